This is an optimization exercise on Yosys and OpenROAD, whose aim is small area, a short achievable clock period and few clock cycles per item, not a production implementation. Where RTL was checked, it was by simulation tests only, not by an equivalence proof against the original. The runs stand in the order in which they began. Some may have run side by side, so a run need not build on the results above it, and the first need not be the original design. Some runs may be left out. An edit can pass the tests and still lose a function that they never use. No functional check of the RTL was part of run 2. Power and IR drop assume default switching activity.

`flow/design.v`:
```
module sha384_core (
    input  wire         clk,
    input  wire         rst,          
    input  wire         in_valid,
    output wire         in_ready,
    input  wire [63:0]  in_data,
    input  wire         in_first,     
    output wire         out_valid,
    output wire [383:0] out_digest
);
    localparam [1:0] S_LOAD  = 2'd0,
                     S_ROUND = 2'd1,
                     S_DONE  = 2'd2;
    localparam [511:0] IV = {
        64'hcbbb9d5dc1059ed8, 64'h629a292a367cd507, 64'h9159015a3070dd17, 64'h152fecd8f70e5939, 64'h67332667ffc00b31, 64'h8eb44a8768581511, 64'hdb0c2e0d64f98fa7, 64'h47b5481dbefa4fa4
    };
    reg  [1:0]  state;
    reg  [3:0]  word_cnt;
    reg  [6:0]  round;
    reg         first_q;
    reg         out_valid_q;
    reg  [1023:0] w;
    wire [63:0] w0  = w[  0 +: 64];
    wire [63:0] w1  = w[ 64 +: 64];
    wire [63:0] w9  = w[576 +: 64];
    wire [63:0] w14 = w[896 +: 64];
    reg  [63:0] a, b, c, d, e, f, g, h;
    reg  [63:0] H0, H1, H2, H3, H4, H5, H6, H7;
    function [63:0] rotr(input [63:0] x, input integer n);
        rotr = (x >> n) | (x << (64 - n));
    endfunction
    reg [63:0] k_t;
    always @(*) begin
        case (round)
        7'd0: k_t = 64'h428a2f98d728ae22;
        7'd1: k_t = 64'h7137449123ef65cd;
        7'd2: k_t = 64'hb5c0fbcfec4d3b2f;
        7'd3: k_t = 64'he9b5dba58189dbbc;
        7'd4: k_t = 64'h3956c25bf348b538;
        7'd5: k_t = 64'h59f111f1b605d019;
        7'd6: k_t = 64'h923f82a4af194f9b;
        7'd7: k_t = 64'hab1c5ed5da6d8118;
        7'd8: k_t = 64'hd807aa98a3030242;
        7'd9: k_t = 64'h12835b0145706fbe;
        7'd10: k_t = 64'h243185be4ee4b28c;
        7'd11: k_t = 64'h550c7dc3d5ffb4e2;
        7'd12: k_t = 64'h72be5d74f27b896f;
        7'd13: k_t = 64'h80deb1fe3b1696b1;
        7'd14: k_t = 64'h9bdc06a725c71235;
        7'd15: k_t = 64'hc19bf174cf692694;
        7'd16: k_t = 64'he49b69c19ef14ad2;
        7'd17: k_t = 64'hefbe4786384f25e3;
        7'd18: k_t = 64'h0fc19dc68b8cd5b5;
        7'd19: k_t = 64'h240ca1cc77ac9c65;
        7'd20: k_t = 64'h2de92c6f592b0275;
        7'd21: k_t = 64'h4a7484aa6ea6e483;
        7'd22: k_t = 64'h5cb0a9dcbd41fbd4;
        7'd23: k_t = 64'h76f988da831153b5;
        7'd24: k_t = 64'h983e5152ee66dfab;
        7'd25: k_t = 64'ha831c66d2db43210;
        7'd26: k_t = 64'hb00327c898fb213f;
        7'd27: k_t = 64'hbf597fc7beef0ee4;
        7'd28: k_t = 64'hc6e00bf33da88fc2;
        7'd29: k_t = 64'hd5a79147930aa725;
        7'd30: k_t = 64'h06ca6351e003826f;
        7'd31: k_t = 64'h142929670a0e6e70;
        7'd32: k_t = 64'h27b70a8546d22ffc;
        7'd33: k_t = 64'h2e1b21385c26c926;
        7'd34: k_t = 64'h4d2c6dfc5ac42aed;
        7'd35: k_t = 64'h53380d139d95b3df;
        7'd36: k_t = 64'h650a73548baf63de;
        7'd37: k_t = 64'h766a0abb3c77b2a8;
        7'd38: k_t = 64'h81c2c92e47edaee6;
        7'd39: k_t = 64'h92722c851482353b;
        7'd40: k_t = 64'ha2bfe8a14cf10364;
        7'd41: k_t = 64'ha81a664bbc423001;
        7'd42: k_t = 64'hc24b8b70d0f89791;
        7'd43: k_t = 64'hc76c51a30654be30;
        7'd44: k_t = 64'hd192e819d6ef5218;
        7'd45: k_t = 64'hd69906245565a910;
        7'd46: k_t = 64'hf40e35855771202a;
        7'd47: k_t = 64'h106aa07032bbd1b8;
        7'd48: k_t = 64'h19a4c116b8d2d0c8;
        7'd49: k_t = 64'h1e376c085141ab53;
        7'd50: k_t = 64'h2748774cdf8eeb99;
        7'd51: k_t = 64'h34b0bcb5e19b48a8;
        7'd52: k_t = 64'h391c0cb3c5c95a63;
        7'd53: k_t = 64'h4ed8aa4ae3418acb;
        7'd54: k_t = 64'h5b9cca4f7763e373;
        7'd55: k_t = 64'h682e6ff3d6b2b8a3;
        7'd56: k_t = 64'h748f82ee5defb2fc;
        7'd57: k_t = 64'h78a5636f43172f60;
        7'd58: k_t = 64'h84c87814a1f0ab72;
        7'd59: k_t = 64'h8cc702081a6439ec;
        7'd60: k_t = 64'h90befffa23631e28;
        7'd61: k_t = 64'ha4506cebde82bde9;
        7'd62: k_t = 64'hbef9a3f7b2c67915;
        7'd63: k_t = 64'hc67178f2e372532b;
        7'd64: k_t = 64'hca273eceea26619c;
        7'd65: k_t = 64'hd186b8c721c0c207;
        7'd66: k_t = 64'heada7dd6cde0eb1e;
        7'd67: k_t = 64'hf57d4f7fee6ed178;
        7'd68: k_t = 64'h06f067aa72176fba;
        7'd69: k_t = 64'h0a637dc5a2c898a6;
        7'd70: k_t = 64'h113f9804bef90dae;
        7'd71: k_t = 64'h1b710b35131c471b;
        7'd72: k_t = 64'h28db77f523047d84;
        7'd73: k_t = 64'h32caab7b40c72493;
        7'd74: k_t = 64'h3c9ebe0a15c9bebc;
        7'd75: k_t = 64'h431d67c49c100d4c;
        7'd76: k_t = 64'h4cc5d4becb3e42b6;
        7'd77: k_t = 64'h597f299cfc657e2a;
        7'd78: k_t = 64'h5fcb6fab3ad6faec;
        7'd79: k_t = 64'h6c44198c4a475817;
        default: k_t = 64'h0;
        endcase
    end
    wire [63:0] bsig0 = rotr(a, 28) ^ rotr(a, 34) ^ rotr(a, 39);
    wire [63:0] bsig1 = rotr(e, 14) ^ rotr(e, 18) ^ rotr(e, 41);
    wire [63:0] ch    = (e & f) ^ (~e & g);
    wire [63:0] maj   = (a & b) ^ (a & c) ^ (b & c);
    wire [63:0] t1    = h + bsig1 + ch + k_t + w0;
    wire [63:0] t2    = bsig0 + maj;
    wire [63:0] ssig0 = rotr(w1, 1) ^ rotr(w1, 8) ^ (w1 >> 7);
    wire [63:0] ssig1 = rotr(w14, 19) ^ rotr(w14, 61) ^ (w14 >> 6);
    wire [63:0] w_new = ssig1 + w9 + ssig0 + w0;
    assign in_ready   = (state == S_LOAD);
    assign out_valid  = out_valid_q;
    assign out_digest = {H0, H1, H2, H3, H4, H5};
    always @(posedge clk) begin
        if (rst) begin
            state       <= S_LOAD;
            word_cnt    <= 4'd0;
            round       <= 7'd0;
            first_q     <= 1'b0;
            out_valid_q <= 1'b0;
        end else begin
            out_valid_q <= 1'b0;
            case (state)
            S_LOAD: begin
                if (in_valid) begin
                    w <= {in_data, w[1023:64]};
                    if (word_cnt == 4'd0)
                        first_q <= in_first;
                    word_cnt <= word_cnt + 4'd1;
                    if (word_cnt == 4'd15) begin
                        state <= S_ROUND;
                        round <= 7'd0;
                        if (first_q) begin
                            {H0, H1, H2, H3, H4, H5, H6, H7} <= IV;
                            {a, b, c, d, e, f, g, h}         <= IV;
                        end else begin
                            {a, b, c, d, e, f, g, h} <= {H0, H1, H2, H3, H4, H5, H6, H7};
                        end
                    end
                end
            end
            S_ROUND: begin
                h <= g;
                g <= f;
                f <= e;
                e <= d + t1;
                d <= c;
                c <= b;
                b <= a;
                a <= t1 + t2;
                w <= {w_new, w[1023:64]};
                round <= round + 7'd1;
                if (round == 7'd79)
                    state <= S_DONE;
            end
            S_DONE: begin
                H0 <= H0 + a;
                H1 <= H1 + b;
                H2 <= H2 + c;
                H3 <= H3 + d;
                H4 <= H4 + e;
                H5 <= H5 + f;
                H6 <= H6 + g;
                H7 <= H7 + h;
                out_valid_q <= 1'b1;
                state       <= S_LOAD;
            end
            default: state <= S_LOAD;
            endcase
        end
    end
endmodule
```
`flow/run.sh`:
```
#!/bin/bash
# synth_recipe.tcl (not shown) runs the flow's synth.tcl, then flattens the netlist and writes it again
# the make line also repeats each setting of config.mk as NAME=value (left out here)
make -C /OpenROAD-flow-scripts/flow DESIGN_CONFIG=/design/flow/config.mk WORK_HOME=/design/flow/orfs CLKGATE_MAP_FILE= SYNTH_SCRIPT=/design/flow/synth_recipe.tcl finish
```
`flow/config.mk`:
```
export PLATFORM = sky130hd
export DESIGN_NAME = sha384_core
export DESIGN_NICKNAME = sha384_core
export VERILOG_FILES = /design/flow/design.v
export SDC_FILE = /design/flow/constraint.sdc
export NUM_CORES = 4
export LEC_CHECK = 0
export CAP_MARGIN = 20
export CORE_MARGIN = 2
export CORE_UTILIZATION = 40
export SLEW_MARGIN = 20
export SYNTH_MEMORY_MAX_BITS = 16384
```
`flow/constraint.sdc`:
```
create_clock -name core_clock -period 12.0 [get_ports {clk}]
set_input_delay 2.4000 -clock core_clock [delete_from_list [all_inputs] [get_ports {clk}]]
set_output_delay 2.4000 -clock core_clock [all_outputs]
set_load 0.01 [all_outputs]
```
==> metrics.yaml, run 1 <==
clk_pin_slew_ns: 0.07
synthDistinctLibCells: 105
maxSlewViolCount: 0
drc: 0
areaGrowthSynthToFinish_pct: 12.15
synth_async_sr_flop_share_pct: 0
drt_iter0_drc: 16910
cts_setup_buffers: 0
clkLatencyLatePin_ns: 1.02
crit_end: "a[63]"
layout-drive-gt1-share_pct: 4.620
fp.coreArea_um2: 348900
max_freq_mhz: 105.6
pwr-share-seq_pct: 41.9
synth.largest_area_cell: "edfxtp_1"
ant_nets: 0
rsz0062_at_grt: "false"
dieArea_um2: 355000
syn_inst: 14010
fin_util_pct: 45.03
cts-buffers-inserted: 238
synth_warnings: 1
place_area_um2: 148900
critPathRequiredTime_ns: 12.66
relSlewSlack_pct: 6.845
synth_ff_type: "edfxtp_1"
seq_area_um2: 63080
tritoncts: "built"
r2r-end: "a[63]"
antenna_found_initial: 56
crit_top_cell: "a21oi_1"
gp_congestion: 1.059
port_buffers: 453
finClkSkew_ns: 0.1557
drt_wl_total_um: 566100
fin_tns_setup_ns: 0
pin_count: 454
yosysMostFrequentCell: "edfxtp_1"
syn_area_um2: 140100
nFillCells: 32910
intPower_mw: 14.02
final.min_clock_period_ns: 9.466
cts_resized: 0
reg2reg_depth: 32
finalSetupViolations: 0
avgSynthCellArea_um2: 10.00
hold_viol: 0
cts_sinks: 2127
yosys-top-cells-area: "edfxtp_1 (44%), ha_1 (6.9%), fa_1 (5.6%)"
final_nets: 15300
startpoint_type: "register"
clkPwrFrac_pct: 39.1
crit_start: "e[47]"
wire_per_inst_um: 29.99
design_area_um2: 157100
cp.arrival_ns: 10.13
grt-ovfl-total: 0
clk_path_buf_depth: 4
grt_max_degree: 193
swShare_pct: 29.66
firstDrtPassIters: 7
synth-edff-count: 2048
multi_input_area_um2: 70840
grt_use_total_pct: 30.78
path_class: "register to register"
synth_top_cell_area_share_pct: 43.90
crit_slowest_cell: "edfxtp_1"
power_leakage_nw: 56.55
pwr-share-comb_pct: 19.1
worstSetupEndpointType: "register"
ctsRootBufferMaster: "clkbuf_16"
worstHoldPathType: "register to register"
placed_cells: 18420
status: "no timing/DRC/antenna violations"
final_cells: 18880
yosysSeqAreaShare_pct: 45.03
ys_seq_elements: 2127
synth_common_cells: "edfxtp_1 (2048), a21oi_1 (1386), nand2_1 (1303), o21ai_0 (1030), nor2_1 (1014)"
finalCritPeriodShare_pct: 78.89
dieHeight_um: 595.8
die_x_um: 595.8
grt_pass1_wl_um: 788500
via_count: 115000
vias_per_cell: 6.091
tightest_slew_ns: 1.383
power_per_cell_area_nw_per_um2: 126.8
cts.hold.buffers_added: 0
start_util_pct: 40.15
max_stage_delay_ns: 0.63
r2r_slack_ns: 2.53
syn_nets: 15250
r2r_start: "e[47]"
num_rows: 217
maxCapViolCount: 0
peakVddDrop_mv: 0.1274
cts_max_level: 4
dpl.hpwl_um: 432600
grt_pass1_vias: 104700
crit_fanout: 7
switching_power_mw: 5.910
-- worst min-delay path by stage --
stage,start,end,depth (start not counted)
4_1_cts,w[510],w[446],0
3_5_place_dp,w[168],w[104],0
5_1_grt,w[808],w[744],0
6_report,w[254],w[190],0
2_1_floorplan,w[164],w[100],0
3_3_place_gp,w[691],w[627],0
-- sequential cells by signal, summed over array words and instances, names as in the netlist, 2 cells and up --
| register | cells |
|---|---|
| H0 | 64 |
| H1 | 64 |
| H2 | 64 |
| H3 | 64 |
| H4 | 64 |
| H5 | 64 |
| H6 | 64 |
| H7 | 64 |
| a | 64 |
| b | 64 |
| c | 64 |
| d | 64 |
| e | 64 |
| f | 64 |
| g | 64 |
| h | 64 |
| k_t | 64 |
| round | 7 |
| state | 2 |
| w | 1024 |
| word_cnt | 4 |
-- worst max-delay path: cells and delay by family, from the launching register on --
| kind | cells | cell delay, ns |
|---|---|---|
| compound gates | 15 | 3.84 |
| xor+xnor | 4 | 1.09 |
| fa+ha+maj | 5 | 2.25 |
| buf+inv | 3 | 0.49 |
| flops | 1 | 0.63 |
| simple gates | 5 | 0.84 |
-- layout by cell type, fill, tap and decap left out, types with 35 or more instances in the layout --
cell | netlist | routed
dfxtp_1 | 79 | 78
a21oi_1 | 1386 | 1386
edfxtp_1 | 2048 | 2048
a311oi_1 | 35 | 35
a31oi_1 | 128 | 128
o22ai_1 | 70 | 69
nor2b_1 | 122 | 120
xnor2_1 | 750 | 745
nand2b_1 | 108 | 105
inv_1 | 891 | 890
nor2_1 | 1014 | 1012
fa_1 | 391 | 391
o21a_1 | 66 | 66
buf_4 | 1 | 141
and2_1 | 60 | 60
or3_1 | 41 | 40
nor3_1 | 377 | 374
clkdlybuf4s50_1 | 0 | 453
clkinv_2 | 0 | 43
nand2_1 | 1303 | 1303
clkbuf_16 | 0 | 241
ha_1 | 778 | 776
o211ai_1 | 75 | 75
nand4_1 | 138 | 138
xor2_1 | 442 | 438
o21ai_0 | 1030 | 1030
mux2i_1 | 91 | 91
o31ai_1 | 62 | 62
and3_1 | 82 | 82
maj3_1 | 44 | 44
clkinv_1 | 2 | 41
nand3_1 | 259 | 259
a211oi_1 | 101 | 101
o21bai_1 | 135 | 135
a21o_1 | 525 | 523
-- layer usage --
metal | GRT usage [%] | wire, um
met5 | 0.2434 | 338
met1 | 45.11 | 241800
met4 | 11.25 | 24950
met2 | 43.93 | 233300
met3 | 7.168 | 65670
-- power groups by stage --
stage          Clock [mW]  Combinational, mW  Sequential [mW]
2_1_floorplan           0               2.50             8.56
3_3_place_gp            0               3.69             8.50
3_5_place_dp            0               3.67             8.50
4_1_cts              7.89               3.70             8.34
5_1_grt              8.15               4.10             8.35
6_report             7.78               3.80             8.34
-- cell type report --
class / instances / area share [%]
multi-input combinational: 10190 / 45.09
antenna: 14 / 0.02230
tap: 4599 / 3.663
clock buffer: 272 / 3.932
sequential: 2127 / 40.15
inverter: 895 / 2.144
timing repair buffer: 609 / 3.751
clock inverter: 170 / 1.246
-- per-stage QoR --
stage / setup WS, ns / hold WS (ns) / total power, mW
6_report: 2.534 / 0.2876 / 19.93
3_5_place_dp: 2.746 / 0.4045 / 12.18
2_1_floorplan: -15.31 / 0.4003 / 11.06
4_1_cts: 2.730 / 0.2616 / 19.93
3_3_place_gp: 2.896 / 0.4001 / 12.18
5_1_grt: 2.051 / 0.2779 / 20.60
-- logic make-up after synthesis --
| family | count (synthesis) | synth area share, % |
|---|---|---|
| AO/OA/AOI/OAI | 4050 | 17.70 |
| AND/OR/NAND/NOR | 3621 | 11.59 |
| flip-flops | 2127 | 45.03 |
| buffers and inverters | 1691 | 4.543 |
| adder cells (fa/ha/maj) | 1213 | 12.85 |
| XOR/XNOR | 1192 | 7.452 |
| multiplexers | 114 | 0.8351 |
Testbench counts, summed over its fixed seeds: cycles 37,256, items 384.
==> inputs of run 2 (changes only) <==
==> flow/design.v (replaced) <==
module sha384_core (
    input  wire         clk,
    input  wire         rst,          
    input  wire         in_valid,
    output wire         in_ready,
    input  wire [63:0]  in_data,
    input  wire         in_first,     
    output wire         out_valid,
    output wire [383:0] out_digest
);
    localparam [63:0] IV0 = 64'hcbbb9d5dc1059ed8, IV1 = 64'h629a292a367cd507,
                      IV2 = 64'h9159015a3070dd17, IV3 = 64'h152fecd8f70e5939,
                      IV4 = 64'h67332667ffc00b31, IV5 = 64'h8eb44a8768581511,
                      IV6 = 64'hdb0c2e0d64f98fa7, IV7 = 64'h47b5481dbefa4fa4;
    reg  [6:0]  s;             
    reg         u;             
    reg         nf;            
    reg         bf;            
    reg         out_valid_q;
    reg  [1023:0] w;
    wire [63:0] w0  = w[  0 +: 64];
    wire [63:0] w1  = w[ 64 +: 64];
    wire [63:0] w9  = w[576 +: 64];
    wire [63:0] w14 = w[896 +: 64];
    wire [63:0] w15 = w[960 +: 64];
    reg  [63:0] a, b, c, d, e, f, g, p;
    reg  [63:0] ha0, ha1, ha2, ha3, he0, he1, he2, he3;
    function [63:0] rotr(input [63:0] x, input integer n);
        rotr = (x >> n) | (x << (64 - n));
    endfunction
    reg [63:0] kv;
    always @(*) begin
        case (s)
        7'd0: kv = 64'h428a2f98d728ae22;
        7'd1: kv = 64'h7137449123ef65cd;
        7'd2: kv = 64'hb5c0fbcfec4d3b2f;
        7'd3: kv = 64'he9b5dba58189dbbc;
        7'd4: kv = 64'h3956c25bf348b538;
        7'd5: kv = 64'h59f111f1b605d019;
        7'd6: kv = 64'h923f82a4af194f9b;
        7'd7: kv = 64'hab1c5ed5da6d8118;
        7'd8: kv = 64'hd807aa98a3030242;
        7'd9: kv = 64'h12835b0145706fbe;
        7'd10: kv = 64'h243185be4ee4b28c;
        7'd11: kv = 64'h550c7dc3d5ffb4e2;
        7'd12: kv = 64'h72be5d74f27b896f;
        7'd13: kv = 64'h80deb1fe3b1696b1;
        7'd14: kv = 64'h9bdc06a725c71235;
        7'd15: kv = 64'hc19bf174cf692694;
        7'd16: kv = 64'he49b69c19ef14ad2;
        7'd17: kv = 64'hefbe4786384f25e3;
        7'd18: kv = 64'h0fc19dc68b8cd5b5;
        7'd19: kv = 64'h240ca1cc77ac9c65;
        7'd20: kv = 64'h2de92c6f592b0275;
        7'd21: kv = 64'h4a7484aa6ea6e483;
        7'd22: kv = 64'h5cb0a9dcbd41fbd4;
        7'd23: kv = 64'h76f988da831153b5;
        7'd24: kv = 64'h983e5152ee66dfab;
        7'd25: kv = 64'ha831c66d2db43210;
        7'd26: kv = 64'hb00327c898fb213f;
        7'd27: kv = 64'hbf597fc7beef0ee4;
        7'd28: kv = 64'hc6e00bf33da88fc2;
        7'd29: kv = 64'hd5a79147930aa725;
        7'd30: kv = 64'h06ca6351e003826f;
        7'd31: kv = 64'h142929670a0e6e70;
        7'd32: kv = 64'h27b70a8546d22ffc;
        7'd33: kv = 64'h2e1b21385c26c926;
        7'd34: kv = 64'h4d2c6dfc5ac42aed;
        7'd35: kv = 64'h53380d139d95b3df;
        7'd36: kv = 64'h650a73548baf63de;
        7'd37: kv = 64'h766a0abb3c77b2a8;
        7'd38: kv = 64'h81c2c92e47edaee6;
        7'd39: kv = 64'h92722c851482353b;
        7'd40: kv = 64'ha2bfe8a14cf10364;
        7'd41: kv = 64'ha81a664bbc423001;
        7'd42: kv = 64'hc24b8b70d0f89791;
        7'd43: kv = 64'hc76c51a30654be30;
        7'd44: kv = 64'hd192e819d6ef5218;
        7'd45: kv = 64'hd69906245565a910;
        7'd46: kv = 64'hf40e35855771202a;
        7'd47: kv = 64'h106aa07032bbd1b8;
        7'd48: kv = 64'h19a4c116b8d2d0c8;
        7'd49: kv = 64'h1e376c085141ab53;
        7'd50: kv = 64'h2748774cdf8eeb99;
        7'd51: kv = 64'h34b0bcb5e19b48a8;
        7'd52: kv = 64'h391c0cb3c5c95a63;
        7'd53: kv = 64'h4ed8aa4ae3418acb;
        7'd54: kv = 64'h5b9cca4f7763e373;
        7'd55: kv = 64'h682e6ff3d6b2b8a3;
        7'd56: kv = 64'h748f82ee5defb2fc;
        7'd57: kv = 64'h78a5636f43172f60;
        7'd58: kv = 64'h84c87814a1f0ab72;
        7'd59: kv = 64'h8cc702081a6439ec;
        7'd60: kv = 64'h90befffa23631e28;
        7'd61: kv = 64'ha4506cebde82bde9;
        7'd62: kv = 64'hbef9a3f7b2c67915;
        7'd63: kv = 64'hc67178f2e372532b;
        7'd64: kv = 64'hca273eceea26619c;
        7'd65: kv = 64'hd186b8c721c0c207;
        7'd66: kv = 64'heada7dd6cde0eb1e;
        7'd67: kv = 64'hf57d4f7fee6ed178;
        7'd68: kv = 64'h06f067aa72176fba;
        7'd69: kv = 64'h0a637dc5a2c898a6;
        7'd70: kv = 64'h113f9804bef90dae;
        7'd71: kv = 64'h1b710b35131c471b;
        7'd72: kv = 64'h28db77f523047d84;
        7'd73: kv = 64'h32caab7b40c72493;
        7'd74: kv = 64'h3c9ebe0a15c9bebc;
        7'd75: kv = 64'h431d67c49c100d4c;
        7'd76: kv = 64'h4cc5d4becb3e42b6;
        7'd77: kv = 64'h597f299cfc657e2a;
        7'd78: kv = 64'h5fcb6fab3ad6faec;
        7'd79: kv = 64'h6c44198c4a475817;
        7'd81: kv = 64'h428a2f98d728ae22;
        default: kv = 64'h0;
        endcase
    end
    wire s_fin  = (s == 7'd81);
    wire s_zero = (s == 7'd0);
    wire s_le15 = (s <= 7'd15);
    wire s_fill = (s >= 7'd16) && (s <= 7'd80);
    assign in_ready = (s <= 7'd14) || ((s == 7'd15) && !u) || (s == 7'd79) ||
                      ((s == 7'd80) && !u) || s_fin;
    wire take  = in_valid && in_ready;
    wire word0 = take && ((s_zero && !u) || (s == 7'd79) || (s == 7'd80) || (s_fin && !u));
    wire step0 = u && (s_zero || s_fin);                       
    wire rnd   = (u && !s_zero && s_le15) || s_fill;           
    wire sched = rnd && (s >= 7'd15) && (s <= 7'd78);          
    wire cons  = u && (s_le15 || s_fin);
    wire fadd  = (s >= 7'd78);                                 
    wire [63:0] bsig0 = rotr(a, 28) ^ rotr(a, 34) ^ rotr(a, 39);
    wire [63:0] bsig1 = rotr(e, 14) ^ rotr(e, 18) ^ rotr(e, 41);
    wire [63:0] ch    = (e & f) ^ (~e & g);
    wire [63:0] maj   = (a & b) ^ (a & c) ^ (b & c);
    wire [63:0] a_r   = p + bsig1 + ch + bsig0 + maj;
    wire [63:0] e_r   = d + p + bsig1 + ch;
    wire [63:0] ssig0 = rotr(w1, 1) ^ rotr(w1, 8) ^ (w1 >> 7);
    wire [63:0] ssig1 = rotr(w14, 19) ^ rotr(w14, 61) ^ (w14 >> 6);
    wire [63:0] w_new = ssig1 + w9 + ssig0 + w0;
    wire [63:0] hsrc  = !step0 ? g : nf ? IV7 : s_fin ? he2 : he3;
    wire [63:0] p_n   = hsrc + kv + w15;
    reg  [63:0] ivx, ivy;
    always @(*) begin
        case (s[1:0])
        2'd2:    begin ivx = IV3; ivy = IV7; end    
        2'd3:    begin ivx = IV2; ivy = IV6; end    
        2'd0:    begin ivx = IV1; ivy = IV5; end    
        default: begin ivx = IV0; ivy = IV4; end    
        endcase
    end
    wire [63:0] xsum = (bf ? ivx : ha3) + a;
    wire [63:0] ysum = (bf ? ivy : he3) + e;
    assign out_valid  = out_valid_q;
    assign out_digest = {ha0, ha1, ha2, ha3, he0, he1};
    always @(posedge clk) begin
        if (rst) begin
            s           <= 7'd0;
            u           <= 1'b0;
            out_valid_q <= 1'b0;
        end else begin
            out_valid_q <= s_fin;
            u <= take || (u && !cons);
            if (s_zero || s_fin)
                s <= {6'd0, u};
            else if (rnd)
                s <= s + 7'd1;
        end
    end
    always @(posedge clk) begin
        if (word0)
            nf <= in_first;
        if (step0)
            bf <= nf;
        if (take)
            w <= {in_data, w[1023:64]};
        else if (sched)
            w <= {w_new, w[1023:64]};
        if (rnd || step0)
            p <= p_n;
        if (rnd) begin
            a <= a_r; b <= a; c <= b; d <= c;
            e <= e_r; f <= e; g <= f;
        end else if (step0 && nf) begin
            a <= IV0; b <= IV1; c <= IV2; d <= IV3;
            e <= IV4; f <= IV5; g <= IV6;
        end else if (s_fin) begin
            a <= xsum; b <= ha0; c <= ha1; d <= ha2;
            e <= ysum; f <= he0; g <= he1;
        end
        if (fadd) begin
            ha0 <= xsum; ha1 <= ha0; ha2 <= ha1; ha3 <= ha2;
            he0 <= ysum; he1 <= he0; he2 <= he1; he3 <= he2;
        end
    end
endmodule
==> run 2 against run 1 <==
Net effect: maximum frequency up 7.8%; final area down 16%; area after synthesis down 18%; highest routed layer unchanged; synthesized cell count down 33%; flip-flop and latch count down 68.
==> metrics.yaml, run 2 <==
clkLatencyLatePin_ns: 0.95
top_register: "w"
synth_common_cells: "edfxtp_1 (2050), inv_1 (782), a21oi_1 (652), xnor2_1 (571), nand2_1 (521)"
drt_wl_total_um: 465100
yosysMostFrequentCell: "edfxtp_1"
relSlewSlack_pct: 19.46
synth_ff_type: "edfxtp_1"
finalSetupViolations: 0
final_cells: 13660
start_util_pct: 40.25
cts.hold.buffers_added: 0
cts_resized: 0
cts_setup_buffers: 0
reg2reg_depth: 23
dieHeight_um: 540.0
critPathRequiredTime_ns: 12.71
grt_use_total_pct: 31.30
dpl.hpwl_um: 357000
ctsRootBufferMaster: "clkbuf_16"
status: "no timing/DRC/antenna violations"
num_rows: 196
fp.coreArea_um2: 285500
placed_cells: 13220
syn_nets: 10370
via_count: 80420
grt_pass1_wl_um: 641200
worstSetupEndpointType: "register"
rsz0062_at_grt: "false"
ys_seq_elements: 2059
path_delay_family: "compound AO/OA/AOI/OAI gates"
drt_iter0_drc: 9248
place_area_um2: 123700
largest_reg_flops: 1024
maxCapViolCount: 0
setup_ws_ns: 3.216
final_common_cell: "edfxtp_1"
startpoint_type: "register"
avgSynthCellArea_um2: 12.23
synth-edff-count: 2050
synth_top_cell_area_share_pct: 53.57
grt_max_degree: 202
final_nets: 10660
max_stage_delay_ns: 0.82
hold_viol: 0
crit_fanout: 32
yosysSeqAreaShare_pct: 53.73
synth_async_sr_flop_share_pct: 0
crit_slowest_cell: "ha_2"
port_buffers: 453
finClkSkew_ns: 0.08054
grt_pass1_vias: 79990
areaGrowthSynthToFinish_pct: 14.39
pin_count: 454
maxSlewViolCount: 0
drc: 0
die_x_um: 540.0
clk_pin_slew_ns: 0.08
nFillCells: 25860
tightest_slew_ns: 1.195
max_freq_mhz: 113.8
final_cell_mix: "edfxtp_1 (2050), inv_1 (780), a21oi_1 (650), xnor2_1 (570), nand2_1 (516)"
antenna_found_initial: 23
syn_inst: 9393
holdPathStages: 0
worstHoldPathType: "register to register"
layout-drive-gt1-share_pct: 6.871
yosys-top-cells-area: "edfxtp_1 (54%), fa_1 (8.8%), ha_1 (4.4%)"
synth_warnings: 1
r2r_slack_ns: 3.22
cts_max_level: 4
syn_area_um2: 114900
synthDistinctLibCells: 88
firstDrtPassIters: 6
clk_path_buf_depth: 4
path_class: "register to register"
wire_per_inst_um: 34.05
grt-ovfl-total: 0
ant_nets: 0
cts-buffers-inserted: 229
path_depth: 23
final.min_clock_period_ns: 8.784
path_cells: "buf_4 -> inv_1 -> ha_2 -> nand2_1 -> nor4_1 -> o21ai_4 -> inv_2 -> o211ai_1 -> o22a_1 -> fa_1 -> ha_1 -> a21oi_1 -> o21ai_0 -> a221oi_1 -> a21o_1 -> nand2_1 -> a211oi_1 -> o21a_1 -> o21ai_1 -> a211oi_1 -> o21bai_1 -> a2111o_1 -> o311ai_1"
cts_sinks: 2059
dpl_worst_slack_ns: 3.298
design_area_um2: 131400
gp_congestion: 1.020
vias_per_cell: 5.889
finalCritPeriodShare_pct: 73.20
critPathBufInv: 3
tritoncts: "built"
dieArea_um2: 291600
synth.largest_area_cell: "edfxtp_1"
cp.arrival_ns: 9.49
run 2: worst paths after layout:
kind         startpoint     end
min              w[814]  w[750]
min reg2reg      w[814]  w[750]
max reg2reg        s[0]   p[55]
max                s[0]   p[55]
run 2: logic make-up (layout without fill, tap and decap cells):
group,count (synthesis),after routing,synth area share (%)
muxes,101,101,0.9571
and+or+nand+nor,1591,1591,6.386
other,0,13,0
AOI/OAI and AO/OA,2464,2464,14.24
DFF,2059,2059,53.73
xor gates and xnor gates,867,867,6.615
buffers and inverters,1349,1838,4.413
adders and majority gates,962,962,13.66
run 2: through the flow:
step / utilization, % / hold slack (ns) / TNS (ns)
6_report: 46.05 / 0.3975 / 0
5_1_grt: 46.04 / 0.3960 / 0
4_1_cts: 46.01 / 0.3856 / 0
3_5_place_dp: 43.33 / 0.4045 / 0
3_3_place_gp: 43.33 / 0.4002 / 0
2_1_floorplan: - / 0.4003 / -7940.03
run 2: area by class of cell:
class                      instances  area (um2)  share of cell area (%)
inverter                         783        2942                   2.238
antenna                           13       32.53                 0.02475
timing repair buffer             630        6087                   4.631
sequential                      2059       61750                   46.98
clock buffer                     263        5922                   4.505
tap                             3762        4707                   3.581
clock inverter                   162        1723                   1.311
multi-input combinational       5985       48280                   36.73
run 2: per-layer routing:
metal,global-route usage [%],up-vias,share of wire [%]
met5,0,-,0.0099
met4,19.48,8,7.5
met3,4.508,931,6.5
met2,49.88,3900,46
met1,40.27,40860,40
li1,-,34720,-
Power of run 2 is not shown: the default activity estimate is doubtful for this run.
==> inputs of run 3 (changes only) <==
--- a/flow/design.v
+++ b/flow/design.v
@@ -15,4 +15,5 @@
     reg  [6:0]  s;             
     reg         u;             
+    reg         rnd_q, step0_q, sched_q, fadd_q, fin_q, ivld_q, rdy_q;
     reg         nf;            
     reg         bf;            
@@ -29,7 +30,9 @@
         rotr = (x >> n) | (x << (64 - n));
     endfunction
-    reg [63:0] kv;
+    reg  [63:0] kv;
+    reg  [63:0] kq;
+    wire [6:0]  s_nk;
     always @(*) begin
-        case (s)
+        case (s_nk)
         7'd0: kv = 64'h428a2f98d728ae22;
         7'd1: kv = 64'h7137449123ef65cd;
@@ -116,28 +119,78 @@
         endcase
     end
-    wire s_fin  = (s == 7'd81);
-    wire s_zero = (s == 7'd0);
-    wire s_le15 = (s <= 7'd15);
-    wire s_fill = (s >= 7'd16) && (s <= 7'd80);
-    assign in_ready = (s <= 7'd14) || ((s == 7'd15) && !u) || (s == 7'd79) ||
-                      ((s == 7'd80) && !u) || s_fin;
-    wire take  = in_valid && in_ready;
-    wire word0 = take && ((s_zero && !u) || (s == 7'd79) || (s == 7'd80) || (s_fin && !u));
-    wire step0 = u && (s_zero || s_fin);                       
-    wire rnd   = (u && !s_zero && s_le15) || s_fill;           
-    wire sched = rnd && (s >= 7'd15) && (s <= 7'd78);          
-    wire cons  = u && (s_le15 || s_fin);
-    wire fadd  = (s >= 7'd78);                                 
+    function acc(input [6:0] sv, input uv);    
+        acc = (sv <= 7'd14) || ((sv == 7'd15) && !uv) || (sv == 7'd79) ||
+              ((sv == 7'd80) && !uv) || (sv == 7'd81);
+    endfunction
+    assign in_ready = rdy_q;
+    wire take  = in_valid && rdy_q;
+    wire s_fin0 = (s == 7'd0) || (s == 7'd81);
+    wire word0 = take && (s_fin0 ? !u : (s >= 7'd79));
+    wire cons  = u && ((s <= 7'd15) || (s == 7'd81));
+    wire [6:0] s_nr = s_fin0 ? {6'd0, u} : s + {6'd0, rnd_q};
+    wire       u_nr = take || (u && !cons);
+    wire       nf_nx = word0 ? in_first : nf;
+    wire       rnd_nr   = (u_nr && (s_nr >= 7'd1) && (s_nr <= 7'd15)) ||
+                          ((s_nr >= 7'd16) && (s_nr <= 7'd80));
+    wire       step0_nr = u_nr && ((s_nr == 7'd0) || (s_nr == 7'd81));
+    assign s_nk = s_nr;
+    always @(posedge clk) begin
+        s       <= rst ? 7'd0 : s_nr;
+        u       <= !rst && u_nr;
+        nf      <= nf_nx;
+        rnd_q   <= !rst && rnd_nr;
+        step0_q <= !rst && step0_nr;
+        sched_q <= !rst && rnd_nr && (s_nr >= 7'd15) && (s_nr <= 7'd78);
+        fadd_q  <= !rst && (s_nr >= 7'd78);
+        fin_q   <= !rst && (s_nr == 7'd81);
+        ivld_q  <= !rst && step0_nr && nf_nx;
+        rdy_q   <= rst || acc(s_nr, u_nr);
+        out_valid_q <= !rst && fin_q;
+    end
+    function [63:0] x3(input [63:0] x, input [63:0] y, input [63:0] z);
+        x3 = x ^ y ^ z;
+    endfunction
+    function [63:0] m3(input [63:0] x, input [63:0] y, input [63:0] z);
+        m3 = ((x & y) | (x & z) | (y & z)) << 1;
+    endfunction
+    function [63:0] bk_add(input [63:0] x, input [63:0] y);
+        reg [63:0] gg, pp, p0;
+        integer d, i;
+        begin
+            gg = x & y;
+            pp = x ^ y;
+            p0 = pp;
+            for (d = 1; d < 64; d = d * 2)
+                for (i = 2 * d - 1; i < 64; i = i + 2 * d) begin
+                    gg[i] = gg[i] | (pp[i] & gg[i - d]);
+                    pp[i] = pp[i] & pp[i - d];
+                end
+            for (d = 16; d >= 1; d = d / 2)
+                for (i = 3 * d - 1; i < 64; i = i + 2 * d) begin
+                    gg[i] = gg[i] | (pp[i] & gg[i - d]);
+                    pp[i] = pp[i] & pp[i - d];
+                end
+            bk_add = p0 ^ {gg[62:0], 1'b0};
+        end
+    endfunction
     wire [63:0] bsig0 = rotr(a, 28) ^ rotr(a, 34) ^ rotr(a, 39);
     wire [63:0] bsig1 = rotr(e, 14) ^ rotr(e, 18) ^ rotr(e, 41);
-    wire [63:0] ch    = (e & f) ^ (~e & g);
-    wire [63:0] maj   = (a & b) ^ (a & c) ^ (b & c);
-    wire [63:0] a_r   = p + bsig1 + ch + bsig0 + maj;
-    wire [63:0] e_r   = d + p + bsig1 + ch;
+    wire [63:0] ch    = (e & f) | (~e & g);
+    wire [63:0] mj    = (a & (b | c)) | (b & c);
+    wire [63:0] as1 = x3(p, ch, mj),        ac1 = m3(p, ch, mj);
+    wire [63:0] as2 = x3(as1, ac1, bsig1),  ac2 = m3(as1, ac1, bsig1);
+    wire [63:0] as3 = x3(as2, ac2, bsig0),  ac3 = m3(as2, ac2, bsig0);
+    wire [63:0] a_r = as3 + ac3;
+    wire [63:0] es1 = x3(d, p, ch),         ec1 = m3(d, p, ch);
+    wire [63:0] es2 = x3(es1, ec1, bsig1),  ec2 = m3(es1, ec1, bsig1);
+    wire [63:0] e_r = es2 + ec2;
     wire [63:0] ssig0 = rotr(w1, 1) ^ rotr(w1, 8) ^ (w1 >> 7);
     wire [63:0] ssig1 = rotr(w14, 19) ^ rotr(w14, 61) ^ (w14 >> 6);
-    wire [63:0] w_new = ssig1 + w9 + ssig0 + w0;
-    wire [63:0] hsrc  = !step0 ? g : nf ? IV7 : s_fin ? he2 : he3;
-    wire [63:0] p_n   = hsrc + kv + w15;
+    wire [63:0] ws1 = x3(w0, w9, ssig0),    wc1 = m3(w0, w9, ssig0);
+    wire [63:0] ws2 = x3(ws1, wc1, ssig1),  wc2 = m3(ws1, wc1, ssig1);
+    wire [63:0] w_new = ws2 + wc2;
+    wire [63:0] hsrc  = !step0_q ? g : nf ? IV7 : fin_q ? he2 : he3;
+    wire [63:0] ps1 = x3(hsrc, kq, w15),   pc1 = m3(hsrc, kq, w15);
+    wire [63:0] p_n   = bk_add(ps1, pc1);
     reg  [63:0] ivx, ivy;
     always @(*) begin
@@ -149,44 +202,29 @@
         endcase
     end
-    wire [63:0] xsum = (bf ? ivx : ha3) + a;
-    wire [63:0] ysum = (bf ? ivy : he3) + e;
+    wire [63:0] xsum = bk_add(bf ? ivx : ha3, a);
+    wire [63:0] ysum = bk_add(bf ? ivy : he3, e);
     assign out_valid  = out_valid_q;
     assign out_digest = {ha0, ha1, ha2, ha3, he0, he1};
     always @(posedge clk) begin
-        if (rst) begin
-            s           <= 7'd0;
-            u           <= 1'b0;
-            out_valid_q <= 1'b0;
-        end else begin
-            out_valid_q <= s_fin;
-            u <= take || (u && !cons);
-            if (s_zero || s_fin)
-                s <= {6'd0, u};
-            else if (rnd)
-                s <= s + 7'd1;
-        end
-    end
-    always @(posedge clk) begin
-        if (word0)
-            nf <= in_first;
-        if (step0)
+        kq <= rst ? 64'h428a2f98d728ae22 : kv;
+        if (step0_q)
             bf <= nf;
         if (take)
             w <= {in_data, w[1023:64]};
-        else if (sched)
+        else if (sched_q)
             w <= {w_new, w[1023:64]};
-        if (rnd || step0)
+        if (rnd_q || step0_q)
             p <= p_n;
-        if (rnd) begin
+        if (rnd_q) begin
             a <= a_r; b <= a; c <= b; d <= c;
             e <= e_r; f <= e; g <= f;
-        end else if (step0 && nf) begin
+        end else if (ivld_q) begin
             a <= IV0; b <= IV1; c <= IV2; d <= IV3;
             e <= IV4; f <= IV5; g <= IV6;
-        end else if (s_fin) begin
+        end else if (fin_q) begin
             a <= xsum; b <= ha0; c <= ha1; d <= ha2;
             e <= ysum; f <= he0; g <= he1;
         end
-        if (fadd) begin
+        if (fadd_q) begin
             ha0 <= xsum; ha1 <= ha0; ha2 <= ha1; ha3 <= ha2;
             he0 <= ysum; he1 <= he0; he2 <= he1; he3 <= he2;
--- a/flow/config.mk
+++ b/flow/config.mk
@@ -8,5 +8,7 @@
 export CAP_MARGIN = 20
 export CORE_MARGIN = 2
-export CORE_UTILIZATION = 40
+export CORE_UTILIZATION = 55
+export CTS_BUF_LIST = sky130_fd_sc_hd__clkbuf_8
+export SETUP_SLACK_MARGIN = 5
 export SLEW_MARGIN = 20
 export SYNTH_MEMORY_MAX_BITS = 16384
==> run 3 against run 2 <==
Net effect: worst hold slack got worse by 0.043 ns; sequential share of layout area increased by 1.9 points; critical endpoint is now e[63]; cell count fell by 7.7%; clock skew rose by 0.040 ns; via count is 1.5% higher; die area is 27% lower; critical path depth up 1; first-iteration DRC count is 33% higher; clock-buffer cell count up 112; area after synthesis hardly changed.
==> metrics.yaml, run 3 <==
via_count: 81650
path_class: "register to register"
relSlewSlack_pct: 12.93
synth_warnings: 1
synth_ff_type: "edfxtp_1"
syn_area_um2: 115000
synth.largest_area_cell: "edfxtp_1"
areaGrowthSynthToFinish_pct: 12.41
crit_fanout: 103
drt_iter0_drc: 12310
largest_reg_flops: 1024
synthSimpleGateAreaFrac_pct: 5.384
cts.hold.buffers_added: 0
maxSlewViolCount: 0
wire_per_inst_um: 35.40
die_x_um: 461.2
num_rows: 167
synthAdderAreaFrac_pct: 15.40
synth-xor-area-share_pct: 6.042
synthMuxAreaShare_pct: 1.049
dieArea_um2: 212700
syn_inst: 9072
gp_congestion: 1.048
port_buffers: 453
cts_sinks: 2130
hold_viol: 0
rsz0062_at_grt: "false"
grt_max_degree: 202
final.min_clock_period_ns: 6.892
antenna_found_initial: 31
clk_pin_slew_ns: 0.06
cp.arrival_ns: 7.67
synth_compound_area_share_pct: 12.28
dpl.hpwl_um: 334800
critPathRequiredTime_ns: 12.77
top_register: "w"
ctsRootBufferMaster: "clkbuf_8"
startpoint_type: "register"
status: "no timing/DRC/antenna violations"
cts_max_level: 5
worstSetupEndpointType: "register"
pin_count: 454
ant_nets: 0
synthDistinctLibCells: 99
yosysSeqAreaShare_pct: 54.93
final_common_cell: "edfxtp_1"
synth_top_cell_area_share_pct: 53.52
r2r_start: "bf"
tightest_slew_ns: 1.306
yosys-top-cells-area: "edfxtp_1 (54%), fa_1 (10%), xnor2_1 (4.7%)"
final_nets: 10620
tritoncts: "built"
start_util_pct: 55.40
synth_async_sr_flop_share_pct: 0
layout-drive-gt1-share_pct: 7.980
maxCapViolCount: 0
grt_pass1_wl_um: 612700
cts_setup_buffers: 0
dieHeight_um: 461.2
clkLatencyLatePin_ns: 1.12
fp.coreArea_um2: 207500
final_cell_mix: "edfxtp_1 (2049), inv_1 (1092), xnor2_1 (610), fa_1 (602), a21oi_1 (552)"
yosysMostFrequentCell: "edfxtp_1"
finalCritPeriodShare_pct: 57.43
fin_tns_setup_ns: 0
drc: 0
grt_use_total_pct: 41.54
cts-buffers-inserted: 362
min_from: "w[725]"
crit_start: "bf"
grt_pass1_vias: 80810
firstDrtPassIters: 7
grt-ovfl-total: 0
ys_seq_elements: 2130
vias_per_cell: 6.481
finalSetupViolations: 0
synth_common_cells: "edfxtp_1 (2049), inv_1 (1001), xnor2_1 (616), fa_1 (602), a21oi_1 (552)"
drt_wl_total_um: 446000
finClkSkew_ns: 0.1209
synth-edff-count: 2049
clk_path_buf_depth: 4
synth_comb_area_leader: "adder cells"
avgSynthCellArea_um2: 12.67
syn_nets: 10140
worstHoldPathType: "register to register"
max_freq_mhz: 145.1
-- run 3: kinds of logic after synthesis --
group,Yosys count
buffers and inverters,1488
adders and majority gates,1066
muxes,111
and+or+nand+nor,1356
AOI/OAI and AO/OA,2128
xor gates and xnor gates,793
DFF,2130
-- run 3: cell type report --
| cell class | count | area [um2] |
|---|---|---|
| diodes | 12 | 30.03 |
| clock buffers | 375 | 5161 |
| well taps | 2788 | 3488 |
| clock inverters | 243 | 1495 |
| multi-input cells | 5454 | 46380 |
| inverters | 1005 | 3782 |
| fillers | 15570 | 78270 |
| flip-flops and latches | 2130 | 63160 |
| repair buffers | 592 | 5719 |
-- run 3: critical path, stage by stage, from the launching register on --
cell	delay (ns)
edfxtp_1	0.41
buf_12	0.25
inv_4	0.47
buf_4	0.47
nor2_2	0.07
buf_4	0.25
a21o_1	0.19
ha_1	0.21
fa_1	0.45
nand3_1	0.12
a31oi_1	0.11
o31ai_1	0.45
o21ai_2	0.24
a21oi_1	0.55
o41a_1	0.32
o21ai_1	0.15
o221ai_1	0.32
o21ai_1	0.17
a21o_1	0.20
a21oi_1	0.20
fa_1	0.24
xnor2_1	0.16
xnor2_1	0.15
a22oi_1	0.22
nand3_1	0.11
-- run 3: what timing repair did --
item	in CTS	in global routing
cloned	0	0
resized for setup	1	5
setup endpoints to repair	1	6
-- run 3: final timing paths --
kind	endpoint	slack, ns	cells after the start
worst max-delay path	e[63]	5.11	24
worst min-delay path	w[661]	0.35	0
worst max register to register	e[63]	5.11	24
worst min register to register	w[661]	0.35	0
-- run 3: layer usage --
| layer | GRT usage [%] | wire length [um] |
|---|---|---|
| met2 | 60.27 | 192100 |
| met4 | 25.24 | 32030 |
| met5 | 0 | 155 |
| met3 | 12.36 | 55680 |
| met1 | 55.12 | 166000 |
-- run 3: per-stage QoR --
step	cell area (um2)	utilization (%)	setup slack, ns	std cells	hold WS (ns)
5_1_grt	129200	62.27	4.981	12590	0.3487
3_3_place_gp	122500	59.02	5.199	11970	0.4003
4_1_cts	129100	62.24	5.052	12590	0.3513
6_report	129200	62.28	5.108	12600	0.3549
3_5_place_dp	122500	59.03	5.062	11970	0.4045
2_1_floorplan	115000	-	0.6983	9072	0.4003
Testbench counts for the RTL of run 3, summed over its fixed seeds: cycles 31,128, items 384.
Power of run 3 is not shown: the default activity estimate is doubtful for this run.
==> inputs of run 4 (changes only) <==
==> flow/flow/run.sh (new file) <==
#!/bin/bash
# Standard ORFS layout (standard.sh, standard synthesis unchanged), with
# - timing repair asked to leave extra setup slack so the achieved period drops
# - the smallest buffer cell for the port buffers
# - a fanout limit for repair_design (flow/fanout.tcl, sourced before resizing)
set -euo pipefail
bash standard.sh SETUP_SLACK_MARGIN=7.0 \
  "BUFFER_PORTS_ARGS=-buffer_cell sky130_fd_sc_hd__buf_1" \
  "PRE_RESIZE_TCL=$PWD/flow/fanout.tcl" \
  finish > make_finish.log 2>&1
==> flow/flow/fanout.tcl (new file) <==
# Limit fanout so that repair_design splits the wide enable nets into smaller
# buffer trees (large nets are hard for the detailed router to wire cleanly).
set_max_fanout 40 [current_design]
==> flow/standard.sh (new file) <==
#!/bin/bash
# synth_recipe.tcl (not shown) runs the flow's synth.tcl, then flattens the netlist and writes it again
# the make line also repeats each setting of config.mk as NAME=value (left out here)
make -C /OpenROAD-flow-scripts/flow DESIGN_CONFIG=/design/flow/config.mk WORK_HOME=/design/flow/orfs CLKGATE_MAP_FILE= SYNTH_SCRIPT=/design/flow/synth_recipe.tcl "${@:-finish}"
--- a/flow/config.mk
+++ b/flow/config.mk
@@ -10,5 +10,4 @@
 export CORE_UTILIZATION = 55
 export CTS_BUF_LIST = sky130_fd_sc_hd__clkbuf_8
-export SETUP_SLACK_MARGIN = 5
 export SLEW_MARGIN = 20
 export SYNTH_MEMORY_MAX_BITS = 16384
removed: flow/run.sh
==> run 4 against run 3 <==
Net effect: still clean on timing, DRC and antenna; worst setup slack better by 1.4 ns; flip-flop and latch count stayed put; cell count is 4.0% higher; maximum frequency is 26% higher; area after synthesis stayed put; final area is 4.5% higher; global-route usage is 1.6 points higher; die area stayed put; critical path depth stayed put; largest cell class unchanged.
==> metrics.yaml, run 4 <==
hold_viol: 0
wire_per_inst_um: 35.66
fp.coreArea_um2: 207500
ant_nets: 0
port_buffers: 453
cts_sinks: 2130
vias_per_cell: 6.485
yosys-top-cells-area: "edfxtp_1 (54%), fa_1 (10%), xnor2_1 (4.7%)"
synth.largest_area_cell: "edfxtp_1"
cts-buffers-inserted: 361
worstHoldPathType: "register to register"
syn_area_um2: 115000
cp.arrival_ns: 6.24
synth_common_cells: "edfxtp_1 (2049), inv_1 (1001), xnor2_1 (616), fa_1 (602), a21oi_1 (552)"
grt_use_total_pct: 43.18
grt_pass1_vias: 82150
yosysSeqAreaShare_pct: 54.93
tritoncts: "built"
worstSetupEndpointType: "register"
synth-edff-count: 2049
synth_top_cell_area_share_pct: 53.52
final_nets: 11120
status: "no timing/DRC/antenna violations"
dieArea_um2: 212700
max_freq_mhz: 183.4
final_common_cell: "edfxtp_1"
rsz0062_at_grt: "true"
die_x_um: 461.2
avgSynthCellArea_um2: 12.67
antenna_found_initial: 31
top_register: "w"
grt_max_degree: 41
areaGrowthSynthToFinish_pct: 17.50
ys_seq_elements: 2130
finClkSkew_ns: 0.1134
setup_ws_ns: 6.546
final_cell_mix: "edfxtp_1 (2049), inv_1 (1071), fa_1 (586), xnor2_1 (541), buf_4 (468)"
ctsRootBufferMaster: "clkbuf_8"
fin_util_pct: 65.10
layout-drive-gt1-share_pct: 17.84
grt_pass1_wl_um: 631600
synth_ff_type: "edfxtp_1"
grt-ovfl-total: 0
gp_congestion: 1.062
drt_wl_total_um: 467300
maxSlewViolCount: 0
relSlewSlack_pct: 10.30
synth_async_sr_flop_share_pct: 0
cts_max_level: 5
critPathRequiredTime_ns: 12.79
clk_path_buf_depth: 4
via_count: 84980
clkLatencyLatePin_ns: 1.12
finalCritPeriodShare_pct: 45.45
dpl_worst_slack_ns: 1.696
final.min_clock_period_ns: 5.454
synth_warnings: 1
num_rows: 167
syn_nets: 10140
firstDrtPassIters: 7
startpoint_type: "register"
maxCapViolCount: 0
path_class: "register to register"
dpl.hpwl_um: 343400
start_util_pct: 55.40
fin_tns_setup_ns: 0
cts.hold.buffers_added: 0
yosysMostFrequentCell: "edfxtp_1"
finalSetupViolations: 0
clk_pin_slew_ns: 0.06
syn_inst: 9072
drt_iter0_drc: 12910
largest_reg_flops: 1024
crit_fanout: 5
tightest_slew_ns: 1.336
fin_hold_ws_ns: 0.3838
pin_count: 454
dieHeight_um: 461.2
drc: 0
synthDistinctLibCells: 99
-- run 4: changes by cell type in the layout (fill, tap and decap cells not counted), moves of 34 or more --
cell,change
a21oi_1,-86
ha_1,-107
clkdlybuf4s50_1,-451
buf_2,+43
xnor2_2,+59
buf_4,+341
a21oi_2,+74
buf_1,+451
ha_4,+67
xnor2_1,-69
buf_12,+34
o21ai_0,-64
ha_2,+40
buf_6,+41
-- run 4: timing repair --
action                                   CTS  global route
pin swaps                                180           226
setup buffers                            285           103
gates resized for setup                  663           369
endpoints found under the setup margin  1708           696
endpoints found under the hold margin      0             0
gates cloned                              17             0
-- run 4: cell families after synthesis --
logic type                 count (synthesis)  share of synthesized area, %
adders and majority gates               1066                         15.40
and+or+nand+nor                         1356                         5.384
xor gates and xnor gates                 793                         6.042
muxes                                    111                         1.049
buffers and inverters                   1488                         4.915
DFF                                     2130                         54.93
AOI/OAI and AO/OA                       2128                         12.28
-- run 4: final cells by class --
type	count	area, um2
timing repair inverter	1	8.758
tap	2788	3488
multi-input combinational	5454	50230
clock inverter	249	1536
inverter	1005	3810
antenna	14	35.03
clock buffer	372	5120
fill	15240	72420
sequential	2130	63180
timing repair buffer	1091	7669
-- run 4: path summary, 6_finish.rpt --
path	from	to	slack, ns	depth (start not counted)
worst max register to register	step0_q	p[63]	6.55	24
worst min-delay path	w[844]	w[780]	0.38	0
worst min register to register	w[844]	w[780]	0.38	0
worst max-delay path	step0_q	p[63]	6.55	24
-- run 4: per-layer routing --
metal | share of wire [%] | routed length [um] | global-route usage, % | up-vias
li1 | - | - | - | 34360
met1 | 37 | 173100 | 57.85 | 42850
met2 | 43 | 200500 | 62.77 | 6429
met3 | 13 | 59840 | 12.42 | 1328
met4 | 7.2 | 33660 | 25.46 | 20
met5 | 0.031 | 146 | 0 | -
-- run 4: through the flow --
stage          std cells  area [um2]
4_1_cts            12990      132600
3_5_place_dp       12060      120100
3_3_place_gp       11960      119600
2_1_floorplan       9072      115000
6_report           13100      135100
5_1_grt            13090      135000
-- run 4: worst max-delay path: stages (launching register included) --
cell	delay, ns
dfxtp_4	0.36
buf_12	0.10
nand2b_4	0.08
buf_12	0.16
bufbuf_16	0.28
o22ai_1	0.21
fa_1	0.48
inv_1	0.11
ha_4	0.22
a21oi_1	0.18
o21ai_1	0.13
a221oi_2	0.35
nor3_2	0.10
o31ai_2	0.26
buf_4	0.23
o41ai_4	0.11
a41oi_2	0.21
o21bai_2	0.11
a21oi_2	0.20
o21ai_2	0.07
o41a_1	0.34
fa_2	0.42
xnor2_4	0.17
xnor2_2	0.16
xnor2_1	0.14
Power of run 4 is not shown: default switching activity piles up to over one toggle a cycle in this logic, so the estimate is an artifact.
==> inputs of run 5 (changes only) <==
--- a/flow/config.mk
+++ b/flow/config.mk
@@ -10,4 +10,6 @@
 export CORE_UTILIZATION = 55
 export CTS_BUF_LIST = sky130_fd_sc_hd__clkbuf_8
+export CTS_CLUSTER_DIAMETER = 50
+export CTS_CLUSTER_SIZE = 16
 export SLEW_MARGIN = 20
 export SYNTH_MEMORY_MAX_BITS = 16384
==> run 5 against run 4 <==
Net effect: worst setup slack got worse by 0.075 ns; flip-flop and latch count is the same; die area is the same; synthesized cell count unchanged; via count is 1.2% lower; sequential share of layout area is 0.68 points higher; non-clock buffer count up 7; area after synthesis unchanged; clock skew decreased by 0.010 ns; register-to-register slack lost 0.07 ns; critical path type unchanged; critical endpoint is now a[63]; largest cell class unchanged; highest routed layer unchanged.
==> metrics.yaml, run 5 <==
status: "no timing/DRC/antenna violations"
r2r_start: "e[22]"
start_util_pct: 55.40
finClkSkew_ns: 0.1030
yosys-top-cells-area: "edfxtp_1 (54%), fa_1 (10%), xnor2_1 (4.7%)"
nFillCells: 15420
firstDrtPassIters: 6
cp.arrival_ns: 6.30
maxCapViolCount: 0
clk_pin_slew_ns: 0.10
crit_fanout: 6
finalSetupViolations: 0
layout-drive-gt1-share_pct: 17.01
grt_use_total_pct: 42.79
finalCritPeriodShare_pct: 46.07
final_common_cell: "edfxtp_1"
synth.largest_area_cell: "edfxtp_1"
clkLatencyLatePin_ns: 1.10
holdPathStages: 0
relSlewSlack_pct: 10.52
synth_warnings: 1
die_x_um: 461.2
cts_max_level: 4
cts-buffers-inserted: 209
top_register: "w"
synth_ff_type: "edfxtp_1"
final_cell_mix: "edfxtp_1 (2049), inv_1 (1006), fa_1 (587), xnor2_1 (545), buf_4 (473)"
min_to: "w[467]"
synth_common_cells: "edfxtp_1 (2049), inv_1 (1001), xnor2_1 (616), fa_1 (602), a21oi_1 (552)"
pin_count: 454
max_freq_mhz: 180.9
rsz0062_at_grt: "true"
grt_pass1_vias: 80640
syn_inst: 9072
reg2reg_depth: 18
busiest_layer: "met2"
worstSetupEndpointType: "register"
synth-edff-count: 2049
yosysMostFrequentCell: "edfxtp_1"
grt_max_degree: 41
fin_util_pct: 64.17
dpl_worst_slack_ns: 1.696
use_met2_pct: 62.22
areaGrowthSynthToFinish_pct: 15.82
avgSynthCellArea_um2: 12.67
maxSlewViolCount: 0
via_count: 83990
setup_ws_ns: 6.472
largest_reg_flops: 1024
tightest_slew_ns: 1.339
path_class: "register to register"
fp.coreArea_um2: 207500
critPathRequiredTime_ns: 12.77
tritoncts: "built"
syn_area_um2: 115000
drt_iter0_drc: 12370
final_nets: 10970
ctsRootBufferMaster: "clkbuf_8"
met1_usage_pct: 57.34
dieHeight_um: 461.2
drt_wl_total_um: 462000
dpl.hpwl_um: 343400
clk_path_buf_depth: 3
num_rows: 167
ant_nets: 0
r2r-end: "a[63]"
r2r_slack_ns: 6.47
dieArea_um2: 212700
drc: 0
synth_async_sr_flop_share_pct: 0
yosysSeqAreaShare_pct: 54.93
port_buffers: 453
grt_pass1_wl_um: 624700
grt-ovfl-total: 0
grt_use_met3_pct: 12.40
vias_per_cell: 6.530
final.min_clock_period_ns: 5.528
worstHoldPathType: "register to register"
synth_top_cell_area_share_pct: 53.52
min_from: "w[531]"
synthDistinctLibCells: 99
ys_seq_elements: 2130
startpoint_type: "register"
syn_nets: 10140
antenna_found_initial: 33
fin_tns_setup_ns: 0
gp_congestion: 1.062
wire_per_inst_um: 35.92
hold_viol: 0
cts_sinks: 2130
==> run 5: cell counts after synthesis <==
No cell type changed its count.
==> run 5: routing by layer <==
metal	vias up	share of wire (%)
li1	33970	-
met1	42570	37
met2	6107	43
met3	1313	13
met4	26	7.4
met5	-	0.053
==> run 5: worst max path at each step <==
stage	start	end	cells after the start
floorplan	in_valid	w[0]	3
global placement	nf	p[63]	22
detailed placement	in_valid	w[772]	12
CTS	step0_q	p[63]	25
global route	a[42]	a[63]	17
finish	e[22]	a[63]	18
==> run 5: per-stage QoR <==
step                cell area, um2  hold slack [ns]  instances
floorplan                   115000           0.4003       9072
global placement            119600           0.4001      11960
detailed placement          120100           0.4045      12060
CTS                         130400           0.3976      12730
global route                133100           0.4032      12850
finish                      133100           0.3975      12860
==> run 5: area by class of cell <==
cell class / instances / area, um2 / share of cell area [%]
timing repair inverter: 1 / 8.758 / 0.006578
clock buffer: 213 / 2932 / 2.202
antenna: 15 / 37.54 / 0.02819
multi-input combinational: 5454 / 50190 / 37.69
tap: 2788 / 3488 / 2.620
clock inverter: 159 / 1824 / 1.370
sequential: 2130 / 63170 / 47.45
timing repair buffer: 1098 / 7669 / 5.760
inverter: 1005 / 3824 / 2.872
==> run 5: logic make-up after synthesis <==
group,Yosys count,share of synthesized area [%]
buffers and inverters,1488,4.915
and+or+nand+nor,1356,5.384
DFF,2130,54.93
adders and majority gates,1066,15.40
AOI/OAI and AO/OA,2128,12.28
xor gates and xnor gates,793,6.042
muxes,111,1.049
==> run 5: worst max-delay path, cell delays in order (launching register included) <==
cell and delay [ns]:
edfxtp_1 0.44, buf_4 0.18, xor2_1 0.64, xnor2_1 0.32, fa_1 0.60, inv_1 0.05, fa_1 0.36, ha_1 0.40
a21oi_1 0.17, nor2b_1 0.06, o21ai_0 0.14, nand2b_1 0.17, a2111o_1 0.41, o21ai_2 0.18, a211oi_2 0.12, or2_4 0.31
a311oi_2 0.30, mux2i_1 0.32, nor3_2 0.07
==> run 5: timing repair <==
action,4_1_cts,5_1_grt
resized for setup,665,369
endpoints found under the setup margin,1726,660
hold buffers,0,0
pin swaps,194,223
setup buffers,279,117
cloned,13,3
Power of run 5 is left out for the same reason.
==> inputs of run 6 (changes only) <==
--- a/flow/config.mk
+++ b/flow/config.mk
@@ -14,2 +14,3 @@
 export SLEW_MARGIN = 20
 export SYNTH_MEMORY_MAX_BITS = 16384
+export TNS_END_PERCENT = 0
==> run 6 against run 5 <==
Net effect: worst hold slack lost 0.00056 ns; worst setup slack worse by 0.22 ns; via count down 2.2%; register-to-register slack worse by 0.22 ns; global-route usage fell by 0.81 points; area after synthesis unchanged; final area fell by 3.7%; clock skew is 0.020 ns lower; clock-buffer cell count decreased by 7; maximum frequency down 3.8%.
==> metrics.yaml, run 6 <==
drt_iter0_drc: 12520
status: "no timing/DRC/antenna violations"
startpoint_type: "register"
synth_top_cell_area_share_pct: 53.52
grt-ovfl-total: 0
final_nets: 10760
path_cells: "clkinvlp_4 -> ha_1 -> and3_1 -> o21ai_2 -> nand2_1 -> buf_4 -> ha_2 -> nand2b_1 -> nand3_1 -> a311oi_1 -> a21oi_1 -> o21ai_0 -> buf_4"
worstSetupEndpointType: "register"
maxSlewViolCount: 0
nFillCells: 15940
fp.coreArea_um2: 207500
pin_count: 454
finalSetupViolations: 0
areaGrowthSynthToFinish_pct: 11.48
path_class: "register to register"
dieArea_um2: 212700
grt_use_total_pct: 41.98
yosysSeqAreaShare_pct: 54.93
critPathRequiredTime_ns: 12.95
grt_max_degree: 41
final_common_cell: "edfxtp_1"
worstHoldPathType: "register to register"
tightest_slew_ns: 1.285
final_cell_mix: "edfxtp_1 (2049), inv_1 (1017), fa_1 (601), xnor2_1 (581), a21oi_1 (535)"
yosysMostFrequentCell: "edfxtp_1"
tritoncts: "built"
cts_sinks: 2130
syn_nets: 10140
max_freq_mhz: 173.9
drt_wl_total_um: 450900
finalCritPeriodShare_pct: 47.91
fin_hold_ws_ns: 0.3969
cts_max_level: 4
grt_pass1_wl_um: 616800
largest_reg_flops: 1024
dieHeight_um: 461.2
synthDistinctLibCells: 99
rsz0062_at_grt: "true"
vias_per_cell: 6.498
cts-buffers-inserted: 204
port_buffers: 453
die_x_um: 461.2
synth_common_cells: "edfxtp_1 (2049), inv_1 (1001), xnor2_1 (616), fa_1 (602), a21oi_1 (552)"
synth.largest_area_cell: "edfxtp_1"
crit_fanout: 10
syn_area_um2: 115000
avgSynthCellArea_um2: 12.67
antenna_found_initial: 29
crit_slowest_cell: "nand3_1"
layout-drive-gt1-share_pct: 11.39
maxCapViolCount: 0
final.min_clock_period_ns: 5.749
gp_congestion: 1.040
firstDrtPassIters: 8
hold_viol: 0
ant_nets: 0
dpl.hpwl_um: 345500
ctsRootBufferMaster: "clkbuf_8"
finClkSkew_ns: 0.08265
grt_pass1_vias: 79790
fin_tns_setup_ns: 0
num_rows: 167
clk_path_buf_depth: 3
cp.arrival_ns: 6.70
yosys-top-cells-area: "edfxtp_1 (54%), fa_1 (10%), xnor2_1 (4.7%)"
synth_async_sr_flop_share_pct: 0
clk_pin_slew_ns: 0.10
ys_seq_elements: 2130
synth_warnings: 1
max_stage_delay_ns: 0.69
synth_ff_type: "edfxtp_1"
via_count: 82140
top_register: "w"
wire_per_inst_um: 35.67
drc: 0
clkLatencyLatePin_ns: 1.06
start_util_pct: 55.40
crit_top_cell: "buf_4"
syn_inst: 9072
synth-edff-count: 2049
relSlewSlack_pct: 13.42
run 6: final cells by class:
class	count	area (um2)	share of cell area, %
sequential	2130	63170	49.29
multi-input combinational	5455	47590	37.14
tap	2788	3488	2.722
clock buffer	206	2835	2.212
timing repair buffer	892	5622	4.387
inverter	1005	3795	2.961
clock inverter	145	1598	1.247
antenna	20	50.05	0.03905
run 6: kinds of logic (layout without fill, tap and decap cells):
| group | Yosys count | count (layout) | synth area share, % |
|---|---|---|---|
| DFF | 2130 | 2130 | 54.93 |
| muxes | 111 | 111 | 1.049 |
| AOI/OAI and AO/OA | 2128 | 2128 | 12.28 |
| xor gates and xnor gates | 793 | 793 | 6.042 |
| buffers and inverters | 1488 | 2248 | 4.915 |
| other | 0 | 20 | 0 |
| and+or+nand+nor | 1356 | 1357 | 5.384 |
| adders and majority gates | 1066 | 1066 | 15.40 |
run 6: worst paths after layout:
kind         startpoint  endpoint  slack, ns  cells past startpoint
max reg2reg        s[1]     kq[7]       6.25                     13
min reg2reg      w[827]    w[763]       0.40                      0
max                s[1]     kq[7]       6.25                     13
min              w[827]    w[763]       0.40                      0
run 6: through the flow:
step	utilization, %	cells	instance area, um2	setup slack, ns
after floorplan	-	9072	115000	1.796
after global placement	57.66	11970	119600	5.532
after detailed placement	57.94	12070	120200	3.530
after CTS	61.27	12570	127100	6.552
after global routing	61.74	12630	128100	6.331
final	61.76	12640	128200	6.251
run 6: what timing repair did:
item	CTS	global route
setup buffers	143	42
gates cloned	8	3
gates resized for setup	254	100
hold buffers	0	0
endpoints found under the setup margin	1368	899
pin swaps	52	67
run 6: per-layer routing:
layer  wire length [um]  vias to the layer above  GRT usage (%)
li1                   -                    33570              -
met1             170700                    41650          56.88
met2             197100                     5785          62.39
met3              54150                     1119          11.01
met4              28950                       16          21.97
met5                 96                        -              0
run 6: worst max-delay path: cells and delay by family, from the launching register on:
kind,cells,cell delay (ns)
compound gates,4,1.65
fa+ha+maj,2,0.83
buf+inv,3,0.85
flops,1,0.42
simple gates,4,1.93
Power of run 6 is left out for the same reason.
==> inputs of run 7 (changes only) <==
--- a/flow/design.v
+++ b/flow/design.v
@@ -192,5 +192,5 @@
     wire [63:0] hsrc  = !step0_q ? g : nf ? IV7 : fin_q ? he2 : he3;
     wire [63:0] ps1 = x3(hsrc, kq, w15),   pc1 = m3(hsrc, kq, w15);
-    wire [63:0] p_n   = bk_add(ps1, pc1);
+    wire [63:0] p_n   = ps1 + pc1;
     reg  [63:0] ivx, ivy;
     always @(*) begin
==> run 7 against run 6 <==
Net effect: still clean on timing, DRC and antenna; worst setup slack lost 0.13 ns; worst hold slack lost 0.075 ns; global-route usage grew 1.5 points; area after synthesis grew 1.2%; non-clock buffer count shrank 92; synthesized cell count grew 2.9%; flip-flop and latch count is the same.
==> metrics.yaml, run 7 <==
r2r_slack_ns: 6.12
grt_pass1_wl_um: 647100
synth_async_sr_flop_share_pct: 0
cts_sinks: 2130
min_from: "w[450]"
largest_reg_flops: 1024
gp_congestion: 1.083
drt_iter0_drc: 12400
cp.arrival_ns: 6.76
start_util_pct: 55.39
synth_warnings: 1
grt_pass1_vias: 81490
syn_inst: 9331
final_cell_mix: "edfxtp_1 (2049), inv_1 (994), xnor2_1 (601), a21oi_1 (586), fa_1 (570)"
relSlewSlack_pct: 16.55
design_area_um2: 128200
final.min_clock_period_ns: 5.881
ctsRootBufferMaster: "clkbuf_8"
reg2reg_depth: 13
worstHoldPathType: "register to register"
fp.coreArea_um2: 210000
drt_wl_total_um: 473600
startpoint_type: "register"
clk_path_buf_depth: 3
place_area_um2: 121400
worstSetupEndpointType: "register"
min_to: "w[386]"
grt_use_total_pct: 43.53
layout-drive-gt1-share_pct: 10.39
wire_per_inst_um: 36.96
synth_common_cells: "edfxtp_1 (2049), inv_1 (986), xnor2_1 (630), a21oi_1 (607), fa_1 (572)"
synthDistinctLibCells: 113
avgSynthCellArea_um2: 12.47
port_buffers: 453
final_cells: 12810
num_rows: 168
path_class: "register to register"
tightest_slew_ns: 1.250
cts_max_level: 4
holdPathStages: 0
pin_count: 454
vias_per_cell: 6.556
synth_ff_type: "edfxtp_1"
via_count: 84000
dieHeight_um: 463.9
maxCapViolCount: 0
r2r-end: "kq[58]"
r2r_start: "rnd_q"
finClkSkew_ns: 0.1035
firstDrtPassIters: 6
rsz0062_at_grt: "true"
final_common_cell: "edfxtp_1"
nFillCells: 16400
cts-buffers-inserted: 218
synth-edff-count: 2049
hold_viol: 0
grt-ovfl-total: 0
top_register: "w"
clkLatencyLatePin_ns: 1.12
crit_fanout: 33
status: "no timing/DRC/antenna violations"
ant_nets: 0
dpl.hpwl_um: 365000
grt_max_degree: 41
finalCritPeriodShare_pct: 49.01
yosysSeqAreaShare_pct: 54.29
tritoncts: "built"
antenna_found_initial: 16
clk_pin_slew_ns: 0.09
fin_util_pct: 61.05
max_freq_mhz: 170.0
yosysMostFrequentCell: "edfxtp_1"
areaGrowthSynthToFinish_pct: 10.22
drc: 0
finalSetupViolations: 0
yosys-top-cells-area: "edfxtp_1 (53%), fa_1 (9.8%), xnor2_1 (4.7%)"
fin_tns_setup_ns: 0
syn_area_um2: 116300
synth_top_cell_area_share_pct: 52.90
critPathRequiredTime_ns: 12.88
synth.largest_area_cell: "edfxtp_1"
placed_cells: 12310
maxSlewViolCount: 0
ys_seq_elements: 2130
final_nets: 10880
syn_nets: 10370
die_x_um: 463.9
dieArea_um2: 215200
-- run 7: area by class of cell --
type / instances / area, um2 / share of cell area (%)
antenna: 8 / 20.02 / 0.01562
timing repair buffer: 800 / 4523 / 3.528
tap: 2805 / 3510 / 2.738
sequential: 2130 / 63170 / 49.27
clock buffer: 219 / 3014 / 2.351
inverter: 993 / 3751 / 2.926
multi-input combinational: 5697 / 48430 / 37.77
clock inverter: 161 / 1792 / 1.398
-- run 7: worst max path at each step --
stage | startpoint | end | slack (ns) | cells past startpoint
after floorplan | in_valid | w[0] | 1.80 | 3
after global placement | s[1] | a[62] | 5.25 | 21
after detailed placement | in_valid | w[227] | 2.29 | 11
after CTS | a[2] | a[57] | 6.44 | 19
after global routing | e[1] | a[57] | 6.29 | 19
final | rnd_q | kq[58] | 6.12 | 13
-- run 7: metrics by stage --
step / setup WS (ns) / hold slack (ns)
after detailed placement: 2.290 / 0.4045
after global routing: 6.291 / 0.3475
after floorplan: 1.799 / 0.4003
final: 6.119 / 0.3219
after global placement: 5.249 / 0.4000
after CTS: 6.436 / 0.3381
-- run 7: per-layer routing --
metal / routed length [um] / global-route usage (%) / part of all wire [%] / vias to the layer above
met5: 207 / 0 / 0.044 / -
met1: 169700 / 55.49 / 36 / 42150
met3: 54420 / 11.04 / 11 / 1392
met2: 203500 / 64.02 / 43 / 6099
met4: 45780 / 33.39 / 9.7 / 10
li1: - / - / - / 34350
-- run 7: kinds of logic after synthesis --
family / count (synthesis) / synth area share [%]
flops: 2130 / 54.29
mux: 118 / 1.110
compound gates: 2276 / 13.01
fa+ha+maj: 1037 / 14.71
simple gates: 1453 / 5.799
xor+xnor: 812 / 6.114
buf+inv: 1505 / 4.955
-- run 7: repair_timing --
action | 4_1_cts | 5_1_grt
endpoints found under the hold margin | 0 | 0
resized for setup | 230 | 40
setup endpoints to repair | 1594 | 1098
pin swaps | 26 | 17
cloned | 1 | 1
setup buffers | 86 | 27
hold buffers | 0 | 0
-- run 7: critical path, stage by stage, from the launching register on --
cell and delay (ns):
dfxtp_4 0.77, ha_1 0.32, ha_1 0.56, inv_1 0.35
or2_4 0.50, inv_4 0.38, ha_1 0.27, buf_4 0.39
nand2_1 0.34, a21oi_1 0.55, o31ai_1 0.11, a31oi_1 0.50
nor3_1 0.17, o21ai_0 0.43
Testbench counts for the RTL of run 7, summed over its fixed seeds: cycles 31,128, items 384.
Power of run 7 is left out for the same reason.
==> inputs of run 8 (changes only) <==
--- a/flow/design.v
+++ b/flow/design.v
@@ -192,5 +192,5 @@
     wire [63:0] hsrc  = !step0_q ? g : nf ? IV7 : fin_q ? he2 : he3;
     wire [63:0] ps1 = x3(hsrc, kq, w15),   pc1 = m3(hsrc, kq, w15);
-    wire [63:0] p_n   = ps1 + pc1;
+    wire [63:0] p_n   = bk_add(ps1, pc1);
     reg  [63:0] ivx, ivy;
     always @(*) begin
--- a/flow/config.mk
+++ b/flow/config.mk
@@ -14,3 +14,3 @@
 export SLEW_MARGIN = 20
 export SYNTH_MEMORY_MAX_BITS = 16384
-export TNS_END_PERCENT = 0
+export TNS_END_PERCENT = 30
==> run 8 against run 7 <==
Net effect: still clean on timing, DRC and antenna; clock skew fell by 0.011 ns; flip-flop and latch count did not move; worst hold slack improved by 0.078 ns; utilization rose by 2.8 points; maximum frequency rose by 7.3%; routed wire length fell by 2.9%; via count fell by 0.52%; area after synthesis fell by 1.2%; first-iteration DRC count rose by 3.7%; sequential share of layout area fell by 1.6 points; clock-buffer cell count fell by 13.
==> metrics.yaml, run 8 <==
cts_max_level: 4
r2r-end: "a[59]"
maxCapViolCount: 0
finalCritPeriodShare_pct: 45.67
top_register: "w"
cts.hold.buffers_added: 0
max_freq_mhz: 182.5
grt-ovfl-total: 0
synth_ff_type: "edfxtp_1"
clk_pin_slew_ns: 0.10
gp_congestion: 1.040
r2r_slack_ns: 6.52
path_class: "register to register"
largest_reg_flops: 1024
cp.arrival_ns: 6.25
yosysMostFrequentCell: "edfxtp_1"
drt_wl_total_um: 460000
areaGrowthSynthToFinish_pct: 15.20
crit_top_cell: "fa_1"
status: "no timing/DRC/antenna violations"
dieArea_um2: 212700
grt_pass1_vias: 80770
finalSetupViolations: 0
drt_iter0_drc: 12850
grt_use_total_pct: 42.41
maxSlewViolCount: 0
min_to: "w[639]"
fin_tns_setup_ns: 0
num_rows: 167
r2r_start: "e[13]"
clk_path_buf_depth: 3
max_stage_delay_ns: 0.50
fp.coreArea_um2: 207500
synth_async_sr_flop_share_pct: 0
grt_max_degree: 41
critPathRequiredTime_ns: 12.77
final_nets: 10990
reg2reg_depth: 20
firstDrtPassIters: 7
yosys-top-cells-area: "edfxtp_1 (54%), fa_1 (10%), xnor2_1 (4.7%)"
syn_nets: 10140
vias_per_cell: 6.500
synth_warnings: 1
layout-drive-gt1-share_pct: 16.59
avgSynthCellArea_um2: 12.67
crit_slowest_cell: "fa_1"
synth.largest_area_cell: "edfxtp_1"
final.min_clock_period_ns: 5.480
worstHoldPathType: "register to register"
tightest_slew_ns: 1.240
holdPathStages: 0
hold_viol: 0
pin_count: 454
synth_top_cell_area_share_pct: 53.52
cts_sinks: 2130
finClkSkew_ns: 0.09253
syn_area_um2: 115000
start_util_pct: 55.40
syn_inst: 9072
antenna_found_initial: 27
via_count: 83570
synth-edff-count: 2049
startpoint_type: "register"
crit_fanout: 6
dieHeight_um: 461.2
die_x_um: 461.2
dpl.hpwl_um: 345500
synthDistinctLibCells: 99
yosysSeqAreaShare_pct: 54.93
worstSetupEndpointType: "register"
final_common_cell: "edfxtp_1"
drc: 0
port_buffers: 453
tritoncts: "built"
synth_common_cells: "edfxtp_1 (2049), inv_1 (1001), xnor2_1 (616), fa_1 (602), a21oi_1 (552)"
wire_per_inst_um: 35.78
ctsRootBufferMaster: "clkbuf_8"
min_from: "w[703]"
cts-buffers-inserted: 204
relSlewSlack_pct: 16.77
ys_seq_elements: 2130
final_cell_mix: "edfxtp_1 (2049), inv_1 (1007), fa_1 (585), xnor2_1 (552), buf_4 (487)"
grt_pass1_wl_um: 623200
path_cells: "buf_6 -> mux2_4 -> fa_1 -> inv_1 -> fa_1 -> inv_1 -> fa_1 -> ha_4 -> nand3_4 -> nor4_4 -> o21ai_4 -> a211o_1 -> a31oi_4 -> o21ai_2 -> a211oi_2 -> or2_4 -> buf_6 -> a21oi_2 -> xor2_1 -> a21oi_1"
clkLatencyLatePin_ns: 1.09
ant_nets: 0
rsz0062_at_grt: "true"
run 8: stage by stage:
step                std cells  hold WS (ns)  setup slack (ns)  util [%]  area [um2]
global route            12850        0.3828             6.360     63.82      132400
detailed placement      12070        0.4045             3.530     57.94      120200
finish                  12860        0.3995             6.520     63.83      132400
CTS                     12680        0.3818             6.554     62.28      129200
floorplan                9072        0.4003             1.796         -      115000
global placement        11970        0.4005             5.532     57.66      119600
run 8: worst max-delay path by stage:
| stage | start | endpoint | depth (start not counted) |
|---|---|---|---|
| after floorplan | in_valid | w[0] | 3 |
| final | e[13] | a[59] | 20 |
| after global routing | fin_q | p[63] | 24 |
| after global placement | bf | a[63] | 22 |
| after CTS | fin_q | p[63] | 24 |
| after detailed placement | in_valid | w[448] | 10 |
run 8: repair_timing:
| item | CTS | global route |
|---|---|---|
| resized for setup | 525 | 386 |
| setup endpoints to repair | 1368 | 699 |
| gates cloned | 10 | 1 |
| pin swaps | 144 | 243 |
| setup buffers | 249 | 163 |
run 8: layout make-up:
| type | count | area, um2 |
|---|---|---|
| fillers | 15450 | 75050 |
| flip-flops and latches | 2130 | 63170 |
| multi-input cells | 5455 | 49880 |
| repair buffers | 1119 | 7617 |
| inverters | 1005 | 3821 |
| well taps | 2788 | 3488 |
| clock buffers | 206 | 2835 |
| clock inverters | 145 | 1598 |
| diodes | 9 | 22.52 |
run 8: cells by family after synthesis:
kind of cell             synth area share, %
AO/OA/AOI/OAI                          12.28
XOR/XNOR                               6.042
adder cells (fa/ha/maj)                15.40
buffers and inverters                  4.915
flip-flops                             54.93
multiplexers                           1.049
AND/OR/NAND/NOR                        5.384
run 8: routing by layer:
| layer | GRT usage, % | wire length (um) | vias up |
|---|---|---|---|
| li1 | - | - | 33990 |
| met1 | 57.08 | 172000 | 42330 |
| met2 | 62.85 | 200300 | 5956 |
| met3 | 11.72 | 55960 | 1278 |
| met4 | 22.55 | 31700 | 18 |
| met5 | 0 | 121 | - |
run 8: worst max-delay path: cells and delay by family (launching register included):
family	cells	cell delay (ns)
adders and majority gates	4	1.78
buffers and inverters	4	0.39
xor gates and xnor gates	1	0.12
DFF	1	0.39
and+or+nand+nor	3	0.67
muxes	1	0.36
AOI/OAI and AO/OA	7	1.48
Testbench counts for the RTL of run 8, summed over its fixed seeds: cycles 31,128, items 384.
Power of run 8 is left out for the same reason.
==> inputs of run 9 (changes only) <==
--- a/flow/design.v
+++ b/flow/design.v
@@ -192,5 +192,5 @@
     wire [63:0] hsrc  = !step0_q ? g : nf ? IV7 : fin_q ? he2 : he3;
     wire [63:0] ps1 = x3(hsrc, kq, w15),   pc1 = m3(hsrc, kq, w15);
-    wire [63:0] p_n   = bk_add(ps1, pc1);
+    wire [63:0] p_n   = ps1 + pc1;
     reg  [63:0] ivx, ivy;
     always @(*) begin
--- a/flow/config.mk
+++ b/flow/config.mk
@@ -14,3 +14,2 @@
 export SLEW_MARGIN = 20
 export SYNTH_MEMORY_MAX_BITS = 16384
-export TNS_END_PERCENT = 30
==> run 9 against run 8 <==
Net effect: critical path depth shrank 1; worst hold slack gained 0.011 ns; non-clock buffer count shrank 72; highest routed layer unchanged.
==> metrics.yaml, run 9 <==
grt_pass1_wl_um: 658900
drt_wl_total_um: 487100
synthMuxAreaShare_pct: 1.110
port_buffers: 453
crit_slowest_cell: "fa_1"
synth_warnings: 1
syn_inst: 9331
yosys-top-cells-area: "edfxtp_1 (53%), fa_1 (9.8%), xnor2_1 (4.7%)"
wire_per_inst_um: 37.34
num_rows: 168
fp.coreArea_um2: 210000
yosysSeqAreaShare_pct: 54.29
relSlewSlack_pct: 10.83
status: "no timing/DRC/antenna violations"
maxSlewViolCount: 0
avgSynthCellArea_um2: 12.47
areaGrowthSynthToFinish_pct: 14.73
gp_congestion: 1.056
setup_ws_ns: 6.371
placed_cells: 12310
clk_path_buf_depth: 3
cts_max_level: 4
dieHeight_um: 463.9
synth-edff-count: 2049
dpl.hpwl_um: 365600
crit_top_cell: "fa_1"
synth_async_sr_flop_share_pct: 0
finalSetupViolations: 0
syn_nets: 10370
nFillCells: 15830
final_cells: 13050
synthSimpleGateAreaFrac_pct: 5.799
fin_tns_setup_ns: 0
synth_top_cell_area_share_pct: 52.90
cts_sinks: 2130
ant_nets: 0
synth-xor-area-share_pct: 6.114
firstDrtPassIters: 9
syn_area_um2: 116300
dieArea_um2: 215200
final_common_cell: "edfxtp_1"
die_x_um: 463.9
max_stage_delay_ns: 0.56
layout-drive-gt1-share_pct: 16.12
synth.largest_area_cell: "edfxtp_1"
crit_fanout: 3
synthDistinctLibCells: 113
dpl_worst_slack_ns: 1.091
max_freq_mhz: 177.6
pin_count: 454
antenna_found_initial: 23
grt_max_degree: 41
ctsRootBufferMaster: "clkbuf_8"
hold_viol: 0
ys_seq_elements: 2130
critPathRequiredTime_ns: 12.79
rsz0062_at_grt: "true"
drt_iter0_drc: 12670
startpoint_type: "register"
synth_compound_area_share_pct: 13.01
finalCritPeriodShare_pct: 46.91
cp.arrival_ns: 6.42
start_util_pct: 55.39
drc: 0
path_cells: "buf_6 -> mux2_4 -> fa_1 -> inv_2 -> fa_1 -> inv_1 -> fa_1 -> ha_4 -> nor2b_4 -> o31a_1 -> o31ai_4 -> a31o_2 -> nand2_4 -> a311o_2 -> a31oi_4 -> o21ai_4 -> a21oi_2 -> nor3_1 -> o32a_1"
via_count: 86160
synthAdderAreaFrac_pct: 14.71
maxCapViolCount: 0
cts.hold.buffers_added: 0
final_nets: 11120
yosysMostFrequentCell: "edfxtp_1"
worstSetupEndpointType: "register"
synth_common_cells: "edfxtp_1 (2049), inv_1 (986), xnor2_1 (630), a21oi_1 (607), fa_1 (572)"
grt-ovfl-total: 0
cts-buffers-inserted: 208
final.min_clock_period_ns: 5.629
grt_pass1_vias: 83640
path_class: "register to register"
tightest_slew_ns: 1.333
top_register: "w"
grt_use_total_pct: 44.31
final_cell_mix: "edfxtp_1 (2049), inv_1 (988), fa_1 (564), xnor2_1 (547), a21oi_1 (517)"
synth_ff_type: "edfxtp_1"
synth_comb_area_leader: "adder cells"
fin_hold_ws_ns: 0.4107
clkLatencyLatePin_ns: 1.06
vias_per_cell: 6.604
clk_pin_slew_ns: 0.11
finClkSkew_ns: 0.07034
worstHoldPathType: "register to register"
tritoncts: "built"
largest_reg_flops: 1024
## run 9: cell count changes after synthesis, sizes merged, moves of 11 or more
cell	change
a211oi	-12
a21o	+27
a21oi	+53
a31oi	+11
buf	+20
fa	-30
inv	-12
nand2	+39
nand2b	+14
nor2	+31
o21a	+12
o21bai	+14
xnor2	+14
## run 9: metal layers
| layer | share of wire, % | global-route usage (%) |
|---|---|---|
| met3 | 12 | 10.83 |
| met4 | 10 | 34.42 |
| met1 | 35 | 55.95 |
| met2 | 43 | 65.88 |
| met5 | 0.012 | 0 |
## run 9: worst max-delay path: cells and delay by family, from the launching register on
kind,cells,cell delay [ns]
compound gates,8,2.28
mux,1,0.32
flops,1,0.43
buf+inv,3,0.24
simple gates,3,0.31
fa+ha+maj,4,1.76
## run 9: layout make-up
class	count	area [um2]	area share, %
sequential	2130	63170	47.34
multi-input combinational	5697	51270	38.42
antenna	20	50.05	0.03750
tap	2805	3510	2.630
clock buffer	210	2890	2.166
inverter	993	3774	2.828
clock inverter	144	1607	1.204
timing repair buffer	1047	7172	5.374
## run 9: metrics by stage
step / util (%) / cell area (um2)
CTS: 62.43 / 131100
global route: 63.53 / 133400
detailed placement: 57.83 / 121400
floorplan: - / 116400
global placement: 57.54 / 120800
finish: 63.55 / 133400
## run 9: path summary, 6_finish.rpt
path / slack, ns / cells past startpoint / endpoint / start
hold reg to reg: 0.41 / 0 / w[270] / w[334]
hold / removal: 0.41 / 0 / w[270] / w[334]
setup / recovery: 6.37 / 19 / a[51] / e[3]
setup reg to reg: 6.37 / 19 / a[51] / e[3]
## run 9: logic make-up (layout without fill, tap and decap cells)
group	Yosys count	count (layout)
xor+xnor	812	812
mux	118	118
compound gates	2276	2276
other cells	0	20
simple gates	1453	1454
fa+ha+maj	1037	1037
buf+inv	1505	2394
flops	2130	2130
## run 9: repair_timing
item | 4_1_cts | 5_1_grt
cloned | 10 | 1
gates resized for setup | 650 | 316
pin swaps | 175 | 182
setup buffers | 250 | 101
setup endpoints to repair | 1399 | 423
Testbench counts for the RTL of run 9, summed over its fixed seeds: cycles 31,128, items 384.
Power of run 9 is left out for the same reason.
==> inputs of run 10 (changes only) <==
--- a/flow/design.v
+++ b/flow/design.v
@@ -192,5 +192,5 @@
     wire [63:0] hsrc  = !step0_q ? g : nf ? IV7 : fin_q ? he2 : he3;
     wire [63:0] ps1 = x3(hsrc, kq, w15),   pc1 = m3(hsrc, kq, w15);
-    wire [63:0] p_n   = ps1 + pc1;
+    wire [63:0] p_n   = bk_add(ps1, pc1);
     reg  [63:0] ivx, ivy;
     always @(*) begin
--- a/flow/config.mk
+++ b/flow/config.mk
@@ -14,2 +14,3 @@
 export SLEW_MARGIN = 20
 export SYNTH_MEMORY_MAX_BITS = 16384
+export TNS_END_PERCENT = 50
==> run 10 against run 9 <==
Net effect: register-to-register slack improved by 0.13 ns; routed wire length decreased by 5.7%; critical path depth decreased by 1; worst hold slack got worse by 0.013 ns; cell count decreased by 1.4%; die area decreased by 1.2%; sequential share of layout area increased by 0.36 points; clock skew increased by 0.028 ns; critical path type unchanged; via count decreased by 2.9%.
==> metrics.yaml, run 10 <==
status: "no timing/DRC/antenna violations"
syn_area_um2: 115000
num_rows: 167
via_count: 83670
min_to: "w[794]"
vias_per_cell: 6.503
path_delay_family: "compound AO/OA/AOI/OAI gates"
antenna_found_initial: 29
port_buffers: 453
final_common_cell: "edfxtp_1"
cp.arrival_ns: 6.26
syn_nets: 10140
fin_tns_setup_ns: 0
synth_async_sr_flop_share_pct: 0
yosysSeqAreaShare_pct: 54.93
ctsRootBufferMaster: "clkbuf_8"
drc: 0
syn_inst: 9072
layout-drive-gt1-share_pct: 16.61
drt_wl_total_um: 459300
areaGrowthSynthToFinish_pct: 15.21
ant_nets: 0
synth-edff-count: 2049
die_x_um: 461.2
r2r_slack_ns: 6.50
firstDrtPassIters: 7
crit_fanout: 7
final_nets: 10980
max_stage_delay_ns: 0.62
maxCapViolCount: 0
clk_pin_slew_ns: 0.10
dieArea_um2: 212700
worstHoldPathType: "register to register"
ys_seq_elements: 2130
wire_per_inst_um: 35.70
avgSynthCellArea_um2: 12.67
yosys-top-cells-area: "edfxtp_1 (54%), fa_1 (10%), xnor2_1 (4.7%)"
yosysMostFrequentCell: "edfxtp_1"
synth.largest_area_cell: "edfxtp_1"
max_freq_mhz: 181.9
path_class: "register to register"
grt_pass1_wl_um: 623200
fin_hold_ws_ns: 0.3972
synth_warnings: 1
synth_common_cells: "edfxtp_1 (2049), inv_1 (1001), xnor2_1 (616), fa_1 (602), a21oi_1 (552)"
cts_sinks: 2130
rsz0062_at_grt: "true"
grt_max_degree: 41
finalSetupViolations: 0
pin_count: 454
r2r-end: "a[59]"
final_cell_mix: "edfxtp_1 (2049), inv_1 (1006), fa_1 (585), xnor2_1 (554), a21oi_1 (483)"
place_area_um2: 120200
grt_pass1_vias: 80800
synth_top_cell_area_share_pct: 53.52
dieHeight_um: 461.2
worstSetupEndpointType: "register"
synthDistinctLibCells: 99
cts.hold.buffers_added: 0
grt_use_total_pct: 42.42
relSlewSlack_pct: 13.63
crit_slowest_cell: "edfxtp_1"
nFillCells: 15430
start_util_pct: 55.40
hold_viol: 0
cts_max_level: 4
fp.coreArea_um2: 207500
critPathBufInv: 2
holdPathStages: 0
clkLatencyLatePin_ns: 1.10
gp_congestion: 1.040
design_area_um2: 132400
cts-buffers-inserted: 204
drt_iter0_drc: 12660
path_cells: "xor2_1 -> xnor2_2 -> fa_1 -> inv_1 -> fa_1 -> ha_4 -> nand2_1 -> nor4_4 -> o21ai_4 -> a211o_1 -> a31oi_4 -> o21ai_2 -> a211oi_2 -> or2_4 -> buf_6 -> a21oi_2 -> xor2_1 -> a21oi_1"
finalCritPeriodShare_pct: 45.82
largest_reg_flops: 1024
maxSlewViolCount: 0
critPathRequiredTime_ns: 12.76
clk_path_buf_depth: 3
reg2reg_depth: 18
dpl.hpwl_um: 345500
r2r_start: "e[52]"
finClkSkew_ns: 0.09792
top_register: "w"
startpoint_type: "register"
synth_ff_type: "edfxtp_1"
fin_util_pct: 63.83
tightest_slew_ns: 1.286
min_from: "w[858]"
tritoncts: "built"
grt-ovfl-total: 0
final.min_clock_period_ns: 5.498
run 10: changes by cell type after synthesis, sizes merged, moves of 11 or more:
cell and change:
o21a -12, a211oi +12, nor2 -31, a31oi -11
a21oi -53, fa +30, inv +12, buf -20
o21bai -14, nand2 -39, xnor2 -14, a21o -27
nand2b -14
run 10: final cells by class:
class	instances	area (um2)	area share, %
multi-input combinational	5455	49870	37.65
antenna	28	70.07	0.05290
inverter	1005	3821	2.885
clock inverter	145	1598	1.206
tap	2788	3488	2.634
clock buffer	206	2835	2.141
sequential	2130	63170	47.70
timing repair buffer	1110	7587	5.729
run 10: layer usage:
layer / GRT usage [%] / share of wire, % / vias up / routed length [um]
met5: 0 / 0.025 / - / 117
met4: 22.36 / 6.9 / 18 / 31510
met3: 11.83 / 12 / 1330 / 55820
met2: 62.94 / 43 / 5935 / 199700
met1: 57.02 / 37 / 42390 / 172200
li1: - / - / 34010 / -
run 10: cells by family after synthesis:
group / Yosys count / synth area share, %
AO/OA/AOI/OAI: 2128 / 12.28
flip-flops: 2130 / 54.93
AND/OR/NAND/NOR: 1356 / 5.384
multiplexers: 111 / 1.049
buffers and inverters: 1488 / 4.915
XOR/XNOR: 793 / 6.042
adder cells (fa/ha/maj): 1066 / 15.40
run 10: worst max path at each step:
stage / startpoint / to / slack (ns) / cells past startpoint
CTS: fin_q / p[63] / 6.55 / 24
detailed placement: in_valid / w[448] / 3.53 / 10
finish: e[52] / a[59] / 6.50 / 18
global route: fin_q / p[63] / 6.36 / 24
global placement: bf / a[63] / 5.53 / 22
floorplan: in_valid / w[0] / 1.80 / 3
run 10: metrics by stage:
| stage | cells | setup slack [ns] |
|---|---|---|
| after CTS | 12680 | 6.554 |
| after floorplan | 9072 | 1.796 |
| after detailed placement | 12070 | 3.530 |
| after global placement | 11970 | 5.532 |
| final | 12870 | 6.502 |
| after global routing | 12850 | 6.357 |
run 10: timing repair:
action,4_1_cts,5_1_grt
resized for setup,535,384
pin swaps,144,218
gates cloned,10,4
setup buffers,250,151
endpoints found under the setup margin,1368,633
Testbench counts for the RTL of run 10, summed over its fixed seeds: cycles 31,128, items 384.
Power of run 10 is left out for the same reason.

re-timing with driven ports:
The flow's constraints put no driver on any port. The routed layouts listed below were extracted and timed again, unchanged, in two steps. Step 1 (the two cells are an assumption about what drives the block):
set clk [get_ports {clk}]
set_driving_cell -lib_cell sky130_fd_sc_hd__clkbuf_16 $clk
set_driving_cell -lib_cell sky130_fd_sc_hd__buf_2 [delete_from_list [all_inputs] $clk]
Step 2 times the ports against the registers' clock, not the clock port: input delays grow and output delays shrink by t, the midpoint of the rising clock arrivals with the driver on. Three values: no drivers, after step 1, after step 2; two values: the first two.
run	shift t [ns]	slack for setup (ns)	worst setup path after step 2	clock arrival spread, ns
run 1	1.048	2.534 / 2.534 / 2.534	register to register	0.164 / 0.163
run 2	1.010	3.216 / 3.216 / 3.216	register to register	0.080 / 0.081
run 3	1.158	5.108 / 5.108 / 5.108	register to register	0.132 / 0.132
run 4	1.163	6.546 / 6.546 / 5.953	input to register	0.129 / 0.129
run 5	1.148	6.472 / 6.472 / 5.978	input to register	0.113 / 0.114
run 6	1.113	6.251 / 6.251 / 5.474	input to register	0.087 / 0.088
run 7	1.171	6.119 / 6.119 / 5.342	input to register	0.104 / 0.105
run 8	1.142	6.520 / 6.520 / 5.850	input to register	0.103 / 0.103
run 9	1.126	6.371 / 6.371 / 6.084	input to register	0.078 / 0.078
run 10	1.126	6.502 / 6.502 / 5.921	input to register	0.098 / 0.098
After both steps every run listed still meets setup and hold.
